Background: an optimization exercise with open tools, aiming at small area, a short achievable clock period and few clock cycles. Do not read the settings as production practice. RTL that was checked went through simulation tests only; none was proved equivalent to the original. The runs stand in the order in which they began. Some may have run side by side, so a run need not build on the results above it, and the first need not be the original design. Some runs may be left out. An edit can pass the tests and still lose a function that they never use. No functional check of the RTL was part of runs 1 to 3. Power figures rest on the tool's default switching activity, not on a simulated workload.

## design/flow/config.mk

```make
export PLATFORM = sky130hd
export DESIGN_NAME = loop_slot
export DESIGN_NICKNAME = loop_slot
export VERILOG_FILES = /design/flow/design.v
export SDC_FILE = /design/flow/constraint.sdc
export NUM_CORES = 4
export LEC_CHECK = 0
export CAP_MARGIN = 20
export CORE_MARGIN = 2
export CORE_UTILIZATION = 40
export SLEW_MARGIN = 20
```

## design/flow/constraint.sdc

```tcl
create_clock -name core_clock -period 18.0 [get_ports {clk}]
set_input_delay 3.6000 -clock core_clock [delete_from_list [all_inputs] [get_ports {clk}]]
set_output_delay 3.6000 -clock core_clock [all_outputs]
set_load 0.01 [all_outputs]
```

## design/flow/design.v

```verilog
module loop_slot (
    input             clk,
    input             rst,           
    input             start,
    input      [12:0] start_pc,
    input      [9:0]  sig_base,
    input      [8:0]  act_base,
    input      [127:0] params,       
    input             clear,         
    output            ready,
    output     [12:0] imem_addr,
    input      [31:0] imem_rdata,
    output     [9:0]  sig_addr,
    input      [15:0] sig_rdata,
    output            wr_valid,
    output            wr_prof,       
    output     [8:0]  wr_addr,
    output     [31:0] wr_data,
    output reg        done,
    output reg        st_sat,
    output reg        st_clp,
    output reg        st_raised,
    output reg        st_fe_active,
    output reg        st_fe_seen,
    output reg [15:0] cyc_last
);
    localparam OP_NOP  = 6'h00, OP_END  = 6'h01, OP_RAISE = 6'h02, OP_LDI  = 6'h03,
               OP_MOV  = 6'h04, OP_RDS  = 6'h05, OP_RDP   = 6'h06, OP_WRA  = 6'h07,
               OP_WTG  = 6'h08, OP_ADD  = 6'h10, OP_SUB   = 6'h11, OP_ADDI = 6'h12,
               OP_MUL  = 6'h13, OP_NEG  = 6'h14, OP_ABS   = 6'h15, OP_MIN  = 6'h16,
               OP_MAX  = 6'h17, OP_CLMP = 6'h18, OP_SHL   = 6'h19, OP_SHR  = 6'h1A,
               OP_LPF  = 6'h1B, OP_CLRA = 6'h20, OP_LDA   = 6'h21, OP_MAC  = 6'h22,
               OP_MSU  = 6'h23, OP_ACCA = 6'h24, OP_SHRA  = 6'h25, OP_SATA = 6'h26,
               OP_ACLP = 6'h27, OP_SKP  = 6'h30, OP_FEL   = 6'h31;
    reg         busy;
    reg  [12:0] pc;
    reg  [255:0] vregs;      
    reg  [159:0] accs;       
    reg         clp;
    reg         fe_active;
    reg         sat_run;
    reg         raised_run;
    reg         fe_seen_run;
    reg  [15:0] cyc_run;
    reg  [127:0] par;
    reg  [9:0]  sbase;
    reg  [8:0]  abase;
    assign ready     = !busy;
    assign imem_addr = pc;
    wire [31:0] ins   = imem_rdata;
    wire [5:0]  op    = ins[31:26];
    wire [3:0]  f_d   = ins[25:22];
    wire [1:0]  f_n   = ins[23:22];
    wire [1:0]  f_sn  = ins[19:18];       
    wire [2:0]  f_cond = ins[25:23];
    wire [3:0]  f_a   = ins[21:18];
    wire [3:0]  f_b   = ins[17:14];
    wire [15:0] f_imm = ins[15:0];
    wire [9:0]  f_sig = ins[9:0];
    wire [8:0]  f_act = ins[8:0];
    wire [2:0]  f_k   = ins[2:0];
    wire [3:0]  f_sh  = ins[3:0];
    wire [4:0]  f_prof = ins[4:0];
    wire [7:0]  f_cnt = ins[7:0];
    wire signed [15:0] va  = vregs[f_a*16 +: 16];
    wire signed [15:0] vb  = vregs[f_b*16 +: 16];
    wire signed [15:0] vd  = vregs[f_d*16 +: 16];
    wire signed [15:0] imm = f_imm;
    wire [1:0]  acc_sel    = (op == OP_SATA) ? f_sn : f_n;
    wire signed [39:0] an  = accs[acc_sel*40 +: 40];
    wire signed [15:0] pk  = par[f_k*16 +: 16];
    assign sig_addr = ins[21] ? (f_sig + sbase) : f_sig;
    wire signed [31:0] prod     = va * vb;
    wire signed [16:0] lpf_diff = va - vd;
    wire signed [32:0] lpf_prod = lpf_diff * vb;
    wire signed [54:0] an_shl   = an <<< f_sh;
    wire signed [39:0] va_q30   = va <<< 15;
    wire signed [39:0] vb_q30   = vb <<< 15;
    reg  signed [40:0] pre16;
    always @* begin
        case (op)
            OP_ADD:  pre16 = va + vb;
            OP_SUB:  pre16 = va - vb;
            OP_ADDI: pre16 = va + imm;
            OP_MUL:  pre16 = (prod + 32'sd16384) >>> 15;
            OP_NEG:  pre16 = -va;
            OP_ABS:  pre16 = (va < 0) ? -va : va;
            OP_SHL:  pre16 = va <<< f_sh;
            OP_LPF:  pre16 = vd + ((lpf_prod + 33'sd16384) >>> 15);
            OP_SATA: pre16 = (an_shl + 55'sd16384) >>> 15;
            default: pre16 = 41'sd0;
        endcase
    end
    wire        sat16_hi = pre16 > 41'sd32767;
    wire        sat16_lo = pre16 < -41'sd32768;
    wire [15:0] sat16_val = sat16_hi ? 16'h7fff : sat16_lo ? 16'h8000 : pre16[15:0];
    reg signed [41:0] pre40;
    always @* begin
        case (op)
            OP_MAC:  pre40 = an + prod;
            OP_MSU:  pre40 = an - prod;
            OP_ACCA: pre40 = an + va_q30;
            default: pre40 = 42'sd0;
        endcase
    end
    wire        sat40_hi = pre40 > 42'sh7f_ffff_ffff;
    wire        sat40_lo = pre40 < -42'sh80_0000_0000;
    wire [39:0] sat40_val = sat40_hi ? 40'h7f_ffff_ffff : sat40_lo ? 40'h80_0000_0000 : pre40[39:0];
    wire signed [15:0] clmp_lo  = (vd < va) ? va : vd;
    wire signed [15:0] clmp_val = (clmp_lo > vb) ? vb : clmp_lo;
    wire signed [39:0] aclp_lo  = (an < va_q30) ? va_q30 : an;
    wire signed [39:0] aclp_val = (aclp_lo > vb_q30) ? vb_q30 : aclp_lo;
    reg skip;
    always @* begin
        case (f_cond)
            3'b000:  skip = (va == vb);
            3'b001:  skip = (va != vb);
            3'b010:  skip = (va <  vb);
            3'b011:  skip = (va >= vb);
            3'b100:  skip = (va >  vb);
            3'b101:  skip = (va <= vb);
            3'b110:  skip = clp;
            default: skip = 1'b0;
        endcase
    end
    wire signed [16:0] abs_va = (va < 0) ? -va : va;
    wire        fe_over = abs_va > vb;
    reg        v_we;
    reg [15:0] v_wdata;
    reg        a_we;
    reg [1:0]  a_sel;
    reg [39:0] a_wdata;
    reg        sat_set;
    always @* begin
        v_we    = 1'b0;
        v_wdata = 16'd0;
        a_we    = 1'b0;
        a_sel   = f_n;
        a_wdata = 40'd0;
        sat_set = 1'b0;
        case (op)
            OP_LDI:  begin v_we = 1'b1; v_wdata = f_imm; end
            OP_MOV:  begin v_we = 1'b1; v_wdata = va; end
            OP_RDS:  begin v_we = 1'b1; v_wdata = sig_rdata; end
            OP_RDP:  begin v_we = 1'b1; v_wdata = pk; end
            OP_ADD, OP_SUB, OP_ADDI, OP_MUL, OP_NEG, OP_ABS, OP_SHL, OP_LPF, OP_SATA: begin
                v_we    = 1'b1;
                v_wdata = sat16_val;
                sat_set = sat16_hi | sat16_lo;
            end
            OP_MIN:  begin v_we = 1'b1; v_wdata = (va < vb) ? va : vb; end
            OP_MAX:  begin v_we = 1'b1; v_wdata = (va > vb) ? va : vb; end
            OP_CLMP: begin v_we = 1'b1; v_wdata = clmp_val; end
            OP_SHR:  begin v_we = 1'b1; v_wdata = va >>> f_sh; end
            OP_CLRA: begin a_we = 1'b1; a_wdata = 40'd0; end
            OP_LDA:  begin a_we = 1'b1; a_wdata = va_q30; end
            OP_MAC, OP_MSU, OP_ACCA: begin
                a_we    = 1'b1;
                a_wdata = sat40_val;
                sat_set = sat40_hi | sat40_lo;
            end
            OP_SHRA: begin a_we = 1'b1; a_wdata = an >>> f_sh; end
            OP_ACLP: begin a_we = 1'b1; a_wdata = aclp_val; end
            default: ;
        endcase
    end
    wire [1:0] ins_cyc = (op == OP_RDS || op == OP_WTG || op == OP_LPF) ? 2'd2 : 2'd1;
    wire [8:0] act_addr = ins[17] ? (f_act + abase) : f_act;
    assign wr_valid = busy && (op == OP_WRA || op == OP_WTG);
    assign wr_prof  = (op == OP_WTG);
    assign wr_addr  = (op == OP_WTG) ? {4'd0, f_prof} : act_addr;
    assign wr_data  = (op == OP_WTG) ? {va, vb} : {{16{va[15]}}, va};
    always @(posedge clk) begin
        if (rst) begin
            busy         <= 1'b0;
            pc           <= 13'd0;
            vregs        <= 256'd0;
            accs         <= 160'd0;
            clp          <= 1'b0;
            fe_active    <= 1'b0;
            sat_run      <= 1'b0;
            raised_run   <= 1'b0;
            fe_seen_run  <= 1'b0;
            cyc_run      <= 16'd0;
            par          <= 128'd0;
            sbase        <= 10'd0;
            abase        <= 9'd0;
            done         <= 1'b0;
            st_sat       <= 1'b0;
            st_clp       <= 1'b0;
            st_raised    <= 1'b0;
            st_fe_active <= 1'b0;
            st_fe_seen   <= 1'b0;
            cyc_last     <= 16'd0;
        end else begin
            done <= 1'b0;
            if (!busy) begin
                if (start) begin
                    busy        <= 1'b1;
                    pc          <= start_pc;
                    par         <= params;
                    sbase       <= sig_base;
                    abase       <= act_base;
                    sat_run     <= 1'b0;
                    raised_run  <= 1'b0;
                    fe_seen_run <= 1'b0;
                    cyc_run     <= 16'd0;
                    if (clear) begin
                        vregs     <= 256'd0;
                        accs      <= 160'd0;
                        clp       <= 1'b0;
                        fe_active <= 1'b0;
                    end
                end
            end else begin
                if (v_we)
                    vregs[f_d*16 +: 16] <= v_wdata;
                if (a_we)
                    accs[a_sel*40 +: 40] <= a_wdata;
                if (op == OP_ACLP)
                    clp <= (aclp_val != an);
                if (sat_set)
                    sat_run <= 1'b1;
                if (op == OP_RAISE)
                    raised_run <= 1'b1;
                if (op == OP_FEL) begin
                    fe_active   <= fe_over;
                    fe_seen_run <= 1'b1;
                end
                cyc_run <= cyc_run + ins_cyc;
                if (op == OP_SKP && skip)
                    pc <= pc + 13'd1 + f_cnt;
                else
                    pc <= pc + 13'd1;
                if (op == OP_END) begin
                    busy         <= 1'b0;
                    done         <= 1'b1;
                    st_sat       <= sat_run | sat_set;
                    st_clp       <= clp;
                    st_raised    <= raised_run;
                    st_fe_active <= fe_active;
                    st_fe_seen   <= fe_seen_run;
                    cyc_last     <= cyc_run + ins_cyc;
                end
            end
        end
    end
endmodule
```

## design/flow/run.sh

```bash
#!/bin/bash
# synth_recipe.tcl (not shown) runs the flow's synth.tcl, then flattens the netlist and writes it again
# the make line also repeats each setting of config.mk as NAME=value (left out here)
make -C /OpenROAD-flow-scripts/flow DESIGN_CONFIG=/design/flow/config.mk WORK_HOME=/design/flow/orfs CLKGATE_MAP_FILE= SYNTH_SCRIPT=/design/flow/synth_recipe.tcl finish
```

==> run notes, run 1 <==
setup tns final 0 ps; Slew HR 0.1878; synth warn 1; Skew-Pair Late Insertion Delay 700 ps; hold depth 2; clock sinks between 600 and 700; critical path data arrival time between 15000 and 20000 ps; Slew Viols, Final 0; Mapped Cells a little over 9000; core area roughly 190000 um^2; Synth Flop Type dfxtp_1; Remaining Overflow, GRT 0; antenna violations before repair 26; Crit. End Element flip-flop; Hold-fix buffers, CTS 0; critical path required time about 19000 ps; Worst-Margin Slew roughly 1200 ps; Seq/Total Area, Yosys 0.1648; port bufs 300; 1st-pass router iterations 10; # DRC 0; # Max-Cap Violations 0; WL final just over 400000 um; flop-to-flop setup slack around 3500 ps; Synth Area per Inst 8.169 um^2; area grow syn2layout 16.84%; power per cell area between 50 and 60 nW/um^2; total power about 5.3 mW; DRT iter0 DRCs approximately 12000; Crit path largest cell delay about 760 ps; vias per cell approximately 6.5; Root Driver clkbuf_16; DR WL/cell between 30 and 40 um; HP Class reg -> reg; CP Launch Type primary input; Setup Crit Path Kind in -> reg; GRT Total Usage 0.4085; Leak ~37 nW; status complete, no violations; DP HPWL 309400 um; Rows about 160; Cell variety after synth roughly 120; Nets 10970; post-route antenna net violation count 0; clock skew approximately 37 ps; EDFF count, synth 0; post-layout minimum cycle time about 17000 ps; Die Y around 440 um; first-pass GRT wire length between 500000 and 600000 um; crit-path max FO 28; largest net degree at the start of global routing 98; register area approximately 12000 um^2; final setup violating endpoints 0; buffer depth of the longest clock path 3; fillers 18490; share of layout cells above drive strength 1 0.1471; Syn Nets between 10000 and 15000; unrepaired setup endpoints after global routing false; Setup WS pre-CTS -478.9 ps; Initial Util 0.4020; slowest library cell on the worst path a222oi_1; Final Cycle Share 0.9687; gpl congestion between 1 and 1.5; top-level I/O count between 300 and 400; fmax 57.35 MHz; cells on worst reg2reg path 64; area of the multi-input gates 57970 um^2; Syn Std Cell Area between 70000 and 80000 um^2; Seq cells post-synth between 600 and 700; Chip Width 438.0 um; Hold Vio Cnt, Final 0; CTS H-tree lvls 3; final worst setup slack between 500 and 600 ps; post-synthesis async set-or-reset flop share 0; CTS tree built; vias between 80000 and 90000; VDD IR-drop max approximately 0.071 mV; vias in the first global route about 77000; Clock transition at path regs around 60 ps; final core occ 0.4697; CP most frequent cell inv_1; total CTS buffers 70; Die ar. roughly 190000 um^2
[cell type report]
cell class                 count  share of cell area
antenna                       13           0.0003696
clock inverter                36            0.005231
inverter                     794             0.03395
timing repair buffer        1067              0.1031
clock buffer                  87             0.02223
tap                         2495             0.03547
sequential                   620              0.1410
multi-input combinational   7205              0.6586
[final timing paths]
path,to,from
max,accs[66],imem_rdata[14]
min,par[111],par[111]
max reg2reg,vregs[209],vregs[114]
min reg2reg,par[111],par[111]
[flip-flops by register name, indices dropped and copies added, names as in the netlist, 9 cells and up]
signal    count
abase         9
accs        160
cyc_last     16
cyc_run      16
par         128
pc           13
sbase        10
vregs       256
[layer usage]
metal	global-route usage	part of all wire	up-vias	routed length (um)
met5	0.008189	0.00081	-	328
met4	0.2413	0.071	18	28660
met3	0.1276	0.12	1263	49960
met2	0.6011	0.42	5477	168700
met1	0.5242	0.39	39550	155900
li1	-	-	33730	-
[worst max-delay path, delay by kind of cell]
family	cells	cell delay [ps]
multiplexers	3	1370
buffers and inverters	13	2370
AO/OA/AOI/OAI	15	4100
adder cells (fa/ha/maj)	8	3890
XOR/XNOR	3	660
AND/OR/NAND/NOR	8	1860
[per-stage QoR]
| step | instance area (um^2) | hold slack (ps) | instances |
|---|---|---|---|
| floorplan | 75350 | 416.7 | 9222 |
| global placement | 85320 | 432.0 | 12170 |
| detailed placement | 85330 | 438.9 | 12170 |
| CTS | 87750 | 452.2 | 12300 |
| global route | 88010 | 471.7 | 12310 |
| finish | 88020 | 452.1 | 12320 |
[repair_timing]
item	4_1_cts	5_1_grt
setup buffers	0	4
setup endpoints to repair	0	261
gates resized for setup	0	31
[Yosys cell counts, drive strengths merged, types with 91 or more instances]
master | n | area [um^2]
nand2 | 1310 | 4951
nor2 | 832 | 3133
inv | 776 | 2913
a21oi | 692 | 3512
dfxtp | 620 | 12410
o21ai | 572 | 2900
fa | 547 | 10950
ha | 457 | 5718
clkbuf | 443 | 1663
mux4 | 301 | 6779
xnor2 | 221 | 1936
nor3 | 189 | 945.9
buf | 162 | 813.3
mux2i | 156 | 1569
a21o | 133 | 998.5
a22oi | 120 | 900.9
a22o | 114 | 998.5
xor2 | 107 | 937.2
nand3 | 106 | 530.5
a211oi | 102 | 798.3
and3 | 91 | 569.3
[cell families (layout without fill, tap and decap cells)]
family | after synthesis | count (layout) | synth area share
AO/OA/AOI/OAI | 2472 | 2474 | 0.2175
XOR/XNOR | 328 | 328 | 0.03813
adder cells (fa/ha/maj) | 1014 | 1014 | 0.2226
buffers and inverters | 1399 | 1984 | 0.07243
flip-flops | 620 | 620 | 0.1648
multiplexers | 504 | 504 | 0.1179
other | 0 | 13 | 0
AND/OR/NAND/NOR | 2885 | 2885 | 0.1667
[cells in the final DEF, fill, tap and decap left out, drive strengths merged, types with 35 or more instances in the layout]
master,n
clkinv,38
ha,457
and2,38
buf,779
xnor2,221
nand3,106
nor2b,63
a21oi,692
xor2,107
nand4,51
a22o,114
a221oi,75
and3,91
o211ai,75
mux2i,156
o22ai,69
mux4,301
nor2,832
a31oi,43
a222oi,54
a22oi,120
o21bai,39
a21o,133
clkbuf,89
nor3,189
nor4,35
dfxtp,620
mux2,47
nand2b,54
a211oi,102
o221ai,43
clkdlybuf4s50,286
fa,547
o21a,55
nand2,1310
o21ai,572
inv,779
[power by group]
| group | total (mW) | internal, mW | switching [mW] |
|---|---|---|---|
| sequential | 1.41 | 1.40 | 0.0177 |
| combinational | 2.29 | 0.858 | 1.44 |
| clock | 1.55 | 0.882 | 0.669 |
| total | 5.26 | 3.14 | 2.12 |
==> run 2: changes to the inputs <==
==> design/flow/design.v (replaced) <==
module loop_slot (
    input             clk,
    input             rst,           
    input             start,
    input      [12:0] start_pc,
    input      [9:0]  sig_base,
    input      [8:0]  act_base,
    input      [127:0] params,       
    input             clear,         
    output            ready,
    output     [12:0] imem_addr,
    input      [31:0] imem_rdata,
    output     [9:0]  sig_addr,
    input      [15:0] sig_rdata,
    output reg        wr_valid,
    output reg        wr_prof,       
    output reg [8:0]  wr_addr,
    output reg [31:0] wr_data,
    output reg        done,
    output            st_sat,
    output            st_clp,
    output            st_raised,
    output            st_fe_active,
    output            st_fe_seen,
    output     [15:0] cyc_last
);
    localparam OP_NOP  = 6'h00, OP_END  = 6'h01, OP_RAISE = 6'h02, OP_LDI  = 6'h03,
               OP_MOV  = 6'h04, OP_RDS  = 6'h05, OP_RDP   = 6'h06, OP_WRA  = 6'h07,
               OP_WTG  = 6'h08, OP_ADD  = 6'h10, OP_SUB   = 6'h11, OP_ADDI = 6'h12,
               OP_MUL  = 6'h13, OP_NEG  = 6'h14, OP_ABS   = 6'h15, OP_MIN  = 6'h16,
               OP_MAX  = 6'h17, OP_CLMP = 6'h18, OP_SHL   = 6'h19, OP_SHR  = 6'h1A,
               OP_LPF  = 6'h1B, OP_CLRA = 6'h20, OP_LDA   = 6'h21, OP_MAC  = 6'h22,
               OP_MSU  = 6'h23, OP_ACCA = 6'h24, OP_SHRA  = 6'h25, OP_SATA = 6'h26,
               OP_ACLP = 6'h27, OP_SKP  = 6'h30, OP_FEL   = 6'h31;
    reg  [255:0] vregs;         
    reg  [159:0] accs;          
    reg         clp;
    reg         fe_active;
    reg         sat_run;
    reg         raised_run;
    reg         fe_seen_run;
    reg  [15:0] cyc_run;         
    reg  [127:0] par;
    reg  [9:0]  sbase;
    reg  [8:0]  abase;
    reg         busy;
    reg  [12:0] pc;              
    reg  [31:0] ir;
    reg         irv;             
    reg         lpf_ph;          
    reg  [16:0] lpf_t;           
    reg         e2_mul;          
    reg         e2_mac;          
    reg         e2_rds;          
    reg  [3:0]  e2_vd;
    reg  [1:0]  e2_an;
    reg  [40:0] e2_s, e2_c;
    reg  [9:0]  sa;              
    assign ready        = !busy;
    assign imem_addr    = pc;
    assign sig_addr     = sa;
    assign st_sat       = sat_run;
    assign st_clp       = clp;
    assign st_raised    = raised_run;
    assign st_fe_active = fe_active;
    assign st_fe_seen   = fe_seen_run;
    assign cyc_last     = cyc_run;
    wire [5:0]  op     = ir[31:26];
    wire [3:0]  f_d    = ir[25:22];
    wire [1:0]  f_n    = ir[23:22];
    wire [1:0]  f_sn   = ir[19:18];
    wire [2:0]  f_cond = ir[25:23];
    wire [3:0]  f_a    = ir[21:18];
    wire [3:0]  f_b    = ir[17:14];
    wire [15:0] f_imm  = ir[15:0];
    wire [9:0]  f_sig  = ir[9:0];
    wire [8:0]  f_act  = ir[8:0];
    wire [2:0]  f_k    = ir[2:0];
    wire [3:0]  f_sh   = ir[3:0];
    wire [4:0]  f_prof = ir[4:0];
    wire [7:0]  f_cnt  = ir[7:0];
    wire is_end  = op == OP_END;
    wire is_rais = op == OP_RAISE;
    wire is_ldi  = op == OP_LDI;
    wire is_mov  = op == OP_MOV;
    wire is_rds  = op == OP_RDS;
    wire is_rdp  = op == OP_RDP;
    wire is_wra  = op == OP_WRA;
    wire is_wtg  = op == OP_WTG;
    wire is_add  = op == OP_ADD;
    wire is_sub  = op == OP_SUB;
    wire is_addi = op == OP_ADDI;
    wire is_mul  = op == OP_MUL;
    wire is_neg  = op == OP_NEG;
    wire is_abs  = op == OP_ABS;
    wire is_min  = op == OP_MIN;
    wire is_max  = op == OP_MAX;
    wire is_clmp = op == OP_CLMP;
    wire is_shl  = op == OP_SHL;
    wire is_shr  = op == OP_SHR;
    wire is_lpf  = op == OP_LPF;
    wire is_clra = op == OP_CLRA;
    wire is_lda  = op == OP_LDA;
    wire is_mac  = op == OP_MAC;
    wire is_msu  = op == OP_MSU;
    wire is_acca = op == OP_ACCA;
    wire is_shra = op == OP_SHRA;
    wire is_sata = op == OP_SATA;
    wire is_aclp = op == OP_ACLP;
    wire is_skp  = op == OP_SKP;
    wire is_fel  = op == OP_FEL;
    wire use_a = is_mov | is_wra | is_wtg | is_add | is_sub | is_addi | is_mul | is_neg |
                 is_abs | is_min | is_max | is_clmp | is_shl | is_shr | is_lpf | is_lda |
                 is_mac | is_msu | is_acca | is_aclp | (is_skp & f_cond != 3'd6) | is_fel;
    wire use_b = is_wtg | is_add | is_sub | is_mul | is_min | is_max | is_clmp | is_lpf |
                 is_mac | is_msu | is_aclp | (is_skp & f_cond != 3'd6) | is_fel;
    wire use_d = is_clmp | is_lpf;
    wire acc_rd1 = is_acca | is_shra | is_sata | is_aclp;      
    wire acc_wr1 = is_clra | is_lda | is_acca | is_shra | is_aclp;
    wire [1:0] acc_i = is_sata ? f_sn : f_n;
    wire e2_vw = e2_mul | e2_rds;
    wire hazard = (e2_vw & ((use_a & f_a == e2_vd) | (use_b & f_b == e2_vd) |
                            (use_d & f_d == e2_vd))) |
                  (e2_mac & (acc_wr1 | (acc_rd1 & acc_i == e2_an)));
    wire go     = busy & irv & !hazard;       
    wire lpf_p1 = is_lpf & !lpf_ph;
    wire issue  = go & !lpf_p1;               
    wire signed [15:0] va = vregs[f_a*16 +: 16];
    wire signed [15:0] vb = vregs[f_b*16 +: 16];
    wire signed [15:0] vd = vregs[f_d*16 +: 16];
    wire signed [39:0] an = accs[acc_i*40 +: 40];
    wire signed [15:0] imm = f_imm;
    wire [15:0] pk = par[f_k*16 +: 16];
    wire        va_neg  = va[15];
    wire        negate  = is_neg | (is_abs & va_neg);
    wire [15:0] as_x    = negate ? 16'd0 : va;
    wire [15:0] as_y    = is_add ? vb : is_sub ? ~vb : is_addi ? imm : negate ? ~va : 16'd0;
    wire        as_ci   = is_sub | negate;
    wire [16:0] as_sum  = {as_x[15], as_x} + {as_y[15], as_y} + as_ci;
    wire        as_ovf  = as_sum[16] != as_sum[15];
    wire [15:0] as_res  = as_ovf ? (as_sum[16] ? 16'h8000 : 16'h7fff) : as_sum[15:0];
    wire a_lt_b = va < vb;
    wire a_eq_b = va == vb;
    wire d_lt_a = vd < va;
    wire b_lt_a = vb < va;
    wire b_lt_d = vb < vd;
    wire [15:0] min_res  = a_lt_b ? va : vb;
    wire [15:0] max_res  = a_lt_b ? vb : va;
    wire [15:0] clmp_lo  = d_lt_a ? va : vd;
    wire        clmp_hi  = d_lt_a ? b_lt_a : b_lt_d;
    wire [15:0] clmp_res = clmp_hi ? vb : clmp_lo;
    wire [31:0] shl_w   = {{16{va[15]}}, va} << f_sh;
    wire        shl_ovf = !((&shl_w[31:15]) | !(|shl_w[31:15]));
    wire [15:0] shl_res = shl_ovf ? (va[15] ? 16'h8000 : 16'h7fff) : shl_w[15:0];
    wire [15:0] shr_res = va >>> f_sh;
    wire [3:0]  sh_amt   = is_sata ? ~f_sh : f_sh;
    wire signed [40:0] sh_y = $signed({an, 1'b0}) >>> sh_amt;
    wire [39:0] shra_res = sh_y[40:1];
    wire        sata_fit = (&sh_y[40:17]) | !(|sh_y[40:17]);
    wire [17:0] sata_r   = {sh_y[17], sh_y[17:1]} + sh_y[0];
    wire        sata_ovf = !sata_fit | (sata_r[17:15] != 3'b000 & sata_r[17:15] != 3'b111);
    wire        sata_neg = sh_y[40];
    wire [15:0] sata_res = sata_ovf ? (sata_neg ? 16'h8000 : 16'h7fff) : sata_r[15:0];
    wire [25:0] acca_sum = {an[39], an[39:15]} + {{10{va[15]}}, va};
    wire        acca_ovf = acca_sum[25] != acca_sum[24];
    wire [39:0] acca_res = acca_ovf ? (acca_sum[25] ? 40'h80_0000_0000 : 40'h7f_ffff_ffff)
                                    : {acca_sum[24:0], an[14:0]};
    wire signed [24:0] an_hi = an[39:15];
    wire        an_lo_nz = |an[14:0];
    wire        an_lt_a  = an_hi < va;
    wire        an_gt_b  = (an_hi > vb) | ((an_hi == vb) & an_lo_nz);
    wire        aclp_hi  = an_lt_a ? b_lt_a : an_gt_b;
    wire [39:0] va_q     = {{9{va[15]}}, va, 15'd0};
    wire [39:0] vb_q     = {{9{vb[15]}}, vb, 15'd0};
    wire [39:0] aclp_res = aclp_hi ? vb_q : an_lt_a ? va_q : an;
    wire        aclp_chg = aclp_res != an;
    wire [16:0] abs_va  = va_neg ? -{va[15], va} : {va[15], va};
    wire        fe_over = $signed(abs_va) > $signed({vb[15], vb});
    reg skip;
    always @* begin
        case (f_cond)
            3'd0:    skip = a_eq_b;
            3'd1:    skip = !a_eq_b;
            3'd2:    skip = a_lt_b;
            3'd3:    skip = !a_lt_b;
            3'd4:    skip = b_lt_a;
            3'd5:    skip = !b_lt_a;
            3'd6:    skip = clp;
            default: skip = 1'b0;
        endcase
    end
    wire skip_t = issue & is_skp & skip;
    reg        w1_v;
    reg [15:0] w1_vd;
    reg        w1_a;
    reg [39:0] w1_ad;
    reg        sat1;
    always @* begin
        w1_v  = 1'b0;
        w1_vd = as_res;
        w1_a  = 1'b0;
        w1_ad = 40'd0;
        sat1  = 1'b0;
        case (op)
            OP_LDI:  begin w1_v = 1'b1; w1_vd = f_imm; end
            OP_MOV:  begin w1_v = 1'b1; w1_vd = va; end
            OP_RDP:  begin w1_v = 1'b1; w1_vd = pk; end
            OP_ADD, OP_SUB, OP_ADDI, OP_NEG, OP_ABS:
                     begin w1_v = 1'b1; w1_vd = as_res; sat1 = as_ovf; end
            OP_MIN:  begin w1_v = 1'b1; w1_vd = min_res; end
            OP_MAX:  begin w1_v = 1'b1; w1_vd = max_res; end
            OP_CLMP: begin w1_v = 1'b1; w1_vd = clmp_res; end
            OP_SHL:  begin w1_v = 1'b1; w1_vd = shl_res; sat1 = shl_ovf; end
            OP_SHR:  begin w1_v = 1'b1; w1_vd = shr_res; end
            OP_SATA: begin w1_v = 1'b1; w1_vd = sata_res; sat1 = sata_ovf; end
            OP_CLRA: begin w1_a = 1'b1; w1_ad = 40'd0; end
            OP_LDA:  begin w1_a = 1'b1; w1_ad = va_q; end
            OP_ACCA: begin w1_a = 1'b1; w1_ad = acca_res; sat1 = acca_ovf; end
            OP_SHRA: begin w1_a = 1'b1; w1_ad = shra_res; end
            OP_ACLP: begin w1_a = 1'b1; w1_ad = aclp_res; end
            default: ;
        endcase
    end
    wire we1_v = issue & w1_v;
    wire we1_a = issue & w1_a;
    wire [16:0] mul_m  = lpf_ph ? lpf_t : {va[15], va};
    wire [15:0] mul_rg = is_lpf ? vd : 16'd0;
    wire [40:0] cs_s, cs_c;
    booth_cs u_mul (
        .m(mul_m), .b(vb), .inv(is_msu), .rg(mul_rg), .rnd(is_mul | is_lpf),
        .s(cs_s), .c(cs_c)
    );
    wire [39:0] an2  = accs[e2_an*40 +: 40];
    wire [40:0] z    = e2_s + e2_c + (e2_mac ? {an2[39], an2} : 41'd0);
    wire        z16_ovf = !((&z[40:30]) | !(|z[40:30]));
    wire [15:0] z16  = z16_ovf ? (z[40] ? 16'h8000 : 16'h7fff) : z[30:15];
    wire        z40_ovf = z[40] != z[39];
    wire [39:0] z40  = z40_ovf ? (z[40] ? 40'h80_0000_0000 : 40'h7f_ffff_ffff) : z[39:0];
    wire [15:0] w2_vd = e2_rds ? sig_rdata : z16;
    wire        sat2 = (e2_mul & z16_ovf) | (e2_mac & z40_ovf);
    wire accept = !busy & start;
    wire zap    = rst | (accept & clear);
    integer i;
    always @(posedge clk) begin
        for (i = 0; i < 16; i = i + 1) begin
            if (zap)
                vregs[i*16 +: 16] <= 16'd0;
            else if (e2_vw && e2_vd == i && !(we1_v && f_d == i))
                vregs[i*16 +: 16] <= w2_vd;
            else if (we1_v && f_d == i)
                vregs[i*16 +: 16] <= w1_vd;
        end
        for (i = 0; i < 4; i = i + 1) begin
            if (zap)
                accs[i*40 +: 40] <= 40'd0;
            else if (e2_mac && e2_an == i)
                accs[i*40 +: 40] <= z40;
            else if (we1_a && f_n == i)
                accs[i*40 +: 40] <= w1_ad;
        end
    end
    always @(posedge clk) begin
        if (zap) begin
            clp       <= 1'b0;
            fe_active <= 1'b0;
        end else if (issue) begin
            if (is_aclp) clp <= aclp_chg;
            if (is_fel)  fe_active <= fe_over;
        end
    end
    always @(posedge clk) begin
        if (rst) begin
            busy     <= 1'b0;
            irv      <= 1'b0;
            lpf_ph   <= 1'b0;
            done     <= 1'b0;
            wr_valid <= 1'b0;
            e2_mul   <= 1'b0;
            e2_mac   <= 1'b0;
            e2_rds   <= 1'b0;
        end else begin
            done     <= 1'b0;
            wr_valid <= issue & (is_wra | is_wtg);
            e2_mul   <= issue & (is_mul | is_lpf);
            e2_mac   <= issue & (is_mac | is_msu);
            e2_rds   <= issue & is_rds;
            if (accept) begin
                busy <= 1'b1;
                irv  <= 1'b0;
                pc   <= start_pc;
            end else if (busy) begin
                if (issue & is_end) begin
                    busy <= 1'b0;
                    done <= 1'b1;
                    irv  <= 1'b0;
                end else if (skip_t) begin
                    pc  <= pc + f_cnt;
                    irv <= 1'b0;
                end else if (!irv || issue) begin
                    pc  <= pc + 13'd1;
                    ir  <= imem_rdata;
                    irv <= 1'b1;
                end
                if (go & is_lpf)
                    lpf_ph <= !lpf_ph;
            end
        end
    end
    always @(posedge clk) begin
        if (rst) begin
            sat_run     <= 1'b0;
            raised_run  <= 1'b0;
            fe_seen_run <= 1'b0;
            cyc_run     <= 16'd0;
        end else if (accept) begin
            sat_run     <= 1'b0;
            raised_run  <= 1'b0;
            fe_seen_run <= 1'b0;
            cyc_run     <= 16'd1;
        end else begin
            if ((issue & sat1) | sat2) sat_run <= 1'b1;
            if (issue & is_rais) raised_run <= 1'b1;
            if (issue & is_fel)  fe_seen_run <= 1'b1;
            if (issue & !is_end)
                cyc_run <= cyc_run + ((is_rds | is_wtg | is_lpf) ? 16'd2 : 16'd1);
        end
    end
    always @(posedge clk) begin
        if (accept) begin
            par   <= params;
            sbase <= sig_base;
            abase <= act_base;
        end
        if (go & lpf_p1)
            lpf_t <= {va[15], va} - {vd[15], vd};
        e2_vd <= f_d;
        e2_an <= f_n;
        e2_s  <= cs_s;
        e2_c  <= cs_c;
        sa    <= ir[21] ? f_sig + sbase : f_sig;
        wr_prof <= is_wtg;
        wr_addr <= is_wtg ? {4'd0, f_prof} : (ir[17] ? f_act + abase : f_act);
        wr_data <= is_wtg ? {va, vb} : {{16{va[15]}}, va};
    end
endmodule
module booth_cs (
    input  [16:0] m,       
    input  [15:0] b,       
    input         inv,     
    input  [15:0] rg,      
    input         rnd,     
    output [40:0] s,
    output [40:0] c
);
    wire [16:0] bx = {b, 1'b0};
    wire [17:0] m2 = {m[16], m};
    wire [18:0] m1 = {m2, 1'b0};    
    wire one0 = bx[1] ^ bx[0];
    wire two0 = (bx[2] & ~bx[1] & ~bx[0]) | (~bx[2] & bx[1] & bx[0]);
    wire one1 = bx[3] ^ bx[2];
    wire two1 = (bx[4] & ~bx[3] & ~bx[2]) | (~bx[4] & bx[3] & bx[2]);
    wire one2 = bx[5] ^ bx[4];
    wire two2 = (bx[6] & ~bx[5] & ~bx[4]) | (~bx[6] & bx[5] & bx[4]);
    wire one3 = bx[7] ^ bx[6];
    wire two3 = (bx[8] & ~bx[7] & ~bx[6]) | (~bx[8] & bx[7] & bx[6]);
    wire one4 = bx[9] ^ bx[8];
    wire two4 = (bx[10] & ~bx[9] & ~bx[8]) | (~bx[10] & bx[9] & bx[8]);
    wire one5 = bx[11] ^ bx[10];
    wire two5 = (bx[12] & ~bx[11] & ~bx[10]) | (~bx[12] & bx[11] & bx[10]);
    wire one6 = bx[13] ^ bx[12];
    wire two6 = (bx[14] & ~bx[13] & ~bx[12]) | (~bx[14] & bx[13] & bx[12]);
    wire one7 = bx[15] ^ bx[14];
    wire two7 = (bx[16] & ~bx[15] & ~bx[14]) | (~bx[16] & bx[15] & bx[14]);
    wire [7:0] ng = {bx[16], bx[14], bx[12], bx[10], bx[8], bx[6], bx[4], bx[2]} ^ {8{inv}};
    wire [17:0] t0 = (({18{one0}} & m2) | ({18{two0}} & m1[17:0])) ^ {18{ng[0]}};
    wire [17:0] t1 = (({18{one1}} & m2) | ({18{two1}} & m1[17:0])) ^ {18{ng[1]}};
    wire [17:0] t2 = (({18{one2}} & m2) | ({18{two2}} & m1[17:0])) ^ {18{ng[2]}};
    wire [17:0] t3 = (({18{one3}} & m2) | ({18{two3}} & m1[17:0])) ^ {18{ng[3]}};
    wire [17:0] t4 = (({18{one4}} & m2) | ({18{two4}} & m1[17:0])) ^ {18{ng[4]}};
    wire [17:0] t5 = (({18{one5}} & m2) | ({18{two5}} & m1[17:0])) ^ {18{ng[5]}};
    wire [17:0] t6 = (({18{one6}} & m2) | ({18{two6}} & m1[17:0])) ^ {18{ng[6]}};
    wire [17:0] t7 = (({18{one7}} & m2) | ({18{two7}} & m1[17:0])) ^ {18{ng[7]}};
    wire s1, c2, s3, c4, s5, c6, s7, c8, s9, c10, s11, c12, s13, c14, s15, c16, s17, c18, s19, c20, s21, c22, s23, c24, s25, c26, s27, c28, s29, c30, s31, c32, s33, c34, s35, c36, s37, c38, s39, c40, s41, c42, s43, c44, s45, c46, s47, c48, s49, c50, s51, c52, s53, c54, s55, c56, s57, c58, s59, c60, s61, c62, s63, c64, s65, c66, s67, c68, s69, c70, s71, c72, s73, c74, s75, c76, s77, c78, s79, c80, s81, c82, s83, c84, s85, c86, s87, c88, s89, c90, s91, c92, s93, c94, s95, c96, s97, c98, s99, c100, s101, c102, s103, c104, s105, c106, s107, c108, s109, c110, s111, c112, s113, c114, s115, c116, s117, c118, s119, c120, s121, c122, s123, c124, s125, c126, s127, c128, s129, c130, s131, c132, s133, c134, s135, c136, s137, c138, s139, c140, s141, c142, s143, c144, s145, c146, s147, c148, s149, c150, s151, c152, s153, c154, s155, c156, s157, c158, s159, c160, s161, c162, s163, c164, s165, c166, s167, c168, s169, c170, s171, c172, s173, c174, s175, c176, s177, c178, s179, c180, s181, c182, s183, c184, s185, c186, s187, c188, s189, c190, s191, c192, s193, c194, s195, c196, s197, c198, s199, c200, s201, c202, s203, c204, s205, c206, s207, c208, s209, c210, s211, c212, s213, c214, s215, c216, s217, c218, s219, c220, s221, c222, s223, c224, s225, c226, s227, c228, s229, c230, s231, c232, s233, c234, s235, c236, s237, c238, s239, c240, s241, c242, s243, c244, s245, c246, s247, c248, s249, c250, s251, c252, s253, c254, s255, c256, s257, c258, s259, c260, s261, c262, s263, c264, s265, c266, s267, c268, s269, c270;
    assign s1 = t0[14] ^ t1[12];
    assign c2 = t0[14] & t1[12];
    assign s3 = t0[15] ^ t1[13];
    assign c4 = t0[15] & t1[13];
    assign s5 = t0[16] ^ t1[14];
    assign c6 = t0[16] & t1[14];
    assign s7 = ~t0[17] ^ t1[15] ^ t2[13];
    assign c8 = (~t0[17] & t1[15]) | (~t0[17] & t2[13]) | (t1[15] & t2[13]);
    assign s9 = t1[16] ^ t2[14];
    assign c10 = t1[16] & t2[14];
    assign s11 = t0[10] ^ t1[8];
    assign c12 = t0[10] & t1[8];
    assign s13 = t0[11] ^ t1[9];
    assign c14 = t0[11] & t1[9];
    assign s15 = t0[12] ^ t1[10] ^ t2[8];
    assign c16 = (t0[12] & t1[10]) | (t0[12] & t2[8]) | (t1[10] & t2[8]);
    assign s17 = t3[6] ^ t4[4];
    assign c18 = t3[6] & t4[4];
    assign s19 = t0[13] ^ t1[11] ^ t2[9];
    assign c20 = (t0[13] & t1[11]) | (t0[13] & t2[9]) | (t1[11] & t2[9]);
    assign s21 = t3[7] ^ t4[5];
    assign c22 = t3[7] & t4[5];
    assign s23 = t2[10] ^ t3[8] ^ t4[6];
    assign c24 = (t2[10] & t3[8]) | (t2[10] & t4[6]) | (t3[8] & t4[6]);
    assign s25 = t5[4] ^ t6[2] ^ t7[0];
    assign c26 = (t5[4] & t6[2]) | (t5[4] & t7[0]) | (t6[2] & t7[0]);
    assign s27 = ng[7] ^ rnd;
    assign c28 = ng[7] & rnd;
    assign s29 = t2[11] ^ t3[9] ^ t4[7];
    assign c30 = (t2[11] & t3[9]) | (t2[11] & t4[7]) | (t3[9] & t4[7]);
    assign s31 = t5[5] ^ t6[3] ^ t7[1];
    assign c32 = (t5[5] & t6[3]) | (t5[5] & t7[1]) | (t6[3] & t7[1]);
    assign s33 = rg[0] ^ c2 ^ s3;
    assign c34 = (rg[0] & c2) | (rg[0] & s3) | (c2 & s3);
    assign s35 = t2[12] ^ t3[10] ^ t4[8];
    assign c36 = (t2[12] & t3[10]) | (t2[12] & t4[8]) | (t3[10] & t4[8]);
    assign s37 = t5[6] ^ t6[4] ^ t7[2];
    assign c38 = (t5[6] & t6[4]) | (t5[6] & t7[2]) | (t6[4] & t7[2]);
    assign s39 = rg[1] ^ c4 ^ s5;
    assign c40 = (rg[1] & c4) | (rg[1] & s5) | (c4 & s5);
    assign s41 = t3[11] ^ t4[9] ^ t5[7];
    assign c42 = (t3[11] & t4[9]) | (t3[11] & t5[7]) | (t4[9] & t5[7]);
    assign s43 = t6[5] ^ t7[3] ^ rg[2];
    assign c44 = (t6[5] & t7[3]) | (t6[5] & rg[2]) | (t7[3] & rg[2]);
    assign s45 = 1'b1 ^ c6 ^ s7;
    assign c46 = (1'b1 & c6) | (1'b1 & s7) | (c6 & s7);
    assign s47 = t3[12] ^ t4[10] ^ t5[8];
    assign c48 = (t3[12] & t4[10]) | (t3[12] & t5[8]) | (t4[10] & t5[8]);
    assign s49 = t6[6] ^ t7[4] ^ rg[3];
    assign c50 = (t6[6] & t7[4]) | (t6[6] & rg[3]) | (t7[4] & rg[3]);
    assign s51 = 1'b1 ^ c8 ^ s9;
    assign c52 = (1'b1 & c8) | (1'b1 & s9) | (c8 & s9);
    assign s53 = ~t1[17] ^ t2[15] ^ t3[13];
    assign c54 = (~t1[17] & t2[15]) | (~t1[17] & t3[13]) | (t2[15] & t3[13]);
    assign s55 = t4[11] ^ t5[9] ^ t6[7];
    assign c56 = (t4[11] & t5[9]) | (t4[11] & t6[7]) | (t5[9] & t6[7]);
    assign s57 = t7[5] ^ rg[4] ^ c10;
    assign c58 = (t7[5] & rg[4]) | (t7[5] & c10) | (rg[4] & c10);
    assign s59 = t2[16] ^ t3[14] ^ t4[12];
    assign c60 = (t2[16] & t3[14]) | (t2[16] & t4[12]) | (t3[14] & t4[12]);
    assign s61 = t5[10] ^ t6[8] ^ t7[6];
    assign c62 = (t5[10] & t6[8]) | (t5[10] & t7[6]) | (t6[8] & t7[6]);
    assign s63 = rg[5] ^ 1'b1;
    assign c64 = rg[5] & 1'b1;
    assign s65 = ~t2[17] ^ t3[15] ^ t4[13];
    assign c66 = (~t2[17] & t3[15]) | (~t2[17] & t4[13]) | (t3[15] & t4[13]);
    assign s67 = t5[11] ^ t6[9] ^ t7[7];
    assign c68 = (t5[11] & t6[9]) | (t5[11] & t7[7]) | (t6[9] & t7[7]);
    assign s69 = t3[16] ^ t4[14] ^ t5[12];
    assign c70 = (t3[16] & t4[14]) | (t3[16] & t5[12]) | (t4[14] & t5[12]);
    assign s71 = t6[10] ^ t7[8];
    assign c72 = t6[10] & t7[8];
    assign s73 = ~t3[17] ^ t4[15] ^ t5[13];
    assign c74 = (~t3[17] & t4[15]) | (~t3[17] & t5[13]) | (t4[15] & t5[13]);
    assign s75 = t4[16] ^ t5[14];
    assign c76 = t4[16] & t5[14];
    assign s77 = t0[6] ^ t1[4];
    assign c78 = t0[6] & t1[4];
    assign s79 = t0[7] ^ t1[5];
    assign c80 = t0[7] & t1[5];
    assign s81 = t0[8] ^ t1[6] ^ t2[4];
    assign c82 = (t0[8] & t1[6]) | (t0[8] & t2[4]) | (t1[6] & t2[4]);
    assign s83 = t3[2] ^ t4[0];
    assign c84 = t3[2] & t4[0];
    assign s85 = t0[9] ^ t1[7] ^ t2[5];
    assign c86 = (t0[9] & t1[7]) | (t0[9] & t2[5]) | (t1[7] & t2[5]);
    assign s87 = t3[3] ^ t4[1];
    assign c88 = t3[3] & t4[1];
    assign s89 = t2[6] ^ t3[4] ^ t4[2];
    assign c90 = (t2[6] & t3[4]) | (t2[6] & t4[2]) | (t3[4] & t4[2]);
    assign s91 = t5[0] ^ ng[5] ^ s11;
    assign c92 = (t5[0] & ng[5]) | (t5[0] & s11) | (ng[5] & s11);
    assign s93 = t2[7] ^ t3[5] ^ t4[3];
    assign c94 = (t2[7] & t3[5]) | (t2[7] & t4[3]) | (t3[5] & t4[3]);
    assign s95 = t5[1] ^ c12 ^ s13;
    assign c96 = (t5[1] & c12) | (t5[1] & s13) | (c12 & s13);
    assign s97 = t5[2] ^ t6[0] ^ ng[6];
    assign c98 = (t5[2] & t6[0]) | (t5[2] & ng[6]) | (t6[0] & ng[6]);
    assign s99 = c14 ^ s15 ^ s17;
    assign c100 = (c14 & s15) | (c14 & s17) | (s15 & s17);
    assign s101 = t5[3] ^ t6[1] ^ c16;
    assign c102 = (t5[3] & t6[1]) | (t5[3] & c16) | (t6[1] & c16);
    assign s103 = c18 ^ s19 ^ s21;
    assign c104 = (c18 & s19) | (c18 & s21) | (s19 & s21);
    assign s105 = s1 ^ c20 ^ c22;
    assign c106 = (s1 & c20) | (s1 & c22) | (c20 & c22);
    assign s107 = s23 ^ s25 ^ s27;
    assign c108 = (s23 & s25) | (s23 & s27) | (s25 & s27);
    assign s109 = c24 ^ c26 ^ c28;
    assign c110 = (c24 & c26) | (c24 & c28) | (c26 & c28);
    assign s111 = s29 ^ s31 ^ s33;
    assign c112 = (s29 & s31) | (s29 & s33) | (s31 & s33);
    assign s113 = c30 ^ c32 ^ c34;
    assign c114 = (c30 & c32) | (c30 & c34) | (c32 & c34);
    assign s115 = s35 ^ s37 ^ s39;
    assign c116 = (s35 & s37) | (s35 & s39) | (s37 & s39);
    assign s117 = c36 ^ c38 ^ c40;
    assign c118 = (c36 & c38) | (c36 & c40) | (c38 & c40);
    assign s119 = s41 ^ s43 ^ s45;
    assign c120 = (s41 & s43) | (s41 & s45) | (s43 & s45);
    assign s121 = c42 ^ c44 ^ c46;
    assign c122 = (c42 & c44) | (c42 & c46) | (c44 & c46);
    assign s123 = s47 ^ s49 ^ s51;
    assign c124 = (s47 & s49) | (s47 & s51) | (s49 & s51);
    assign s125 = c48 ^ c50 ^ c52;
    assign c126 = (c48 & c50) | (c48 & c52) | (c50 & c52);
    assign s127 = s53 ^ s55 ^ s57;
    assign c128 = (s53 & s55) | (s53 & s57) | (s55 & s57);
    assign s129 = c54 ^ c56 ^ c58;
    assign c130 = (c54 & c56) | (c54 & c58) | (c56 & c58);
    assign s131 = s59 ^ s61 ^ s63;
    assign c132 = (s59 & s61) | (s59 & s63) | (s61 & s63);
    assign s133 = rg[6] ^ c60 ^ c62;
    assign c134 = (rg[6] & c60) | (rg[6] & c62) | (c60 & c62);
    assign s135 = c64 ^ s65 ^ s67;
    assign c136 = (c64 & s65) | (c64 & s67) | (s65 & s67);
    assign s137 = rg[7] ^ 1'b1 ^ c66;
    assign c138 = (rg[7] & 1'b1) | (rg[7] & c66) | (1'b1 & c66);
    assign s139 = c68 ^ s69 ^ s71;
    assign c140 = (c68 & s69) | (c68 & s71) | (s69 & s71);
    assign s141 = t6[11] ^ t7[9] ^ rg[8];
    assign c142 = (t6[11] & t7[9]) | (t6[11] & rg[8]) | (t7[9] & rg[8]);
    assign s143 = c70 ^ c72 ^ s73;
    assign c144 = (c70 & c72) | (c70 & s73) | (c72 & s73);
    assign s145 = t6[12] ^ t7[10] ^ rg[9];
    assign c146 = (t6[12] & t7[10]) | (t6[12] & rg[9]) | (t7[10] & rg[9]);
    assign s147 = 1'b1 ^ c74 ^ s75;
    assign c148 = (1'b1 & c74) | (1'b1 & s75) | (c74 & s75);
    assign s149 = ~t4[17] ^ t5[15] ^ t6[13];
    assign c150 = (~t4[17] & t5[15]) | (~t4[17] & t6[13]) | (t5[15] & t6[13]);
    assign s151 = t7[11] ^ rg[10] ^ c76;
    assign c152 = (t7[11] & rg[10]) | (t7[11] & c76) | (rg[10] & c76);
    assign s153 = t5[16] ^ t6[14] ^ t7[12];
    assign c154 = (t5[16] & t6[14]) | (t5[16] & t7[12]) | (t6[14] & t7[12]);
    assign s155 = rg[11] ^ 1'b1;
    assign c156 = rg[11] & 1'b1;
    assign s157 = ~t5[17] ^ t6[15] ^ t7[13];
    assign c158 = (~t5[17] & t6[15]) | (~t5[17] & t7[13]) | (t6[15] & t7[13]);
    assign s159 = t6[16] ^ t7[14];
    assign c160 = t6[16] & t7[14];
    assign s161 = t0[4] ^ t1[2];
    assign c162 = t0[4] & t1[2];
    assign s163 = t0[5] ^ t1[3];
    assign c164 = t0[5] & t1[3];
    assign s165 = t2[2] ^ t3[0] ^ ng[3];
    assign c166 = (t2[2] & t3[0]) | (t2[2] & ng[3]) | (t3[0] & ng[3]);
    assign s167 = t2[3] ^ t3[1] ^ c78;
    assign c168 = (t2[3] & t3[1]) | (t2[3] & c78) | (t3[1] & c78);
    assign s169 = ng[4] ^ c80 ^ s81;
    assign c170 = (ng[4] & c80) | (ng[4] & s81) | (c80 & s81);
    assign s171 = c82 ^ c84 ^ s85;
    assign c172 = (c82 & c84) | (c82 & s85) | (c84 & s85);
    assign s173 = c86 ^ c88 ^ s89;
    assign c174 = (c86 & c88) | (c86 & s89) | (c88 & s89);
    assign s175 = c90 ^ c92 ^ s93;
    assign c176 = (c90 & c92) | (c90 & s93) | (c92 & s93);
    assign s177 = c94 ^ c96 ^ s97;
    assign c178 = (c94 & c96) | (c94 & s97) | (c96 & s97);
    assign s179 = c98 ^ c100 ^ s101;
    assign c180 = (c98 & c100) | (c98 & s101) | (c100 & s101);
    assign s181 = c102 ^ c104 ^ s105;
    assign c182 = (c102 & c104) | (c102 & s105) | (c104 & s105);
    assign s183 = c106 ^ c108 ^ s109;
    assign c184 = (c106 & c108) | (c106 & s109) | (c108 & s109);
    assign s185 = c110 ^ c112 ^ s113;
    assign c186 = (c110 & c112) | (c110 & s113) | (c112 & s113);
    assign s187 = c114 ^ c116 ^ s117;
    assign c188 = (c114 & c116) | (c114 & s117) | (c116 & s117);
    assign s189 = c118 ^ c120 ^ s121;
    assign c190 = (c118 & c120) | (c118 & s121) | (c120 & s121);
    assign s191 = c122 ^ c124 ^ s125;
    assign c192 = (c122 & c124) | (c122 & s125) | (c124 & s125);
    assign s193 = c126 ^ c128 ^ s129;
    assign c194 = (c126 & c128) | (c126 & s129) | (c128 & s129);
    assign s195 = c130 ^ c132 ^ s133;
    assign c196 = (c130 & c132) | (c130 & s133) | (c132 & s133);
    assign s197 = c134 ^ c136 ^ s137;
    assign c198 = (c134 & c136) | (c134 & s137) | (c136 & s137);
    assign s199 = c138 ^ c140 ^ s141;
    assign c200 = (c138 & c140) | (c138 & s141) | (c140 & s141);
    assign s201 = c142 ^ c144 ^ s145;
    assign c202 = (c142 & c144) | (c142 & s145) | (c144 & s145);
    assign s203 = c146 ^ c148 ^ s149;
    assign c204 = (c146 & c148) | (c146 & s149) | (c148 & s149);
    assign s205 = c150 ^ c152 ^ s153;
    assign c206 = (c150 & c152) | (c150 & s153) | (c152 & s153);
    assign s207 = rg[12] ^ c154 ^ c156;
    assign c208 = (rg[12] & c154) | (rg[12] & c156) | (c154 & c156);
    assign s209 = rg[13] ^ 1'b1 ^ c158;
    assign c210 = (rg[13] & 1'b1) | (rg[13] & c158) | (1'b1 & c158);
    assign s211 = ~t6[17] ^ t7[15] ^ rg[14];
    assign c212 = (~t6[17] & t7[15]) | (~t6[17] & rg[14]) | (t7[15] & rg[14]);
    assign s213 = t0[2] ^ t1[0];
    assign c214 = t0[2] & t1[0];
    assign s215 = t0[3] ^ t1[1];
    assign c216 = t0[3] & t1[1];
    assign s217 = t2[0] ^ ng[2] ^ s161;
    assign c218 = (t2[0] & ng[2]) | (t2[0] & s161) | (ng[2] & s161);
    assign s219 = t2[1] ^ c162 ^ s163;
    assign c220 = (t2[1] & c162) | (t2[1] & s163) | (c162 & s163);
    assign s221 = s77 ^ c164 ^ s165;
    assign c222 = (s77 & c164) | (s77 & s165) | (c164 & s165);
    assign s223 = s79 ^ c166 ^ s167;
    assign c224 = (s79 & c166) | (s79 & s167) | (c166 & s167);
    assign s225 = s83 ^ c168 ^ s169;
    assign c226 = (s83 & c168) | (s83 & s169) | (c168 & s169);
    assign s227 = s87 ^ c170 ^ s171;
    assign c228 = (s87 & c170) | (s87 & s171) | (c170 & s171);
    assign s229 = s91 ^ c172 ^ s173;
    assign c230 = (s91 & c172) | (s91 & s173) | (c172 & s173);
    assign s231 = s95 ^ c174 ^ s175;
    assign c232 = (s95 & c174) | (s95 & s175) | (c174 & s175);
    assign s233 = s99 ^ c176 ^ s177;
    assign c234 = (s99 & c176) | (s99 & s177) | (c176 & s177);
    assign s235 = s103 ^ c178 ^ s179;
    assign c236 = (s103 & c178) | (s103 & s179) | (c178 & s179);
    assign s237 = s107 ^ c180 ^ s181;
    assign c238 = (s107 & c180) | (s107 & s181) | (c180 & s181);
    assign s239 = s111 ^ c182 ^ s183;
    assign c240 = (s111 & c182) | (s111 & s183) | (c182 & s183);
    assign s241 = s115 ^ c184 ^ s185;
    assign c242 = (s115 & c184) | (s115 & s185) | (c184 & s185);
    assign s243 = s119 ^ c186 ^ s187;
    assign c244 = (s119 & c186) | (s119 & s187) | (c186 & s187);
    assign s245 = s123 ^ c188 ^ s189;
    assign c246 = (s123 & c188) | (s123 & s189) | (c188 & s189);
    assign s247 = s127 ^ c190 ^ s191;
    assign c248 = (s127 & c190) | (s127 & s191) | (c190 & s191);
    assign s249 = s131 ^ c192 ^ s193;
    assign c250 = (s131 & c192) | (s131 & s193) | (c192 & s193);
    assign s251 = s135 ^ c194 ^ s195;
    assign c252 = (s135 & c194) | (s135 & s195) | (c194 & s195);
    assign s253 = s139 ^ c196 ^ s197;
    assign c254 = (s139 & c196) | (s139 & s197) | (c196 & s197);
    assign s255 = s143 ^ c198 ^ s199;
    assign c256 = (s143 & c198) | (s143 & s199) | (c198 & s199);
    assign s257 = s147 ^ c200 ^ s201;
    assign c258 = (s147 & c200) | (s147 & s201) | (c200 & s201);
    assign s259 = s151 ^ c202 ^ s203;
    assign c260 = (s151 & c202) | (s151 & s203) | (c202 & s203);
    assign s261 = s155 ^ c204 ^ s205;
    assign c262 = (s155 & c204) | (s155 & s205) | (c204 & s205);
    assign s263 = s157 ^ c206 ^ s207;
    assign c264 = (s157 & c206) | (s157 & s207) | (c206 & s207);
    assign s265 = s159 ^ c208 ^ s209;
    assign c266 = (s159 & c208) | (s159 & s209) | (c208 & s209);
    assign s267 = c160 ^ c210 ^ s211;
    assign c268 = (c160 & c210) | (c160 & s211) | (c210 & s211);
    assign s269 = t7[16] ^ ~rg[15] ^ c212;
    assign c270 = (t7[16] & ~rg[15]) | (t7[16] & c212) | (~rg[15] & c212);
    assign s = {1'b1, 1'b1, 1'b1, 1'b1, 1'b1, 1'b1, 1'b1, 1'b1, 1'b1, ~t7[17], c268, c266, c264, c262, c260, c258, c256, c254, c252, c250, c248, c246, c244, c242, c240, c238, c236, c234, c232, c230, c228, c226, c224, c222, c220, c218, c216, c214, ng[1], t0[1], t0[0]};
    assign c = {1'b0, 1'b0, 1'b0, 1'b0, 1'b0, 1'b0, 1'b0, 1'b0, 1'b0, c270, s269, s267, s265, s263, s261, s259, s257, s255, s253, s251, s249, s247, s245, s243, s241, s239, s237, s235, s233, s231, s229, s227, s225, s223, s221, s219, s217, s215, s213, 1'b0, ng[0]};
endmodule
--- a/design/flow/config.mk
+++ b/design/flow/config.mk
@@ -7,2 +7,3 @@
 export LEC_CHECK = 0
+export ABC_CLOCK_PERIOD_IN_PS = 4500
 export CAP_MARGIN = 20
@@ -10,2 +11,3 @@
 export CORE_UTILIZATION = 40
+export SETUP_SLACK_MARGIN = 5
 export SLEW_MARGIN = 20
==> run notes, run 2 <==
DP Cell Count 9288 (was 12170); Area after DPL 70570 um^2 (was 85330 um^2); final setup violating endpoints 0 (unchanged); Chip Width 407.6 um (was 438.0 um); Slew Viols, Final 0 (unchanged); Initial Util 0.4016 (was 0.4020); clock skew 60.89 ps (was 36.74 ps); Sequential Power Share 0.385 (was 0.269); DRT iter0 DRCs 10220 (was 11520); final core occ 0.4557 (was 0.4697); largest net degree at the start of global routing 237 (was 98); Rows 148 (was 159); gpl congestion 1.053 (was 1.077); Seq cells post-synth 773 (was 620); top-level I/O count 301 (unchanged); core area 162200 um^2 (was 187400 um^2); Syn Std Cell Area 65150 um^2 (was 75330 um^2); CTS tree built (unchanged); Nets 7820 (was 10970); Comb pwr share 0.186 (was 0.436); critical path data arrival time 9920 ps (was 17970 ps); share of layout cells above drive strength 1 0.1423 (was 0.1471); vias per cell 6.860 (was 6.499); largest cells by area after synthesis dfxtp_1, mux4_2, edfxtp_1 (was dfxtp_1, fa_1, mux4_2); post-route antenna net violation count 0 (unchanged); first-pass GRT wire length 461700 um (was 568300 um); Syn Nets 7796 (was 10440); commonest non-fill, non-tap cell in the layout nand2_1 (unchanged); Final Cycle Share 0.5175 (was 0.9687); Die Y 407.6 um (was 438.0 um); count leader, synth nand2_1 (unchanged); Setup Crit Path Kind reg -> reg (was in -> reg); area leader, netlist dfxtp_1 (unchanged); antenna violations before repair 17 (was 26); design internal power 3.280 mW (was 3.135 mW); critical path required time 18600 ps (was 18530 ps); area of the multi-input gates 44550 um^2 (was 57970 um^2); Largest regs vregs: 256 flops, accs: 160 flops, par: 128 flops (unchanged); # Max-Cap Violations 0 (unchanged); Seq/Total Area, Yosys 0.2696 (was 0.1648); Synth Flop Type dfxtp_1 (unchanged); Synth Area per Inst 9.063 um^2 (was 8.169 um^2); design area 73930 um^2 (was 88020 um^2); post-layout minimum cycle time 9314 ps (was 17440 ps); hold depth 2 (unchanged); Setup WS pre-CTS 8888 ps (was -478.9 ps); max FFs per register 256 (unchanged); post-CTS setup buffers 0 (unchanged); HP Class reg -> reg (unchanged); EDFF count, synth 209 (was 0); # DRC 0 (unchanged); VDD IR-drop max 0.09201 mV (was 0.07091 mV); DR WL/cell 34.58 um (was 32.77 um); port bufs 300 (unchanged); Leak 26.69 nW (was 37.12 nW); Yosys top cell area share 0.1733 (was 0.1648); Post-synth top cells nand2_1, nor2_1, dfxtp_1, clkbuf_1, o21ai_0 (was nand2_1, nor2_1, inv_1, a21oi_1, dfxtp_1); fillers 15620 (was 18490); cells on worst reg2reg path 25 (was 64); fmax 107.4 MHz (was 57.35 MHz); clock sinks 773 (was 620); WL final 327600 um (was 403600 um); crit-path max FO 53 (was 28); 1st-pass router iterations 6 (was 10); buffer depth of the longest clock path 3 (unchanged); Cell variety after synth 115 (was 117); clock share of power 0.429 (was 0.295); most frequent cells in the layout nand2_1, nor2_1, dfxtp_1 (was nand2_1, nor2_1, inv_1); Post-Layout Cell Count 9474 (was 12320); Root Driver clkbuf_16 (unchanged); power per cell area 65.02 nW/um^2 (was 59.74 nW/um^2); unrepaired setup endpoints after global routing false (unchanged); Slew HR 0.1222 (was 0.1878); final worst setup slack 8686 ps (was 562.9 ps); CTS H-tree lvls 3 (unchanged); CP Launch Type flip-flop (was primary input); vias in the first global route 61540 (was 77430); synth warn 1 (unchanged); Crit. End Element flip-flop (unchanged); vias 64990 (was 80050); Mapped Cells 7189 (was 9222); GRT Total Usage 0.3807 (was 0.4085); Remaining Overflow, GRT 0 (unchanged); switch share 0.3176 (was 0.4037); Hold-fix buffers, CTS 0 (unchanged); Sw Pwr 1.527 mW (was 2.123 mW); setup tns final 0 ps (unchanged); post-CTS sizing 0 (unchanged); Worst-Margin Slew 1317 ps (was 1214 ps); Biggest register vregs (unchanged); Hold Vio Cnt, Final 0 (unchanged); Die ar. 166100 um^2 (was 191800 um^2); Skew-Pair Late Insertion Delay 780 ps (was 700 ps); status complete, no violations (unchanged); total CTS buffers 94 (was 70); register area 17580 um^2 (was 12410 um^2); Clock transition at path regs 60 ps (about the same); area grow syn2layout 13.47% (was 16.84%); DP HPWL 232600 um (was 309400 um); post-synthesis async set-or-reset flop share 0 (unchanged)
## run 2: cell types whose count changed in the layout (fill, tap and decap cells not counted), sizes merged, moves of 103 or more
| cell | previous run | this run |
|---|---|---|
| a22o | 114 | 11 |
| nor2 | 832 | 666 |
| fa | 547 | 113 |
| inv | 779 | 269 |
| a21oi | 692 | 410 |
| o211ai | 75 | 296 |
| buf | 779 | 223 |
| edfxtp | 0 | 209 |
| o32ai | 3 | 240 |
| nor3 | 189 | 72 |
| nand2 | 1310 | 668 |
| ha | 457 | 282 |
## run 2: routing by layer
layer,share of wire,GRT usage,routed length [um],up-vias
met5,0.00019,0,61,-
met4,0.091,0.2865,29870,10
met3,0.11,0.1002,36920,1367
met2,0.43,0.5722,141300,4780
met1,0.36,0.4677,119400,31560
li1,-,-,-,27280
## run 2: path summary, 6_finish.rpt
check | start | to | slack, ps
hold / removal | cyc_run[6] | cyc_run[6] | 510
setup reg to reg | ir[28] | accs[76] | 8690
setup / recovery | ir[28] | accs[76] | 8690
hold reg to reg | cyc_run[6] | cyc_run[6] | 510
## run 2: through the flow
| stage | hold slack [ps] | power (mW) |
|---|---|---|
| finish | 513.8 | 4.807 |
| global route | 539.3 | 4.914 |
| CTS | 516.7 | 4.778 |
| detailed placement | 497.2 | 2.745 |
| global placement | 489.6 | 2.740 |
| floorplan | 346.2 | 2.393 |
## run 2: power groups by stage
stage	Sequential, mW	Combinational [mW]	Clock (mW)
finish	1.85	0.894	2.06
global route	1.85	0.928	2.13
CTS	1.85	0.861	2.07
detailed placement	1.89	0.857	0
global placement	1.89	0.854	0
floorplan	1.88	0.510	0
## run 2: final cells by class
class                   count  area share
multi-input cells        5551      0.6026
clock buffers             115     0.03453
flip-flops and latches    773      0.2377
clock inverters            56    0.009732
diodes                     11   0.0003723
inverters                 269     0.01373
well taps                2175     0.03681
repair buffers            524     0.06452
## run 2: cells by family (layout without fill, tap and decap cells)
logic type / count (synthesis) / in the layout / synth area share
mux: 520 / 520 / 0.1483
buf+inv: 865 / 964 / 0.05375
other cells: 1 / 12 / 0.00005756
compound gates: 2290 / 2290 / 0.2518
simple gates: 1956 / 1956 / 0.1346
fa+ha+maj: 418 / 418 / 0.09241
xor+xnor: 366 / 366 / 0.04943
flops: 773 / 773 / 0.2696
## run 2: critical path, cell delays in order, from the launching register on
cell,delay (ps)
edfxtp_1,860
and4bb_1,280
buf_4,260
nand2_2,60
buf_4,280
nand2_2,570
buf_4,650
nand2_1,100
and3_1,200
a21oi_1,600
ha_1,390
inv_1,70
a21oi_1,160
o21bai_1,100
a2111oi_0,490
o21ai_0,260
o31ai_1,500
a31oi_4,130
buf_4,300
o211ai_1,320
nand2_1,720
o21ai_1,590
o22ai_1,250
a221oi_1,600
o221a_2,300
nor2_1,30
==> run 3: changes to the inputs <==
--- a/design/flow/config.mk
+++ b/design/flow/config.mk
@@ -7,3 +7,2 @@
 export LEC_CHECK = 0
-export ABC_CLOCK_PERIOD_IN_PS = 4500
 export CAP_MARGIN = 20
@@ -11,3 +10,2 @@
 export CORE_UTILIZATION = 40
-export SETUP_SLACK_MARGIN = 5
 export SLEW_MARGIN = 20
==> run notes, run 3 <==
Hold Vio Cnt, Final 0 (unchanged); vias per cell 6.860 (unchanged); largest net degree at the start of global routing 237 (unchanged); Syn Std Cell Area 65150 um^2 (unchanged); VDD IR-drop max 0.09201 mV (unchanged); worst hold slack 513.8 ps (unchanged); Crit. End Element flip-flop (unchanged); area leader, netlist dfxtp_1 (unchanged); first-pass GRT wire length 461700 um (unchanged); setup tns final 0 ps (unchanged); Initial Util 0.4016 (unchanged); Largest regs vregs: 256 flops, accs: 160 flops, par: 128 flops (unchanged); critical path required time 18600 ps (about the same); HP Class reg -> reg (unchanged); largest cells by area after synthesis dfxtp_1, mux4_2, edfxtp_1 (unchanged); Rows 148 (unchanged); # Max-Cap Violations 0 (unchanged); Yosys top cell area share 0.1733 (unchanged); WL final 327600 um (unchanged); Mapped Cells 7189 (unchanged); most frequent cells in the layout nand2_1, nor2_1, dfxtp_1 (unchanged); CP most frequent cell buf_4 (unchanged); port bufs 300 (unchanged); critical path data arrival time 9920 ps (about the same); Biggest register vregs (unchanged); post-layout minimum cycle time 9314 ps (unchanged); total CTS buffers 94 (unchanged); count leader, synth nand2_1 (unchanged); Root Driver clkbuf_16 (unchanged); Seq/Total Area, Yosys 0.2696 (unchanged); gpl congestion 1.053 (unchanged); fillers 15620 (unchanged); share of layout cells above drive strength 1 0.1423 (unchanged); design internal power 3.280 mW (unchanged); max FFs per register 256 (unchanged); unrepaired setup endpoints after global routing false (unchanged); antenna violations before repair 17 (unchanged); slowest library cell on the worst path edfxtp_1 (unchanged); Setup WS pre-CTS 8888 ps (unchanged); Sequential Power Share 0.385 (about the same); worst reg2reg path startpoint ir[28] (unchanged); DR WL/cell 34.58 um (unchanged); Nets 7820 (unchanged); final worst setup slack 8686 ps (unchanged); post-CTS setup buffers 0 (unchanged); Setup Crit Path Kind reg -> reg (unchanged); DP HPWL 232600 um (unchanged); Clock transition at path regs 60 ps (about the same); post-CTS sizing 0 (unchanged); CTS H-tree lvls 3 (unchanged); Final Cycle Share 0.5175 (unchanged); commonest non-fill, non-tap cell in the layout nand2_1 (unchanged); Skew-Pair Late Insertion Delay 780 ps (about the same); buffer depth of the longest clock path 3 (unchanged); clock skew 60.89 ps (unchanged); Sw Pwr 1.527 mW (unchanged); core area 162200 um^2 (unchanged); flop-to-flop setup slack 8690 ps (about the same); Synth Flop Type dfxtp_1 (unchanged); CP Launch Type flip-flop (unchanged); cells on worst reg2reg path 25 (unchanged); post-route antenna net violation count 0 (unchanged); status complete, no violations (unchanged); Die ar. 166100 um^2 (unchanged); power per cell area 65.02 nW/um^2 (unchanged); Die Y 407.6 um (unchanged); vias in the first global route 61540 (unchanged); Hold EP cyc_run[6] (unchanged); Crit path largest cell delay 860 ps (about the same); Slew HR 0.1222 (unchanged); Slew Viols, Final 0 (unchanged); DRT iter0 DRCs 10220 (unchanged); # DRC 0 (unchanged); fmax 107.4 MHz (unchanged); Syn Nets 7796 (unchanged); clock share of power 0.429 (about the same); Chip Width 407.6 um (unchanged); Worst-Margin Slew 1317 ps (unchanged); synth warn 1 (unchanged); RR Endpoint accs[76] (unchanged); 1st-pass router iterations 6 (unchanged); crit-path max FO 53 (unchanged); Hold-fix buffers, CTS 0 (unchanged); Synth Area per Inst 9.063 um^2 (unchanged); Seq cells post-synth 773 (unchanged); switch share 0.3176 (unchanged); Cell variety after synth 115 (unchanged); final setup violating endpoints 0 (unchanged); hold depth 2 (unchanged); CTS tree built (unchanged); top-level I/O count 301 (unchanged); Remaining Overflow, GRT 0 (unchanged); GRT Total Usage 0.3807 (unchanged); post-synthesis async set-or-reset flop share 0 (unchanged); vias 64990 (unchanged); clock sinks 773 (unchanged); Hold Path Origin cyc_run[6] (unchanged); Post-synth top cells nand2_1, nor2_1, dfxtp_1, clkbuf_1, o21ai_0 (unchanged); area grow syn2layout 13.47% (unchanged); EDFF count, synth 209 (unchanged); Leak 26.69 nW (unchanged); Comb pwr share 0.186 (about the same)
==> run 3: worst max path at each step <==
stage / slack (ps) / cells after the start / start / endpoint
after global placement: 8940 / 25 / ir[28] / accs[36]
after detailed placement: 8890 / 24 / ir[28] / clp
after CTS: 8880 / 24 / ir[28] / clp
after global routing: 8190 / 25 / ir[28] / accs[76]
final: 8690 / 25 / ir[28] / accs[76]
after floorplan: 9090 / 4 / start / pc[10]
==> run 3: cell families (layout without fill, tap and decap cells) <==
logic type,after synthesis,after routing,synth area share
adder cells (fa/ha/maj),418,418,0.09241
other,1,12,0.00005756
multiplexers,520,520,0.1483
buffers and inverters,865,964,0.05375
AO/OA/AOI/OAI,2290,2290,0.2518
XOR/XNOR,366,366,0.04943
flip-flops,773,773,0.2696
AND/OR/NAND/NOR,1956,1956,0.1346
==> run 3: through the flow <==
step           cell area [um^2]  power [mW]  std cells    util
5_1_grt                   73900       4.914       9465  0.4556
6_report                  73930       4.807       9474  0.4557
3_3_place_gp              70460       2.740       9283  0.4344
2_1_floorplan             65150       2.393       7189       -
3_5_place_dp              70570       2.745       9288  0.4350
4_1_cts                   73840       4.778       9459  0.4552
==> run 3: critical path: cells and delay by family, from the launching register on <==
family,cells,cell delay [ps]
DFF,1,860
adders and majority gates,1,390
buffers and inverters,5,1560
and+or+nand+nor,7,1960
AOI/OAI and AO/OA,12,4300
==> run 3: area by class of cell <==
type / instances / area [um^2] / share of cell area
Antenna cell: 11 / 27.53 / 0.0003723
Clock buffer: 115 / 2552 / 0.03453
Clock inverter: 56 / 719.4 / 0.009732
Inverter: 269 / 1015 / 0.01373
Multi-Input combinational cell: 5551 / 44550 / 0.6026
Sequential cell: 773 / 17580 / 0.2377
Tap cell: 2175 / 2721 / 0.03681
Timing Repair Buffer: 524 / 4770 / 0.06452
==> run 3: power groups by stage <==
stage,Clock [mW],Sequential [mW],Combinational [mW]
6_report,2.06,1.85,0.894
5_1_grt,2.13,1.85,0.928
4_1_cts,2.07,1.85,0.861
3_5_place_dp,0,1.89,0.857
3_3_place_gp,0,1.89,0.854
2_1_floorplan,0,1.88,0.510
==> run 3: per-layer routing <==
metal	vias up	track usage	wire length [um]
met5	-	0	61
met4	10	0.2865	29870
met3	1367	0.1002	36920
met2	4780	0.5722	141300
met1	31560	0.4677	119400
li1	27280	-	-
==> run 4: changes to the inputs <==
--- a/design/flow/design.v
+++ b/design/flow/design.v
@@ -52,3 +52,4 @@
     reg         e2_mul;          
-    reg         e2_mac;          
+    reg         e2_aw;           
+    reg         e2_acc;          
     reg         e2_rds;          
@@ -117,4 +118,4 @@
     wire use_d = is_clmp | is_lpf;
-    wire acc_rd1 = is_acca | is_shra | is_sata | is_aclp;      
-    wire acc_wr1 = is_clra | is_lda | is_acca | is_shra | is_aclp;
+    wire acc_e1  = is_shra | is_aclp;               
+    wire acc_e2  = is_mac | is_msu | is_acca | is_lda | is_clra;    
     wire [1:0] acc_i = is_sata ? f_sn : f_n;
@@ -123,3 +124,3 @@
                             (use_d & f_d == e2_vd))) |
-                  (e2_mac & (acc_wr1 | (acc_rd1 & acc_i == e2_an)));
+                  (e2_aw & (acc_e1 | is_sata) & acc_i == e2_an);
     wire go     = busy & irv & !hazard;       
@@ -156,3 +157,4 @@
     wire [3:0]  sh_amt   = is_sata ? ~f_sh : f_sh;
-    wire signed [40:0] sh_y = $signed({an, 1'b0}) >>> sh_amt;
+    wire signed [40:0] sh_x = {an, 1'b0};
+    wire signed [40:0] sh_y = sh_x >>> sh_amt;
     wire [39:0] shra_res = sh_y[40:1];
@@ -163,6 +165,2 @@
     wire [15:0] sata_res = sata_ovf ? (sata_neg ? 16'h8000 : 16'h7fff) : sata_r[15:0];
-    wire [25:0] acca_sum = {an[39], an[39:15]} + {{10{va[15]}}, va};
-    wire        acca_ovf = acca_sum[25] != acca_sum[24];
-    wire [39:0] acca_res = acca_ovf ? (acca_sum[25] ? 40'h80_0000_0000 : 40'h7f_ffff_ffff)
-                                    : {acca_sum[24:0], an[14:0]};
     wire signed [24:0] an_hi = an[39:15];
@@ -176,4 +174,5 @@
     wire        aclp_chg = aclp_res != an;
-    wire [16:0] abs_va  = va_neg ? -{va[15], va} : {va[15], va};
-    wire        fe_over = $signed(abs_va) > $signed({vb[15], vb});
+    wire signed [16:0] abs_va = va_neg ? -{va[15], va} : {va[15], va};
+    wire signed [16:0] vb17   = {vb[15], vb};
+    wire        fe_over = abs_va > vb17;
     reg skip;
@@ -192,2 +191,3 @@
     wire skip_t = issue & is_skp & skip;
+    wire e1_late = is_mul | is_lpf | is_rds | acc_e2;      
     reg        w1_v;
@@ -215,5 +215,2 @@
             OP_SATA: begin w1_v = 1'b1; w1_vd = sata_res; sat1 = sata_ovf; end
-            OP_CLRA: begin w1_a = 1'b1; w1_ad = 40'd0; end
-            OP_LDA:  begin w1_a = 1'b1; w1_ad = va_q; end
-            OP_ACCA: begin w1_a = 1'b1; w1_ad = acca_res; sat1 = acca_ovf; end
             OP_SHRA: begin w1_a = 1'b1; w1_ad = shra_res; end
@@ -225,4 +222,5 @@
     wire we1_a = issue & w1_a;
-    wire [16:0] mul_m  = lpf_ph ? lpf_t : {va[15], va};
-    wire [15:0] mul_rg = is_lpf ? vd : 16'd0;
+    wire        m_zero = is_acca | is_lda | is_clra;
+    wire [16:0] mul_m  = lpf_ph ? lpf_t : m_zero ? 17'd0 : {va[15], va};
+    wire [15:0] mul_rg = is_lpf ? vd : (is_acca | is_lda) ? va : 16'd0;
     wire [40:0] cs_s, cs_c;
@@ -233,3 +231,6 @@
     wire [39:0] an2  = accs[e2_an*40 +: 40];
-    wire [40:0] z    = e2_s + e2_c + (e2_mac ? {an2[39], an2} : 41'd0);
+    wire [40:0] z_a  = e2_acc ? {an2[39], an2} : 41'd0;
+    wire [40:0] z_x  = e2_s ^ e2_c ^ z_a;                        
+    wire [40:0] z_y  = (e2_s & e2_c) | (e2_s & z_a) | (e2_c & z_a);
+    wire [40:0] z    = z_x + {z_y[39:0], 1'b0};
     wire        z16_ovf = !((&z[40:30]) | !(|z[40:30]));
@@ -239,3 +240,3 @@
     wire [15:0] w2_vd = e2_rds ? sig_rdata : z16;
-    wire        sat2 = (e2_mul & z16_ovf) | (e2_mac & z40_ovf);
+    wire        sat2 = (e2_mul & z16_ovf) | (e2_aw & z40_ovf);
     wire accept = !busy & start;
@@ -255,3 +256,3 @@
                 accs[i*40 +: 40] <= 40'd0;
-            else if (e2_mac && e2_an == i)
+            else if (e2_aw && e2_an == i)
                 accs[i*40 +: 40] <= z40;
@@ -278,3 +279,4 @@
             e2_mul   <= 1'b0;
-            e2_mac   <= 1'b0;
+            e2_aw    <= 1'b0;
+            e2_acc   <= 1'b0;
             e2_rds   <= 1'b0;
@@ -284,3 +286,4 @@
             e2_mul   <= issue & (is_mul | is_lpf);
-            e2_mac   <= issue & (is_mac | is_msu);
+            e2_aw    <= issue & acc_e2;
+            e2_acc   <= issue & (is_mac | is_msu | is_acca);
             e2_rds   <= issue & is_rds;
@@ -302,2 +305,6 @@
                     irv <= 1'b1;
+                    if (imem_rdata[31:26] == OP_END && !(irv && e1_late)) begin
+                        busy <= 1'b0;
+                        done <= 1'b1;
+                    end
                 end
==> run notes, run 4 <==
status complete, no violations (unchanged); Slew Viols, Final 0 (unchanged); CP Launch Type flip-flop (unchanged); critical path data arrival time 10280 ps (was 9920 ps); core area 152300 um^2 (was 162200 um^2); post-CTS setup buffers 0 (unchanged); end point of the critical path vregs[204] (was accs[76]); vias per cell 6.883 (was 6.860); Mapped Cells 6610 (was 7189); first-pass GRT wire length 412200 um (was 461700 um); Remaining Overflow, GRT 0 (unchanged); Seq cells post-synth 774 (was 773); # Max-Cap Violations 0 (unchanged); max FFs per register 256 (unchanged); Hold-fix buffers, CTS 0 (unchanged); Clock transition at path regs 60 ps (about the same); Skew-Pair Late Insertion Delay 810 ps (was 780 ps); count leader, synth a21oi_1 (was nand2_1); HP Class reg -> reg (unchanged); final setup violating endpoints 0 (unchanged); crit-path max FO 36 (was 53); Syn Std Cell Area 61510 um^2 (was 65150 um^2); Post-Layout Cell Count 8801 (was 9474); Seq/Total Area, Yosys 0.2859 (was 0.2696); Nets 7266 (was 7820); Crit path largest cell delay 910 ps (was 860 ps); hold depth 2 (unchanged); RR Endpoint vregs[204] (was accs[76]); Synth Area per Inst 9.305 um^2 (was 9.063 um^2); vias in the first global route 57080 (was 61540); critical path required time 18610 ps (was 18600 ps); DP HPWL 200300 um (was 232600 um); worst reg2reg path startpoint ir[18] (was ir[28]); Slew HR 0.1267 (was 0.1222); Post-synth top cells a21oi_1, nand2_1, dfxtp_1, clkbuf_1, nor2_1 (was nand2_1, nor2_1, dfxtp_1, clkbuf_1, o21ai_0); most frequent cells in the layout a21oi_1, nand2_1, dfxtp_1 (was nand2_1, nor2_1, dfxtp_1); flop-to-flop setup slack 8340 ps (was 8690 ps); Synth Flop Type dfxtp_1 (unchanged); DP Cell Count 8622 (was 9288); area grow syn2layout 14.38% (was 13.47%); Cell variety after synth 112 (was 115); EDFF count, synth 209 (unchanged); largest net degree at the start of global routing 97 (was 237); top-level I/O count 301 (unchanged); unrepaired setup endpoints after global routing false (unchanged); slowest library cell on the worst path o41ai_1 (was edfxtp_1); Crit. End Element flip-flop (unchanged); Root Driver clkbuf_16 (unchanged); cells on worst reg2reg path 28 (was 25); CTS tree built (unchanged); fmax 103.5 MHz (was 107.4 MHz); post-CTS sizing 0 (unchanged); Initial Util 0.4040 (was 0.4016); synth warn 1 (unchanged); Syn Nets 7189 (was 7796); total CTS buffers 92 (was 94); clock skew 85.86 ps (was 60.89 ps); DR WL/cell 33.12 um (was 34.58 um); gpl congestion 1.077 (was 1.053); DRT iter0 DRCs 9904 (was 10220); 1st-pass router iterations 8 (was 6); power per cell area 68.05 nW/um^2 (was 65.02 nW/um^2); Final Cycle Share 0.5369 (was 0.5175); GRT Total Usage 0.3586 (was 0.3807); Hold Vio Cnt, Final 0 (unchanged); share of layout cells above drive strength 1 0.1354 (was 0.1423); WL final 291500 um (was 327600 um); setup tns final 0 ps (unchanged); Largest regs vregs: 256 flops, accs: 160 flops, par: 128 flops (unchanged); Yosys top cell area share 0.1839 (was 0.1733); Biggest register vregs (unchanged); vias 60580 (was 64990); Die ar. 156900 um^2 (was 166100 um^2); VDD IR-drop max 0.08420 mV (was 0.09201 mV); # DRC 0 (unchanged); buffer depth of the longest clock path 3 (unchanged); Setup Crit Path Kind reg -> reg (unchanged); Worst-Margin Slew 1310 ps (was 1317 ps); commonest non-fill, non-tap cell in the layout a21oi_1 (was nand2_1); clock sinks 774 (was 773); Die Y 396.1 um (was 407.6 um); antenna violations before repair 18 (was 17); crit path from ir[18] (was ir[28]); Rows 143 (was 148); worst hold slack 468.1 ps (was 513.8 ps); area leader, netlist dfxtp_1 (unchanged); post-synthesis async set-or-reset flop share 0 (unchanged); Leak 25.62 nW (was 26.69 nW); largest cells by area after synthesis dfxtp_1, mux4_2, edfxtp_1 (unchanged); post-route antenna net violation count 0 (unchanged); CTS H-tree lvls 3 (unchanged); Chip Width 396.1 um (was 407.6 um); post-layout minimum cycle time 9664 ps (was 9314 ps); port bufs 300 (unchanged)
[run 4: cell count changes after synthesis, moves of 82 or more]
cell,before,now
o32ai_2,82,0
a21oi_1,407,651
o211ai_1,296,38
a22oi_1,147,279
nor2_1,663,416
o21ai_0,442,315
[run 4: cell type report]
type,count,area (um^2)
Multi-Input combinational cell,5048,41180
Inverter,244,920.9
Clock buffer,127,2638
Antenna cell,5,12.51
Sequential cell,774,17590
Clock inverter,46,745.7
Fill cell,14400,81910
Timing Repair Buffer,527,4720
Tap cell,2030,2540
[run 4: stage by stage]
step	setup slack [ps]	power (mW)	util	cell area, um^2
global route	7576	4.896	0.4620	70340
global placement	8573	2.672	0.4391	66860
CTS	8294	4.759	0.4615	70270
floorplan	9059	2.337	-	61510
finish	8336	4.788	0.4620	70350
detailed placement	8292	2.678	0.4393	66890
[run 4: worst min path at each step]
| stage | from | end |
|---|---|---|
| after floorplan | ir[22] | e2_an[0] |
| after global placement | fe_seen_run | fe_seen_run |
| after detailed placement | fe_seen_run | fe_seen_run |
| after CTS | fe_seen_run | fe_seen_run |
| after global routing | fe_seen_run | fe_seen_run |
| final | fe_seen_run | fe_seen_run |
[run 4: where the power goes]
| group | switching [mW] | internal, mW |
|---|---|---|
| Combinational | 0.574 | 0.257 |
| Sequential | 0.0235 | 1.83 |
| Clock | 0.876 | 1.23 |
| Total | 1.47 | 3.31 |
[run 4: kinds of logic after synthesis]
group                    after synthesis  share of synthesized area
AO/OA/AOI/OAI                       2152                     0.2337
AND/OR/NAND/NOR                     1607                     0.1216
buffers and inverters                788                    0.05098
flip-flops                           774                     0.2859
multiplexers                         593                     0.1684
adder cells (fa/ha/maj)              391                    0.09602
XOR/XNOR                             304                    0.04329
other                                  1                 0.00006097
[run 4: metal layers]
metal,vias up,GRT usage,wire (um)
met5,-,0.001232,102
met4,16,0.2294,23320
met3,1173,0.1249,41080
met2,4738,0.5245,121900
met1,29430,0.4487,105100
li1,25230,-,-
[run 4: worst max-delay path: cells and delay by family, from the launching register on]
kind,cells,cell delay (ps)
buffers and inverters,4,1800
AOI/OAI and AO/OA,13,3830
DFF,1,320
adders and majority gates,2,530
and+or+nand+nor,6,1970
muxes,3,930
Testbench counts for the RTL of run 4, summed over its fixed seeds: cycles 159,414.
==> run 5: changes to the inputs <==
==> design/flow/flow/run.sh (new file) <==
#!/bin/bash
# Standard synthesis and layout; timing repair aims for more setup slack than the
# constraint needs, so that the layout reaches a shorter period.
set -euo pipefail
bash standard.sh synth > synth.log 2>&1
bash standard.sh SETUP_SLACK_MARGIN=12 finish > layout.log 2>&1
==> design/flow/standard.sh (new file) <==
#!/bin/bash
# synth_recipe.tcl (not shown) runs the flow's synth.tcl, then flattens the netlist and writes it again
# the make line also repeats each setting of config.mk as NAME=value (left out here)
make -C /OpenROAD-flow-scripts/flow DESIGN_CONFIG=/design/flow/config.mk WORK_HOME=/design/flow/orfs CLKGATE_MAP_FILE= SYNTH_SCRIPT=/design/flow/synth_recipe.tcl "${@:-finish}"
removed: design/flow/run.sh
==> run notes, run 5 <==
Syn Std Cell Area 61510 um^2 (unchanged); DP HPWL 204200 um (was 200300 um); Setup WS pre-CTS 9151 ps (was 8292 ps); Seq cells post-synth 774 (unchanged); CP Launch Type flip-flop (unchanged); final core occ 0.5143 (was 0.4620); Leak 28.54 nW (was 25.62 nW); area leader, netlist dfxtp_1 (unchanged); cell family with most CP delay compound AO/OA/AOI/OAI gates (unchanged); top-level I/O count 301 (unchanged); slowest library cell on the worst path mux4_2 (was o41ai_1); most frequent cells in the layout nand2_1, dfxtp_1, a21oi_1 (was a21oi_1, nand2_1, dfxtp_1); Skew-Pair Late Insertion Delay 800 ps (was 810 ps); crit-path max FO 11 (was 36); cells on worst reg2reg path 26 (was 28); critical path required time 18610 ps (about the same); CP Depth 26 (was 28); Yosys top cell area share 0.1839 (unchanged); Rows 143 (unchanged); vias in the first global route 59230 (was 57080); worst hold slack 478.1 ps (was 468.1 ps); share of layout cells above drive strength 1 0.2478 (was 0.1354); register area 17590 um^2 (about the same); Hold-fix buffers, CTS 0 (unchanged); Worst-Margin Slew 1397 ps (was 1310 ps); Biggest register vregs (unchanged); # Max-Cap Violations 0 (unchanged); final worst setup slack 11430 ps (was 8336 ps); Die Y 396.1 um (unchanged); Hold Path Origin fe_seen_run (unchanged); Root Driver clkbuf_16 (unchanged); Mapped Cells 6610 (unchanged); power per cell area 65.40 nW/um^2 (was 68.05 nW/um^2); largest net degree at the start of global routing 81 (was 97); Crit. End Element flip-flop (unchanged); EDFF count, synth 209 (unchanged); clock sinks 774 (unchanged); WL final 317900 um (was 291500 um); Slew HR 0.06541 (was 0.1267); max FFs per register 256 (unchanged); Setup Crit Path Kind reg -> reg (unchanged); Remaining Overflow, GRT 0 (unchanged); fmax 152.1 MHz (was 103.5 MHz); Slew Viols, Final 0 (unchanged); area grow syn2layout 27.31% (was 14.38%); Seq/Total Area, Yosys 0.2859 (unchanged); Largest regs vregs: 256 flops, accs: 160 flops, par: 128 flops (unchanged); Chip Width 396.1 um (unchanged); fillers 13710 (was 14400); crit path buf inv count 7 (was 4); crit path from e2_an[0] (was ir[18]); antenna violations before repair 20 (was 18); 1st-pass router iterations 7 (was 8); clock skew 72.40 ps (was 85.86 ps); vias 63480 (was 60580); Final Cycle Share 0.3652 (was 0.5369); post-synthesis async set-or-reset flop share 0 (unchanged); unrepaired setup endpoints after global routing true (was false); gpl congestion 1.019 (was 1.077); Post-synth top cells a21oi_1, nand2_1, dfxtp_1, clkbuf_1, nor2_1 (unchanged); post-layout minimum cycle time 6573 ps (was 9664 ps); Hold EP fe_seen_run (unchanged); core area 152300 um^2 (unchanged); final setup violating endpoints 0 (unchanged); Synth Area per Inst 9.305 um^2 (unchanged); Synth Flop Type dfxtp_1 (unchanged); CTS H-tree lvls 3 (unchanged); # DRC 0 (unchanged); largest cells by area after synthesis dfxtp_1, mux4_2, edfxtp_1 (unchanged); Initial Util 0.4040 (unchanged); count leader, synth a21oi_1 (unchanged); buffer depth of the longest clock path 3 (unchanged); Clock transition at path regs 80 ps (was 60 ps); DR WL/cell 34.79 um (was 33.12 um); Die ar. 156900 um^2 (unchanged); setup tns final 0 ps (unchanged); worst reg2reg path startpoint e2_an[0] (was ir[18]); CTS tree built (unchanged); status complete, no violations (unchanged); HP Class reg -> reg (unchanged); first-pass GRT wire length 438300 um (was 412200 um); area of the multi-input gates 44670 um^2 (was 41180 um^2); DRT iter0 DRCs 10270 (was 9904); RR Endpoint vregs[20] (was vregs[204]); Cell variety after synth 112 (unchanged); VDD IR-drop max 0.07995 mV (was 0.08420 mV); synth warn 1 (unchanged); GRT Total Usage 0.3843 (was 0.3586); Crit path largest cell delay 600 ps (was 910 ps); Nets 7604 (was 7266); port bufs 300 (unchanged); critical path data arrival time 7180 ps (was 10280 ps); total power 5.121 mW (was 4.788 mW); commonest non-fill, non-tap cell in the layout nand2_1 (was a21oi_1); Hold Vio Cnt, Final 0 (unchanged); total CTS buffers 91 (was 92); flop-to-flop setup slack 11430 ps (was 8340 ps); hold depth 2 (unchanged); post-route antenna net violation count 0 (unchanged); Syn Nets 7189 (unchanged); vias per cell 6.948 (was 6.883)
run 5: cell counts after synthesis:
No cell type changed its count.
run 5: report_power, final:
part | switching, mW | internal [mW] | total [mW]
clock network | 0.872 | 1.17 | 2.04
logic | 0.749 | 0.481 | 1.23
registers | 0.0213 | 1.83 | 1.85
run 5: how the worst max path moves through the flow:
stage / endpoint / slack (ps)
3_5_place_dp: vregs[73] / 9150
2_1_floorplan: pc[12] / 11790
4_1_cts: vregs[1] / 11560
3_3_place_gp: vregs[252] / 9150
5_1_grt: vregs[7] / 11270
6_report: vregs[20] / 11430
run 5: layout make-up:
type,instances,area share
diodes,11,0.0003515
clock buffers,120,0.03266
clock inverters,43,0.008469
inverters,244,0.01288
multi-input cells,5059,0.5704
flip-flops and latches,774,0.2247
well taps,2030,0.03244
repair buffers,855,0.1181
run 5: stage by stage:
step	cells	area (um^2)
2_1_floorplan	6610	62030
3_3_place_gp	8611	66980
3_5_place_dp	8612	67030
4_1_cts	9014	75080
5_1_grt	9128	78280
6_report	9136	78300
run 5: cell families (layout without fill, tap and decap cells):
group,Yosys count,in the layout,share of synthesized area
and+or+nand+nor,1607,1612,0.1216
xor gates and xnor gates,304,304,0.04329
AOI/OAI and AO/OA,2152,2157,0.2337
buffers and inverters,788,1262,0.05098
adders and majority gates,391,391,0.09602
other,1,12,0.00006097
DFF,774,774,0.2859
muxes,593,594,0.1684
run 5: repair_timing:
item | 4_1_cts | 5_1_grt
setup endpoints to repair | 518 | 444
pin swaps | 153 | 156
gates resized for setup | 499 | 488
gates cloned | 31 | 18
setup buffers | 208 | 91
run 5: worst min-delay path, cell delays in order (launching register included):
cell and delay, ps:
dfxtp_1 330, nor2_1 50, nor2_1 70
run 5: layer usage:
metal,up-vias,GRT usage,part of all wire
met3,1492,0.1446,0.15
met1,30810,0.4686,0.35
met2,5235,0.5576,0.41
met4,19,0.2685,0.089
met5,-,0.006466,0.00074
li1,25930,-,-
==> run 6: changes to the inputs <==
--- a/design/flow/design.v
+++ b/design/flow/design.v
@@ -48,2 +48,3 @@
     reg  [31:0] ir;
+    reg  [15:0] sel_a, sel_b, sel_d;    
     reg         irv;             
@@ -53,5 +54,5 @@
     reg         e2_aw;           
-    reg         e2_acc;          
+    reg  [39:0] e2_anv;          
     reg         e2_rds;          
-    reg  [3:0]  e2_vd;
+    reg  [15:0] e2_vd;           
     reg  [1:0]  e2_an;
@@ -122,4 +123,4 @@
     wire e2_vw = e2_mul | e2_rds;
-    wire hazard = (e2_vw & ((use_a & f_a == e2_vd) | (use_b & f_b == e2_vd) |
-                            (use_d & f_d == e2_vd))) |
+    wire hazard = (e2_vw & ((use_a & |(sel_a & e2_vd)) | (use_b & |(sel_b & e2_vd)) |
+                            (use_d & |(sel_d & e2_vd)))) |
                   (e2_aw & (acc_e1 | is_sata) & acc_i == e2_an);
@@ -128,5 +129,17 @@
     wire issue  = go & !lpf_p1;               
-    wire signed [15:0] va = vregs[f_a*16 +: 16];
-    wire signed [15:0] vb = vregs[f_b*16 +: 16];
-    wire signed [15:0] vd = vregs[f_d*16 +: 16];
+    reg  [15:0] va_r, vb_r, vd_r;
+    integer k;
+    always @* begin
+        va_r = 16'd0;
+        vb_r = 16'd0;
+        vd_r = 16'd0;
+        for (k = 0; k < 16; k = k + 1) begin
+            va_r = va_r | ({16{sel_a[k]}} & vregs[k*16 +: 16]);
+            vb_r = vb_r | ({16{sel_b[k]}} & vregs[k*16 +: 16]);
+            vd_r = vd_r | ({16{sel_d[k]}} & vregs[k*16 +: 16]);
+        end
+    end
+    wire signed [15:0] va = va_r;
+    wire signed [15:0] vb = vb_r;
+    wire signed [15:0] vd = vd_r;
     wire signed [39:0] an = accs[acc_i*40 +: 40];
@@ -230,4 +243,3 @@
     );
-    wire [39:0] an2  = accs[e2_an*40 +: 40];
-    wire [40:0] z_a  = e2_acc ? {an2[39], an2} : 41'd0;
+    wire [40:0] z_a  = {e2_anv[39], e2_anv};
     wire [40:0] z_x  = e2_s ^ e2_c ^ z_a;                        
@@ -241,5 +253,13 @@
     wire        sat2 = (e2_mul & z16_ovf) | (e2_aw & z40_ovf);
+    integer i;
     wire accept = !busy & start;
+    reg  [12:0] pc_inc;
+    integer j;
+    always @* begin
+        pc_inc[0] = !pc[0];
+        for (j = 1; j < 13; j = j + 1)
+            pc_inc[j] = pc[j] ^ (&(pc | ~((13'd1 << j) - 13'd1)));
+    end
+    wire [12:0] pc_skp = pc + {5'd0, f_cnt};
     wire zap    = rst | (accept & clear);
-    integer i;
     always @(posedge clk) begin
@@ -248,5 +268,5 @@
                 vregs[i*16 +: 16] <= 16'd0;
-            else if (e2_vw && e2_vd == i && !(we1_v && f_d == i))
+            else if (e2_vw && e2_vd[i] && !(we1_v && sel_d[i]))
                 vregs[i*16 +: 16] <= w2_vd;
-            else if (we1_v && f_d == i)
+            else if (we1_v && sel_d[i])
                 vregs[i*16 +: 16] <= w1_vd;
@@ -275,3 +295,2 @@
             irv      <= 1'b0;
-            lpf_ph   <= 1'b0;
             done     <= 1'b0;
@@ -280,3 +299,2 @@
             e2_aw    <= 1'b0;
-            e2_acc   <= 1'b0;
             e2_rds   <= 1'b0;
@@ -287,3 +305,2 @@
             e2_aw    <= issue & acc_e2;
-            e2_acc   <= issue & (is_mac | is_msu | is_acca);
             e2_rds   <= issue & is_rds;
@@ -299,7 +316,10 @@
                 end else if (skip_t) begin
-                    pc  <= pc + f_cnt;
+                    pc  <= pc_skp;
                     irv <= 1'b0;
                 end else if (!irv || issue) begin
-                    pc  <= pc + 13'd1;
+                    pc  <= pc_inc;
                     ir  <= imem_rdata;
+                    sel_a <= 16'd1 << imem_rdata[21:18];
+                    sel_b <= 16'd1 << imem_rdata[17:14];
+                    sel_d <= 16'd1 << imem_rdata[25:22];
                     irv <= 1'b1;
@@ -310,4 +330,2 @@
                 end
-                if (go & is_lpf)
-                    lpf_ph <= !lpf_ph;
             end
@@ -315,2 +333,7 @@
     end
+    always @(posedge clk)
+        if (rst)
+            lpf_ph <= 1'b0;
+        else if (go & is_lpf)
+            lpf_ph <= !lpf_ph;
     always @(posedge clk) begin
@@ -340,6 +363,10 @@
         end
+        e2_vd <= sel_d;
         if (go & lpf_p1)
             lpf_t <= {va[15], va} - {vd[15], vd};
-        e2_vd <= f_d;
         e2_an <= f_n;
+        if (is_mac | is_msu | is_acca)
+            e2_anv <= (e2_aw && e2_an == f_n) ? z40 : an;
+        else
+            e2_anv <= 40'd0;
         e2_s  <= cs_s;
==> run notes, run 6 <==
# DRC 0 (unchanged); Slew Viols, Final 0 (unchanged); post-route antenna net violation count 0 (unchanged); Hold-fix buffers, CTS 0 (unchanged); Syn Std Cell Area 62970 um^2 (was 61510 um^2); WL final 352900 um (was 317900 um); Final Cycle Share 0.3352 (was 0.3652); Setup WS pre-CTS 9645 ps (was 9151 ps); EDFF count, synth 255 (was 209); CTS tree built (unchanged); core area 156200 um^2 (was 152300 um^2); Comb pwr share 0.393 (was 0.240); fmax 165.7 MHz (was 152.1 MHz); Slew HR 0.1619 (was 0.06541); Setup Crit Path Kind reg -> reg (unchanged); area of the multi-input gates 41190 um^2 (was 44670 um^2); Synth Area per Inst 8.716 um^2 (was 9.305 um^2); synth warn 1 (unchanged); critical path data arrival time 6700 ps (was 7180 ps); Remaining Overflow, GRT 0 (unchanged); Seq/Total Area, Yosys 0.3181 (was 0.2859); # Max-Cap Violations 0 (unchanged); Yosys top cell area share 0.1965 (was 0.1839); buffer depth of the longest clock path 3 (unchanged); Initial Util 0.4031 (was 0.4040); largest cells by area after synthesis dfxtp_1, edfxtp_1, a22oi_1 (was dfxtp_1, mux4_2, edfxtp_1); CP Launch Type flip-flop (unchanged); area leader, netlist dfxtp_1 (unchanged); total CTS buffers 104 (was 91); Clock transition at path regs 60 ps (was 80 ps); Seq cells post-synth 873 (was 774); DR WL/cell 36.24 um (was 34.79 um); Synth Flop Type dfxtp_1 (unchanged); status complete, no violations (unchanged); port bufs 300 (unchanged); power per cell area 93.72 nW/um^2 (was 65.40 nW/um^2); Nets 8170 (was 7604); area grow syn2layout 21.85% (was 27.31%); post-synthesis async set-or-reset flop share 0 (unchanged); 1st-pass router iterations 11 (was 7); Largest regs vregs: 256 flops, accs: 160 flops, par: 128 flops (unchanged); DP HPWL 237700 um (was 204200 um); Chip Width 400.8 um (was 396.1 um); switch share 0.4138 (was 0.3207); Hold Vio Cnt, Final 0 (unchanged); Cell variety after synth 128 (was 112); VDD IR-drop max 0.1269 mV (was 0.07995 mV); Biggest register vregs (unchanged); post-layout minimum cycle time 6033 ps (was 6573 ps); largest net degree at the start of global routing 85 (was 81); clock share of power 0.306 (was 0.398); final worst setup slack 11970 ps (was 11430 ps); unrepaired setup endpoints after global routing true (unchanged); Die Y 400.8 um (was 396.1 um); design internal power 4.215 mW (was 3.478 mW); first-pass GRT wire length 482300 um (was 438300 um); crit-path max FO 23 (was 11); share of layout cells above drive strength 1 0.1620 (was 0.2478); critical path required time 18670 ps (was 18610 ps); setup tns final 0 ps (unchanged); Sequential Power Share 0.300 (was 0.361); most frequent cells in the layout nand2_1, a21oi_1, dfxtp_1 (was nand2_1, dfxtp_1, a21oi_1); antenna violations before repair 25 (was 20); top-level I/O count 301 (unchanged); Post-synth top cells nand2_1, a21oi_1, dfxtp_1, nor2_1, a22oi_1 (was a21oi_1, nand2_1, dfxtp_1, clkbuf_1, nor2_1); gpl congestion 1.070 (was 1.019); Rows 145 (was 143); clock sinks 873 (was 774); Sw Pwr 2.975 mW (was 1.642 mW); register area 20030 um^2 (was 17590 um^2); final setup violating endpoints 0 (unchanged); Worst-Margin Slew 1249 ps (was 1397 ps); Mapped Cells 7224 (was 6610); Root Driver clkbuf_16 (unchanged); vias per cell 6.995 (was 6.948); Skew-Pair Late Insertion Delay 800 ps (about the same); vias 68120 (was 63480); clock skew 88.26 ps (was 72.40 ps); Crit. End Element flip-flop (unchanged); vias in the first global route 62870 (was 59230); CTS H-tree lvls 3 (unchanged); Syn Nets 7807 (was 7189); flop-to-flop setup slack 11970 ps (was 11430 ps); DRT iter0 DRCs 11990 (was 10270); count leader, synth nand2_1 (was a21oi_1); Leak 28.79 nW (was 28.54 nW); max FFs per register 256 (unchanged); commonest non-fill, non-tap cell in the layout nand2_1 (unchanged); HP Class reg -> reg (unchanged); fillers 14900 (was 13710); Die ar. 160600 um^2 (was 156900 um^2); GRT Total Usage 0.4155 (was 0.3843)
-- run 6: changes by cell type after synthesis, moves of 63 or more --
cell,delta
a221oi_1,+86
a22o_1,+63
a22oi_1,+190
mux4_2,-290
nand2_1,+121
nand3_1,+90
nor2_1,+108
o22ai_1,+92
o32ai_1,-116
-- run 6: through the flow --
| step | instance area, um^2 | cells | utilization | hold slack, ps | power (mW) |
|---|---|---|---|---|---|
| finish | 76720 | 9739 | 0.4912 | 484.8 | 7.190 |
| global route | 76710 | 9736 | 0.4911 | 536.0 | 7.349 |
| CTS | 73960 | 9580 | 0.4735 | 486.7 | 6.923 |
| detailed placement | 68450 | 9291 | 0.4382 | 465.4 | 4.617 |
| global placement | 68410 | 9290 | 0.4379 | 457.7 | 4.613 |
| floorplan | 63050 | 7224 | - | 346.2 | 3.523 |
-- run 6: cell type report --
type,instances,share of cell area
multi-input cells,5548,0.5369
flip-flops and latches,873,0.2611
repair buffers,829,0.1099
clock buffers,134,0.03669
well taps,2058,0.03356
inverters,231,0.01252
clock inverters,62,0.009149
diodes,4,0.0001305
-- run 6: worst max-delay path: stages (launching register included) --
cell,delay [ps]
edfxtp_1,470
and4bb_1,360
buf_12,170
buf_4,140
nand3_4,170
nand2_4,280
buf_6,320
nor2_4,150
a32oi_1,410
nand2_1,160
mux4_2,550
a21oi_4,400
nand3_1,260
nor2_2,320
a31oi_1,150
and4b_1,320
buf_12,200
nor4_4,70
o41ai_4,440
buf_2,370
a21oi_1,110
-- run 6: repair_timing --
action,4_1_cts,5_1_grt
endpoints found under the setup margin,517,493
pin swaps,35,60
gates resized for setup,224,296
setup buffers,84,142
cloned,9,13
-- run 6: power by group through the flow --
| stage | logic (mW) | registers, mW | clock network [mW] |
|---|---|---|---|
| floorplan | 1.34 | 2.19 | 0 |
| global placement | 2.41 | 2.20 | 0 |
| detailed placement | 2.41 | 2.20 | 0 |
| CTS | 2.55 | 2.16 | 2.21 |
| global route | 2.90 | 2.17 | 2.29 |
| finish | 2.83 | 2.16 | 2.20 |
-- run 6: path summary, 6_finish.rpt --
kind | start | to | cells past startpoint
hold reg to reg | fe_seen_run | fe_seen_run | 2
hold / removal | fe_seen_run | fe_seen_run | 2
setup reg to reg | ir[29] | vregs[243] | 20
setup / recovery | ir[29] | vregs[243] | 20
-- run 6: kinds of logic after synthesis --
group / synth area share
adders and majority gates: 0.09443
DFF: 0.3181
xor gates and xnor gates: 0.04229
buffers and inverters: 0.05800
and+or+nand+nor: 0.1454
other: 0.00005956
muxes: 0.05341
AOI/OAI and AO/OA: 0.2884
-- run 6: metal layers --
layer,part of all wire,up-vias,track usage
met5,0.0012,-,0.005650
met4,0.085,42,0.2611
met3,0.15,1569,0.1636
met2,0.40,5737,0.5855
met1,0.37,32830,0.5272
li1,-,27940,-
Testbench counts for the RTL of run 6, summed over its fixed seeds: cycles 159,414.
==> run 7: changes to the inputs <==
--- a/design/flow/config.mk
+++ b/design/flow/config.mk
@@ -11 +11,2 @@
 export SLEW_MARGIN = 20
+export TNS_END_PERCENT = 10
==> run notes, run 7 <==
vias in the first global route 62870 (about the same); largest net degree at the start of global routing 82 (was 85); design internal power 4.298 mW (was 4.215 mW); Sequential Power Share 0.297 (was 0.300); setup tns final 0 ps (unchanged); synth warn 1 (unchanged); core area 156200 um^2 (unchanged); Compound-Gate Fraction of Synth Area 0.2884 (unchanged); critical path data arrival time 6990 ps (was 6700 ps); Post-Layout Cell Count 9723 (was 9739); VDD IR-drop max 0.09665 mV (was 0.1269 mV); power per cell area 94.37 nW/um^2 (was 93.72 nW/um^2); CTS tree built (unchanged); Yosys top cell area share 0.1965 (unchanged); total CTS buffers 102 (was 104); critical path required time 18650 ps (was 18670 ps); post-synthesis mux area share 0.05341 (unchanged); CP Launch Type flip-flop (unchanged); Simple-Gate Fraction of Synth Area 0.1454 (unchanged); Syn Std Cell Area 62970 um^2 (unchanged); Syn Nets 7807 (unchanged); area grow syn2layout 22.40% (was 21.85%); count leader, synth nand2_1 (unchanged); largest cells by area after synthesis dfxtp_1, edfxtp_1, a22oi_1 (unchanged); Seq cells post-synth 873 (unchanged); Final Cycle Share 0.3520 (was 0.3352); DP HPWL 234300 um (was 237700 um); status complete, no violations (unchanged); Largest regs vregs: 256 flops, accs: 160 flops, par: 128 flops (unchanged); post-synthesis xor/xnor area fraction 0.04229 (unchanged); Hold Vio Cnt, Final 0 (unchanged); port bufs 300 (unchanged); DR WL/cell 35.81 um (was 36.24 um); Cell variety after synth 128 (unchanged); WL final 348100 um (was 352900 um); Biggest register vregs (unchanged); antenna violations before repair 19 (was 25); share of layout cells above drive strength 1 0.1672 (was 0.1620); commonest non-fill, non-tap cell in the layout nand2_1 (unchanged); Slew HR 0.2016 (was 0.1619); post-synthesis async set-or-reset flop share 0 (unchanged); Setup Crit Path Kind reg -> reg (unchanged); DP Cell Count 9289 (was 9291); unrepaired setup endpoints after global routing true (unchanged); DRT iter0 DRCs 11090 (was 11990); Slew Viols, Final 0 (unchanged); Synth Area per Inst 8.716 um^2 (unchanged); largest family of logic cells by synthesized area compound AO/OA/AOI/OAI gates (unchanged); first-pass GRT wire length 479800 um (was 482300 um); Setup WS pre-CTS 9295 ps (was 9645 ps); hold depth 2 (unchanged); Die Y 400.8 um (unchanged); Hold-fix buffers, CTS 0 (unchanged); Synth Flop Type dfxtp_1 (unchanged); top-level I/O count 301 (unchanged); Adder-Cell Fraction of Synth Area 0.09443 (unchanged); vias per cell 6.955 (was 6.995); GRT Total Usage 0.4117 (was 0.4155); Rows 145 (unchanged); Sw Pwr 2.975 mW (about the same); Nets 8161 (was 8170); vias 67620 (was 68120); Mapped Cells 7224 (unchanged); final core occ 0.4934 (was 0.4912); final setup violating endpoints 0 (unchanged); cells on worst reg2reg path 23 (was 20); Post-synth top cells nand2_1, a21oi_1, dfxtp_1, nor2_1, a22oi_1 (unchanged); Die ar. 160600 um^2 (unchanged); most frequent cells in the layout nand2_1, a21oi_1, dfxtp_1 (unchanged); final worst setup slack 11660 ps (was 11970 ps); Leak 28.86 nW (was 28.79 nW); buffer depth of the longest clock path 3 (unchanged); clock skew 114.2 ps (was 88.26 ps); # DRC 0 (unchanged); Crit. End Element flip-flop (unchanged); EDFF count, synth 255 (unchanged); Root Driver clkbuf_16 (unchanged); CTS H-tree lvls 3 (unchanged); area leader, netlist dfxtp_1 (unchanged); crit-path max FO 17 (was 23); Initial Util 0.4031 (unchanged); max FFs per register 256 (unchanged); Seq/Total Area, Yosys 0.3181 (unchanged); Chip Width 400.8 um (unchanged); 1st-pass router iterations 13 (was 11); Comb pwr share 0.394 (was 0.393); Remaining Overflow, GRT 0 (unchanged); post-route antenna net violation count 0 (unchanged); HP Class reg -> reg (unchanged); Area after DPL 68390 um^2 (was 68450 um^2); fmax 157.8 MHz (was 165.7 MHz); post-layout minimum cycle time 6335 ps (was 6033 ps); total power 7.273 mW (was 7.190 mW); clock share of power 0.309 (was 0.306); design area 77070 um^2 (was 76720 um^2); worst hold slack 483.2 ps (was 484.8 ps); # Max-Cap Violations 0 (unchanged); Clock transition at path regs 60 ps (about the same); gpl congestion 1.085 (was 1.070); clock sinks 873 (unchanged); fillers 14750 (was 14900); switch share 0.4091 (was 0.4138); Worst-Margin Slew 1185 ps (was 1249 ps); Skew-Pair Late Insertion Delay 840 ps (was 800 ps)
-- run 7: timing repair --
action                                  CTS  global route
setup buffers                           128            85
cloned                                   17            10
resized for setup                       323           213
endpoints found under the setup margin  531           519
pin swaps                                49            77
-- run 7: cells by family after synthesis --
group,Yosys count
other,1
XOR/XNOR,304
AND/OR/NAND/NOR,1982
adder cells (fa/ha/maj),394
AO/OA/AOI/OAI,2608
multiplexers,253
buffers and inverters,809
flip-flops,873
-- run 7: power by group through the flow --
stage	sequential, mW	combinational [mW]	clock [mW]
6_report	2.16	2.87	2.25
5_1_grt	2.16	2.92	2.33
4_1_cts	2.16	2.60	2.26
3_5_place_dp	2.20	2.40	0
3_3_place_gp	2.20	2.40	0
2_1_floorplan	2.19	1.33	0
-- run 7: layer usage --
| layer | GRT usage | part of all wire |
|---|---|---|
| met4 | 0.2766 | 0.088 |
| met1 | 0.5184 | 0.37 |
| met2 | 0.5839 | 0.40 |
| met5 | 0.008623 | 0.0012 |
| met3 | 0.1521 | 0.14 |
-- run 7: final timing paths --
| path | start | endpoint | slack [ps] |
|---|---|---|---|
| setup / recovery | sel_b[1] | accs[101] | 11660 |
| hold reg to reg | raised_run | raised_run | 480 |
| hold / removal | raised_run | raised_run | 480 |
| setup reg to reg | sel_b[1] | accs[101] | 11660 |
-- run 7: area by class of cell --
class / count / area (um^2) / share of cell area
tap: 2058 / 2575 / 0.03341
clock buffer: 132 / 2858 / 0.03708
antenna: 4 / 10.01 / 0.0001299
inverter: 231 / 952.2 / 0.01235
sequential: 873 / 20030 / 0.2599
clock inverter: 55 / 757.0 / 0.009822
timing repair buffer: 820 / 8373 / 0.1086
multi-input combinational: 5550 / 41520 / 0.5387
-- run 7: critical path: stages, from the launching register on --
cell        delay, ps
edfxtp_1          380
buf_6             240
a22o_1            280
a221oi_1          220
nand3_1           160
nor2_2            170
buf_8             260
inv_1             200
ha_1              400
nand2_1           120
nor4_1            600
a2111oi_4         120
a221oi_2          340
buf_4             230
clkinvlp_4        170
or4_1             580
a21oi_4           190
nor2_4             90
o21ai_4           140
buf_12            180
mux2_2            380
o22ai_4           320
a22oi_1           150
a21oi_1           180
==> run 8: changes to the inputs <==
--- a/design/flow/design.v
+++ b/design/flow/design.v
@@ -165,8 +165,5 @@
     wire [15:0] clmp_res = clmp_hi ? vb : clmp_lo;
-    wire [31:0] shl_w   = {{16{va[15]}}, va} << f_sh;
-    wire        shl_ovf = !((&shl_w[31:15]) | !(|shl_w[31:15]));
-    wire [15:0] shl_res = shl_ovf ? (va[15] ? 16'h8000 : 16'h7fff) : shl_w[15:0];
-    wire [15:0] shr_res = va >>> f_sh;
-    wire [3:0]  sh_amt   = is_sata ? ~f_sh : f_sh;
-    wire signed [40:0] sh_x = {an, 1'b0};
+    wire [39:0] sh_in    = is_shl ? {{9{va[15]}}, va, 15'd0} : is_shr ? {{24{va[15]}}, va} : an;
+    wire [3:0]  sh_amt   = (is_sata | is_shl) ? ~f_sh : f_sh;
+    wire signed [40:0] sh_x = {sh_in, 1'b0};
     wire signed [40:0] sh_y = sh_x >>> sh_amt;
@@ -225,5 +222,4 @@
             OP_CLMP: begin w1_v = 1'b1; w1_vd = clmp_res; end
-            OP_SHL:  begin w1_v = 1'b1; w1_vd = shl_res; sat1 = shl_ovf; end
-            OP_SHR:  begin w1_v = 1'b1; w1_vd = shr_res; end
-            OP_SATA: begin w1_v = 1'b1; w1_vd = sata_res; sat1 = sata_ovf; end
+            OP_SHR:  begin w1_v = 1'b1; w1_vd = shra_res[15:0]; end
+            OP_SHL, OP_SATA: begin w1_v = 1'b1; w1_vd = sata_res; sat1 = sata_ovf; end
             OP_SHRA: begin w1_a = 1'b1; w1_ad = shra_res; end
--- a/design/flow/config.mk
+++ b/design/flow/config.mk
@@ -11,2 +11 @@
 export SLEW_MARGIN = 20
-export TNS_END_PERCENT = 10
==> run notes, run 8 <==
share of layout cells above drive strength 1 0.1641 (was 0.1672); Die ar. 157900 um^2 (was 160600 um^2); register area 20030 um^2 (unchanged); post-synthesis async set-or-reset flop share 0 (unchanged); Worst-Margin Slew 1291 ps (was 1185 ps); Syn Std Cell Area 61890 um^2 (was 62970 um^2); Remaining Overflow, GRT 0 (unchanged); CTS H-tree lvls 3 (unchanged); Root Driver clkbuf_16 (unchanged); DRT iter0 DRCs 12450 (was 11090); most frequent cells in the layout dfxtp_1, nor2_1, nand2_1 (was nand2_1, a21oi_1, dfxtp_1); Die Y 397.4 um (was 400.8 um); total CTS buffers 100 (was 102); first-pass GRT wire length 466900 um (was 479800 um); Synth Area per Inst 8.771 um^2 (was 8.716 um^2); CP Launch Type flip-flop (unchanged); max FFs per register 256 (unchanged); Slew HR 0.1329 (was 0.2016); top-level I/O count 301 (unchanged); buffer depth of the longest clock path 3 (unchanged); Seq cells post-synth 873 (unchanged); Post-synth top cells dfxtp_1, nor2_1, nand2_1, a21oi_1, clkbuf_1 (was nand2_1, a21oi_1, dfxtp_1, nor2_1, a22oi_1); Hold Vio Cnt, Final 0 (unchanged); vias per cell 7.100 (was 6.955); largest cells by area after synthesis dfxtp_1, edfxtp_1, a22oi_1 (unchanged); total power 6.016 mW (was 7.273 mW); Skew-Pair Late Insertion Delay 800 ps (was 840 ps); GRT Total Usage 0.4092 (was 0.4117); Final Cycle Share 0.3462 (was 0.3520); synth warn 1 (unchanged); area of the multi-input gates 40590 um^2 (was 41520 um^2); EDFF count, synth 255 (unchanged); Slew Viols, Final 0 (unchanged); Cell variety after synth 119 (was 128); gpl congestion 1.029 (was 1.085); antenna violations before repair 36 (was 19); Area after DPL 67500 um^2 (was 68390 um^2); Largest regs vregs: 256 flops, accs: 160 flops, par: 128 flops (unchanged); DR WL/cell 35.80 um (was 35.81 um); VDD IR-drop max 0.07712 mV (was 0.09665 mV); Rows 144 (was 145); Leak 27.73 nW (was 28.86 nW); post-route antenna net violation count 0 (unchanged); Clock transition at path regs 60 ps (about the same); final setup violating endpoints 0 (unchanged); Synth Flop Type dfxtp_1 (unchanged); vias 68120 (was 67620); Chip Width 397.4 um (was 400.8 um); Setup Crit Path Kind reg -> reg (unchanged); WL final 343500 um (was 348100 um); core area 153900 um^2 (was 156200 um^2); post-layout minimum cycle time 6232 ps (was 6335 ps); crit-path max FO 8 (was 17); Seq/Total Area, Yosys 0.3236 (was 0.3181); Mapped Cells 7056 (was 7224); power per cell area 78.91 nW/um^2 (was 94.37 nW/um^2); largest net degree at the start of global routing 107 (was 82); # Max-Cap Violations 0 (unchanged); Biggest register vregs (unchanged); Syn Nets 7639 (was 7807); count leader, synth dfxtp_1 (was nand2_1); status complete, no violations (unchanged); design area 76240 um^2 (was 77070 um^2); Setup WS pre-CTS 9118 ps (was 9295 ps); vias in the first global route 61870 (was 62870); Yosys top cell area share 0.1999 (was 0.1965); Initial Util 0.4022 (was 0.4031); # DRC 0 (unchanged); critical path data arrival time 6850 ps (was 6990 ps); clock sinks 873 (unchanged); setup tns final 0 ps (unchanged); final worst setup slack 11770 ps (was 11660 ps); HP Class reg -> reg (unchanged); DP HPWL 221000 um (was 234300 um); commonest non-fill, non-tap cell in the layout dfxtp_1 (was nand2_1); 1st-pass router iterations 17 (was 13); CTS tree built (unchanged); port bufs 300 (unchanged); clock skew 79.11 ps (was 114.2 ps); unrepaired setup endpoints after global routing true (unchanged); fillers 14450 (was 14750); Crit. End Element flip-flop (unchanged); Nets 8025 (was 8161); area grow syn2layout 23.18% (was 22.40%); fmax 160.5 MHz (was 157.8 MHz); critical path required time 18620 ps (was 18650 ps); Hold-fix buffers, CTS 0 (unchanged); area leader, netlist dfxtp_1 (unchanged)
==> run 8: cell types whose count changed after synthesis, sizes merged, moves of 35 or more <==
cell    previous run  this run
or3               17        57
nor2             528       601
o21a              63       103
a222oi            21        58
xnor2            195       238
nand2            721       581
a221oi           106       158
o211ai            50       102
clkbuf           412       497
o21ai            317       282
a21oi            690       526
==> run 8: power by group <==
group	internal [mW]	switching [mW]
clock	1.21	0.942
sequential	2.09	0.0348
combinational	0.553	1.19
total	3.85	2.17
==> run 8: metrics by stage <==
| step | util | hold WS (ps) | std cells |
|---|---|---|---|
| 3_3_place_gp | 0.4384 | 447.3 | 9082 |
| 2_1_floorplan | - | 346.2 | 7056 |
| 5_1_grt | 0.4952 | 501.7 | 9574 |
| 6_report | 0.4955 | 461.7 | 9594 |
| 4_1_cts | 0.4765 | 462.3 | 9401 |
| 3_5_place_dp | 0.4387 | 454.2 | 9083 |
==> run 8: kinds of logic (layout without fill, tap and decap cells) <==
group | after synthesis | count (layout) | share of synthesized area
XOR/XNOR | 341 | 341 | 0.04868
multiplexers | 207 | 207 | 0.04286
flip-flops | 873 | 873 | 0.3236
AO/OA/AOI/OAI | 2498 | 2502 | 0.2903
AND/OR/NAND/NOR | 1926 | 1934 | 0.1444
adder cells (fa/ha/maj) | 395 | 395 | 0.09623
other | 1 | 24 | 0.00006059
buffers and inverters | 815 | 1274 | 0.05378
==> run 8: per-layer routing <==
| metal | vias up | GRT usage | share of wire |
|---|---|---|---|
| met1 | 32420 | 0.5056 | 0.35 |
| met5 | - | 0 | 0.0017 |
| met2 | 6343 | 0.5782 | 0.40 |
| met4 | 36 | 0.2641 | 0.086 |
| li1 | 27470 | - | - |
| met3 | 1845 | 0.1770 | 0.16 |
==> run 8: final cells by class <==
cell class / instances / area share
tap: 2044 / 0.03355
timing repair buffer: 883 / 0.1150
antenna: 23 / 0.0007549
sequential: 873 / 0.2627
inverter: 203 / 0.01059
clock buffer: 133 / 0.03666
timing repair inverter: 1 / 0.0001149
multi-input combinational: 5380 / 0.5324
clock inverter: 54 / 0.008255
==> run 8: path summary, 6_finish.rpt <==
kind	from	end	slack [ps]	depth (start not counted)
min	irv	irv	460	2
max	ir[29]	vregs[77]	11770	22
max reg2reg	ir[29]	vregs[77]	11770	22
min reg2reg	irv	irv	460	2
==> run 8: timing repair <==
item	CTS	global route
cloned	21	20
setup endpoints to repair	543	502
setup buffers	110	148
resized for setup	232	307
pin swaps	51	67
==> run 8: worst max-delay path: stages, from the launching register on <==
cell,delay (ps)
edfxtp_1,480
and4bb_4,410
buf_12,150
buf_4,130
a21boi_4,90
buf_12,160
buf_4,150
o211ai_1,410
mux2i_2,260
a211o_1,320
and3_1,160
a211oi_1,620
o21ai_0,330
a21boi_1,340
and2_2,280
and4_1,220
o21ai_2,100
a31o_4,290
a31o_4,240
o41ai_4,440
buf_4,250
clkbuf_16,170
a22oi_1,70
Testbench counts for the RTL of run 8, summed over its fixed seeds: cycles 159,414.
==> run 9: changes to the inputs <==
--- a/design/flow/flow/run.sh
+++ b/design/flow/flow/run.sh
@@ -5,2 +5,2 @@
 bash standard.sh synth > synth.log 2>&1
-bash standard.sh SETUP_SLACK_MARGIN=12 finish > layout.log 2>&1
+bash standard.sh SETUP_SLACK_MARGIN=12.4 finish > layout.log 2>&1
==> run notes, run 9 <==
status complete, no violations (unchanged); post-synthesis mux area share 0.04286 (unchanged); GR peak layer met2 (unchanged); vias 70010 (was 68120); Adder-Cell Fraction of Synth Area 0.09623 (unchanged); VDD IR-drop max 0.09958 mV (was 0.07712 mV); Compound-Gate Fraction of Synth Area 0.2903 (unchanged); crit-path max FO 8 (unchanged); max FFs per register 256 (unchanged); Die Y 397.4 um (unchanged); Hold-fix buffers, CTS 0 (unchanged); Post-Layout Cell Count 9743 (was 9594); Post-synth top cells dfxtp_1, nor2_1, nand2_1, a21oi_1, clkbuf_1 (unchanged); vias in the first global route 64490 (was 61870); top-level I/O count 301 (unchanged); Leak 29.05 nW (was 27.73 nW); largest cells by area after synthesis dfxtp_1, edfxtp_1, a22oi_1 (unchanged); most frequent cells in the layout dfxtp_1, nor2_1, nand2_1 (unchanged); Seq/Total Area, Yosys 0.3236 (unchanged); Hold Vio Cnt, Final 0 (unchanged); # Max-Cap Violations 0 (unchanged); area of the multi-input gates 42240 um^2 (was 40590 um^2); unrepaired setup endpoints after global routing true (unchanged); share of layout cells above drive strength 1 0.2159 (was 0.1641); Mapped Cells 7056 (unchanged); critical path required time 18660 ps (was 18620 ps); Synth Area per Inst 8.771 um^2 (unchanged); Syn Nets 7639 (unchanged); HP Class reg -> reg (unchanged); fillers 14120 (was 14450); Cell variety after synth 119 (unchanged); core area 153900 um^2 (unchanged); power per cell area 77.84 nW/um^2 (was 78.91 nW/um^2); Syn Std Cell Area 61890 um^2 (unchanged); Seq cells post-synth 873 (unchanged); DRT iter0 DRCs 13310 (was 12450); register area 20030 um^2 (about the same); area leader, netlist dfxtp_1 (unchanged); Clock transition at path regs 60 ps (about the same); met3 GRT Util 0.2169 (was 0.1770); Slew HR 0.1121 (was 0.1329); Slew Viols, Final 0 (unchanged); post-synthesis xor/xnor area fraction 0.04868 (unchanged); DR WL/cell 36.28 um (was 35.80 um); WL final 353400 um (was 343500 um); Chip Width 397.4 um (unchanged); CTS tree built (unchanged); fmax 163.3 MHz (was 160.5 MHz); cell family with most CP delay compound AO/OA/AOI/OAI gates (unchanged); slowest library cell on the worst path or4b_4 (was a211oi_1); largest net degree at the start of global routing 91 (was 107); Crit. End Element flip-flop (unchanged); post-route antenna net violation count 0 (unchanged); final core occ 0.5180 (was 0.4955); Setup Crit Path Kind reg -> reg (unchanged); Biggest register vregs (unchanged); Synth Flop Type dfxtp_1 (unchanged); Nets 8177 (was 8025); first-pass GRT wire length 483800 um (was 466900 um); largest family of logic cells by synthesized area compound AO/OA/AOI/OAI gates (unchanged); CTS H-tree lvls 3 (unchanged); Skew-Pair Late Insertion Delay 810 ps (was 800 ps); Worst-Margin Slew 1332 ps (was 1291 ps); port bufs 300 (unchanged); post-synthesis async set-or-reset flop share 0 (unchanged); clock sinks 873 (unchanged); setup tns final 0 ps (unchanged); Initial Util 0.4022 (unchanged); Rows 144 (unchanged); area grow syn2layout 28.77% (was 23.18%); Root Driver clkbuf_16 (unchanged); total power 6.204 mW (was 6.016 mW); antenna violations before repair 38 (was 36); commonest non-fill, non-tap cell in the layout dfxtp_1 (unchanged); clock skew 128.1 ps (was 79.11 ps); total CTS buffers 101 (was 100); final setup violating endpoints 0 (unchanged); count leader, synth dfxtp_1 (unchanged); 1st-pass router iterations 13 (was 17); Final Cycle Share 0.3403 (was 0.3462); gpl congestion 1.068 (was 1.029); Remaining Overflow, GRT 0 (unchanged); met2 Usage GRT 0.5656 (was 0.5782); CP Launch Type flip-flop (unchanged); Crit path largest cell delay 510 ps (was 620 ps); met1 Resource Use GR 0.5260 (was 0.5056); DP Cell Count 9099 (was 9083); # DRC 0 (unchanged); vias per cell 7.185 (was 7.100); post-layout minimum cycle time 6125 ps (was 6232 ps); critical path data arrival time 6780 ps (was 6850 ps); crit path buf inv count 13 (was 6); Simple-Gate Fraction of Synth Area 0.1444 (unchanged); buffer depth of the longest clock path 3 (unchanged); EDFF count, synth 255 (unchanged); Yosys top cell area share 0.1999 (unchanged); Die ar. 157900 um^2 (unchanged); Largest regs vregs: 256 flops, accs: 160 flops, par: 128 flops (unchanged); DP HPWL 220500 um (was 221000 um); synth warn 1 (unchanged); GRT Total Usage 0.4247 (was 0.4092)
run 9: cell counts after synthesis:
No cell type changed its count.
run 9: cell type report:
type / instances / area share
Timing Repair Buffer: 1034 / 0.1322
Timing Repair inverter: 2 / 0.0002198
Inverter: 203 / 0.01036
Sequential cell: 873 / 0.2513
Multi-Input combinational cell: 5379 / 0.5301
Clock buffer: 139 / 0.03528
Clock inverter: 46 / 0.007708
Tap cell: 2044 / 0.03209
Antenna cell: 23 / 0.0007222
run 9: logic make-up (layout without fill, tap and decap cells):
logic type / count (synthesis) / after routing
flops: 873 / 873
other cells: 1 / 24
mux: 207 / 207
xor+xnor: 341 / 341
fa+ha+maj: 395 / 395
simple gates: 1926 / 1932
buf+inv: 815 / 1424
compound gates: 2498 / 2503
run 9: per-layer routing:
layer	wire length, um	vias up
met5	652	-
met4	33090	42
met3	60560	2069
met2	134100	6707
met1	125100	33430
li1	-	27760
run 9: timing repair:
action,4_1_cts,5_1_grt
setup endpoints to repair,590,516
resized for setup,757,211
pin swaps,231,119
setup buffers,294,90
endpoints found under the hold margin,0,0
gates cloned,40,10
run 9: per-stage QoR:
step	area, um^2	hold WS [ps]	setup slack, ps
after floorplan	62010	346.2	12320
after global placement	67630	446.1	9666
after detailed placement	67650	449.3	9827
after CTS	77640	458.9	12080
after global routing	79660	506.9	11830
final	79700	459.1	11870
run 9: final timing paths:
kind	cells after the start	slack [ps]	endpoint	startpoint
worst max-delay path	28	11870	vregs[229]	ir[30]
worst min-delay path	2	460	irv	irv
worst max register to register	28	11870	vregs[229]	ir[30]
worst min register to register	2	460	irv	irv
run 9: worst register-to-register path, delay by kind of cell (launching register included):
family / cells / cell delay [ps]
buffers and inverters: 13 / 1990
XOR/XNOR: 1 / 180
flip-flops: 1 / 430
AND/OR/NAND/NOR: 3 / 990
AO/OA/AOI/OAI: 11 / 2420
run 9: power breakdown:
group	switching, mW	leakage (nW)	total [mW]	internal (mW)
registers	0.0331	7.41	2.12	2.09
logic	1.28	20.0	1.90	0.619
clock network	0.961	1.64	2.18	1.22

==> re-timing with driven ports <==
How much do the figures lean on ideal ports? The routed layouts below were timed once more, with nothing changed but the port constraints. Step 1 sets driving cells, clkbuf_16 on the clock port and buf_2 on the other inputs (assumed; they add their load-dependent delay and slew). Step 2 adds t to the input delays and takes it off the output delays; t is the mean of the earliest and latest rising clock arrival at the registers after step 1. Input paths then give back, and output paths get back, about the clock's delay inside the block. Slacks: ideal / step 1 / step 2; pairs: ideal / step 1.
run | t (ns) | setup WS [ns] | slew at the worst register clock pin (ns) | worst slew at a driven data input, ns
run 1 | 0.764 | 0.563 / 0.516 / -0.248 | 0.07 / 0.07 | 0.21
run 2 | 0.829 | 8.686 / 8.686 / 8.686 | 0.07 / 0.07 | 0.11
run 3 | 0.829 | 8.686 / 8.686 / 8.686 | 0.07 / 0.07 | 0.11
run 4 | 0.845 | 8.336 / 8.336 / 8.336 | 0.08 / 0.08 | 0.10
run 5 | 0.855 | 11.427 / 11.427 / 11.058 | 0.08 / 0.08 | 0.09
run 6 | 0.848 | 11.967 / 11.967 / 11.254 | 0.07 / 0.07 | 0.12
run 7 | 0.871 | 11.665 / 11.665 / 11.025 | 0.08 / 0.08 | 0.10
run 8 | 0.852 | 11.768 / 11.768 / 11.234 | 0.07 / 0.07 | 0.14
run 9 | 0.840 | 11.875 / 11.875 / 11.317 | 0.08 / 0.08 | 0.13
Met with ideal ports but missed after step 2: setup timing in run 1. The setup slack of run 1, which loses most, moves by -0.047 ns with the drivers and by -0.811 ns with both steps.
